What follows belongs to an exercise in optimizing a design on an open flow for small area, a short achievable clock period and few clock cycles per item; a production flow would make more cautious choices. The RTL was checked by simulation tests, not by an equivalence proof against the original design. Runs are listed by start time; runs that overlapped did not see each other's results, and the first one shown may already differ from the original design. Not every run is shown, and edits may drop behaviour that the tests do not exercise.

===== design/flow/constraint.sdc =====
create_clock -name core_clock -period 20.0 [get_ports {clk}]
set_input_delay 4.0000 -clock core_clock [delete_from_list [all_inputs] [get_ports {clk}]]
set_output_delay 4.0000 -clock core_clock [all_outputs]
set_load 0.01 [all_outputs]

===== design/flow/config.mk =====
export PLATFORM = sky130hd
export DESIGN_NAME = cluster_finder
export DESIGN_NICKNAME = cluster_finder
export VERILOG_FILES = /design/flow/design.v
export SDC_FILE = /design/flow/constraint.sdc
export NUM_CORES = 4
export LEC_CHECK = 0
export CAP_MARGIN = 20
export CORE_MARGIN = 2
export CORE_UTILIZATION = 40
export PLACE_DENSITY = 0.6
export SLEW_MARGIN = 20

===== design/flow/run.sh =====
#!/bin/bash
# synth_recipe.tcl (not shown) runs the flow's synth.tcl, then flattens the netlist and writes it again
# the make line also repeats each setting of config.mk as NAME=value (left out here)
make -C /OpenROAD-flow-scripts/flow DESIGN_CONFIG=/design/flow/config.mk WORK_HOME=/design/flow/orfs CLKGATE_MAP_FILE= SYNTH_SCRIPT=/design/flow/synth_recipe.tcl finish

===== design/flow/design.v =====
module cluster_finder (
    input  wire         clk,
    input  wire         rst,           
    input  wire [13:0]  cl_seed,       
    input  wire         in_valid,
    output wire         in_ready,
    input  wire [139:0] in_row,        
    input  wire [9:0]   in_miss,       
    input  wire [15:0]  in_cn,         
    input  wire [11:0]  in_addr,
    input  wire         in_ts_lost,
    input  wire         in_nsync,
    output wire         out_valid,
    input  wire         out_ready,
    output wire [191:0] out_frame
);
    localparam [1:0] S_LOAD = 2'd0,
                     S_SCAN = 2'd1,
                     S_OUT  = 2'd2;
    reg  [1:0]   state;
    reg  [3:0]   row_cnt;           
    reg  [5:0]   k;                 
    reg  [139:0] rows  [0:9];       
    reg  [9:0]   mrows [0:9];       
    reg  [15:0]  h_cn;
    reg  [11:0]  h_addr;
    reg          h_ts_lost, h_nsync;
    wire         edge_row = (row_cnt == 4'd0) || (row_cnt == 4'd9);
    wire [9:0]   ring_mask = edge_row ? 10'h3ff : 10'h201;
    wire [9:0]   miss_in   = in_miss & ring_mask;
    reg  [139:0] row_in;
    integer p;
    always @(*) begin
        for (p = 0; p < 10; p = p + 1)
            row_in[14*p +: 14] = miss_in[p] ? 14'd0 : in_row[14*p +: 14];
    end
    wire [3:0]   fr = {1'b0, k[5:3]} + 4'd1;
    wire [3:0]   fq = {1'b0, k[2:0]} + 4'd1;
    wire [139:0] row_n = rows[fr - 4'd1];
    wire [139:0] row_c = rows[fr];
    wire [139:0] row_s = rows[fr + 4'd1];
    wire [9:0]   mr_n  = mrows[fr - 4'd1];
    wire [9:0]   mr_c  = mrows[fr];
    wire [9:0]   mr_s  = mrows[fr + 4'd1];
    wire [13:0]  v    = row_c[14*fq +: 14];
    wire [13:0]  nb0  = row_n[14*fq +: 14];
    wire [13:0]  nb1  = row_n[14*(fq+4'd1) +: 14];
    wire [13:0]  nb2  = row_c[14*(fq+4'd1) +: 14];
    wire [13:0]  nb3  = row_s[14*(fq+4'd1) +: 14];
    wire [13:0]  nb4  = row_s[14*fq +: 14];
    wire [13:0]  nb5  = row_s[14*(fq-4'd1) +: 14];
    wire [13:0]  nb6  = row_c[14*(fq-4'd1) +: 14];
    wire [13:0]  nb7  = row_n[14*(fq-4'd1) +: 14];
    wire [13:0]  thr  = (cl_seed == 14'd0) ? 14'd1 : cl_seed;
    wire         seed = (v >= thr)
                     && (v >  nb0) && (v >  nb1) && (v >= nb2) && (v >= nb3)
                     && (v >= nb4) && (v >= nb5) && (v >  nb6) && (v >  nb7);
    wire [17:0]  sum9 = v + nb0 + nb1 + nb2 + nb3 + nb4 + nb5 + nb6 + nb7;
    wire [13:0]  energy = (sum9 > 18'd16383) ? 14'h3fff : sum9[13:0];
    wire [2:0]   mwin_n = mr_n[fq - 4'd1 +: 3];
    wire [2:0]   mwin_c = mr_c[fq - 4'd1 +: 3];
    wire [2:0]   mwin_s = mr_s[fq - 4'd1 +: 3];
    wire         em = (mwin_n != 3'd0) || (mwin_c != 3'd0) || (mwin_s != 3'd0);
    reg  [2:0]   shape;
    reg  [13:0]  best;
    always @(*) begin
        shape = 3'd0;
        best  = nb0;
        if (nb1 > best) begin best = nb1; shape = 3'd1; end
        if (nb2 > best) begin best = nb2; shape = 3'd2; end
        if (nb3 > best) begin best = nb3; shape = 3'd3; end
        if (nb4 > best) begin best = nb4; shape = 3'd4; end
        if (nb5 > best) begin best = nb5; shape = 3'd5; end
        if (nb6 > best) begin best = nb6; shape = 3'd6; end
        if (nb7 > best) begin best = nb7; shape = 3'd7; end
    end
    wire [23:0]  cand = {k, energy, em, shape};
    reg  [23:0]  cl [0:5];
    reg  [2:0]   nseed;             
    reg  [5:0]   above;             
    integer i;
    always @(*) begin
        for (i = 0; i < 6; i = i + 1)
            above[i] = (energy > cl[i][17:4]);
    end
    reg  [9:0]   ring_miss;
    always @(*) begin
        ring_miss = mrows[0] | mrows[9];
        for (i = 1; i < 9; i = i + 1)
            ring_miss = ring_miss | mrows[i];
    end
    wire         edge_missing = (ring_miss != 10'd0);
    wire         cl_ovf = (nseed == 3'd7);
    wire [175:0] body = {h_cn, h_addr, h_ts_lost, edge_missing, cl_ovf, h_nsync,
                         cl[0], cl[1], cl[2], cl[3], cl[4], cl[5]};
    reg  [15:0]  crc;
    reg          fb;
    always @(*) begin
        crc = 16'hffff;
        for (i = 175; i >= 0; i = i - 1) begin
            fb  = crc[15] ^ body[i];
            crc = {crc[14:0], 1'b0} ^ (fb ? 16'h1021 : 16'h0000);
        end
    end
    assign in_ready  = (state == S_LOAD);
    assign out_valid = (state == S_OUT);
    assign out_frame = {body, crc};
    always @(posedge clk) begin
        if (rst) begin
            state     <= S_LOAD;
            row_cnt   <= 4'd0;
            k         <= 6'd0;
            nseed     <= 3'd0;
            for (i = 0; i < 6; i = i + 1)
                cl[i] <= 24'd0;
        end else begin
            case (state)
            S_LOAD: if (in_valid) begin
                rows[row_cnt]  <= row_in;
                mrows[row_cnt] <= miss_in;
                if (row_cnt == 4'd0) begin
                    h_cn      <= in_cn;
                    h_addr    <= in_addr;
                    h_ts_lost <= in_ts_lost;
                    h_nsync   <= in_nsync;
                end
                if (row_cnt == 4'd9) begin
                    row_cnt <= 4'd0;
                    k       <= 6'd0;
                    nseed   <= 3'd0;
                    for (i = 0; i < 6; i = i + 1)
                        cl[i] <= 24'd0;
                    state   <= S_SCAN;
                end else begin
                    row_cnt <= row_cnt + 4'd1;
                end
            end
            S_SCAN: begin
                if (seed) begin
                    if (nseed != 3'd7)
                        nseed <= nseed + 3'd1;
                    if (above[0])
                        cl[0] <= cand;
                    for (i = 1; i < 6; i = i + 1) begin
                        if (above[i])
                            cl[i] <= above[i-1] ? cl[i-1] : cand;
                    end
                end
                k <= k + 6'd1;
                if (k == 6'd63)
                    state <= S_OUT;
            end
            S_OUT: if (out_ready)
                state <= S_LOAD;
            default: state <= S_LOAD;
            endcase
        end
    end
endmodule

==> impl_metrics.toml, run 1 <==
[clock_tree]
cts.sinks = 1749
cts_max_path_buffers = 4
clk-insertion-delay-late_ns = 0.93
numCtsBuffers = 201
clk_pin_slew_worst_paths_ns = 0.06
root_buffer = "clkbuf_16"
cts_max_level = 4
cts_tree = "done"

[placement]
dp.final_hpwl_mm = 401
port_buffers = 391
gp_congestion = 1.10

[synth]
synth_xor_area_share_pct = 6.68
synthesis.nets = 11300
synthAdderAreaFrac_pct = 5.09
seq_area_frac_synth_pct = 40.4
synth-simple-area-share_pct = 8.16
synth_comb_area_leader = "multiplexers"
syn_inst = 10700
synth_ff_type = "edfxtp_1"
muxShareOfSynthArea_pct = 26.2
synth-edff-count = 1590
ys_ff_latch = 1749
syn_area_per_cell_um2 = 11.8
syn_area_um2 = 126000
async_reset_ff_share_pct = 0
synth_compound_area_share_pct = 9.76
yosys_warnings = 2
synth_cell_types = 77

[worst_hold_path]
hp-class = "reg -> reg"
holdPathStages = 2

[layout]
mostFrequentLayoutCells = "1,590 x edfxtp_1, 1,430 x mux2i_1, 766 x nor2_1, 731 x a21oi_1, 725 x mux4_2"
fillers = 28400
drive_above_1_share_pct = 17.8
regArea_um2 = 50900
syn2layout_area_growth_pct = 14.5
multiInputGateArea_um2 = 71000
final_common_cell = "edfxtp_1"
nets = 11700

[die]
die-area_um2 = 320000
core_um2 = 314000
fp-row-count = 206
die_w_um = 565
start_util_pct = 40.1
pin_count = 392
dieHeight_um = 565

[route]
via_count = 99600
antenna_left = 0
wl_met3_mm = 60.3
vias_per_cell = 6.47
dr.pass1.iters = 13
wl_per_cell_um = 35.9
wl_met1_mm = 216
routed.top_layer = "met5"
drt_wl_total_mm = 552
met2_length_mm = 240
drt_iter0_drc = 13100
drc = 0

[sta]
hold_violations = 0
fin_setup_tns_ns = 0
fmax_mhz = 53.7
setup_violations = 0
fin_skew_ns = 0.108
timing.hold.ws_ns = 0.473
slew_headroom_pct = 2.44
slew_violations = 0
worst_pin_slew_ns = 1.42
finalCriticalPeriod_ns = 18.63
rsz0062_at_grt = "false"
period_share_pct = 93.1

[critical_path]
crit_arrival_ns = 19.29
cp_top_family = "compound AO/OA/AOI/OAI gates"
worstPathRequired_ns = 20.66
critPathBufInv = 10
cpMostUsedCell = "a21oi_1"
crit_path_end_kind = "flip-flop"
cp_slowest_cell = "mux2i_2"
worst-path-stages = 100
reg2reg_depth = 100
cp_slowest_stage_delay_ns = 0.73
cp_max_fo = 102
start_kind = "flip-flop"
critPathKind = "reg -> reg"

[global_routing]
grt-ovfl-total = 0
antenna_found_initial = 47
grt_pass1_wl_mm = 759
grt_start_max_net_pins = 136
grt_usage_pct = 33.7
grt_pass1_vias = 96300

[flow_run]
drv_cap = 0

[run_status]
status = "finished clean"
## routing by layer
metal  track usage, %  vias to the layer above
li1                 -                    41400
met3             8.93                     1272
met4             19.0                       26
met5                0                        -
met2             50.7                     6060
met1             44.1                    50800
## worst register-to-register path: cells and delay by family (launching register included)
family | cells | cell delay (ns)
AO/OA/AOI/OAI | 47 | 7.68
adder cells (fa/ha/maj) | 8 | 2.31
buffers and inverters | 10 | 2.26
flip-flops | 1 | 0.39
multiplexers | 9 | 3.63
AND/OR/NAND/NOR | 26 | 2.20
## state kept, by name, indices dropped and copies added (netlist names)
name       flops
cl           144
nseed          3
row_cnt        4
h_cn          16
h_addr        12
state          2
mrows        160
h_ts_lost      1
rows        1400
k              6
h_nsync        1
## logic make-up after synthesis
kind of cell	count (synthesis)
simple gates	2256
compound gates	2042
fa+ha+maj	452
flops	1749
xor+xnor	564
buf+inv	1244
mux	2365
## Yosys cell counts, drive strengths merged, types with 59 or more instances
cell / number / area [µm²]
dfxtp: 159 / 3180
nor3: 89 / 445
buf: 242 / 936
edfxtp: 1590 / 47700
mux4: 725 / 16300
mux2i: 1452 / 14500
nand2: 600 / 2250
fa: 101 / 2020
inv: 398 / 1490
and2: 129 / 807
a211oi: 198 / 1490
xnor2: 253 / 2430
xor2: 83 / 783
clkbuf: 602 / 2260
o211ai: 63 / 473
o21ai: 508 / 2540
nor2b: 204 / 1280
a21oi: 748 / 3740
o22a: 67 / 587
xnor3: 193 / 4370
mux2: 188 / 2120
nor2: 780 / 2930
ha: 350 / 4380
nand3: 227 / 1140
nand4: 72 / 450
o22ai: 118 / 738
a211o: 59 / 517
## metrics by stage
stage,cell area (µm²),instances,setup WS [ns],util [%]
2_1_floorplan,126000,10700,1.48,-
3_3_place_gp,137000,15000,0.393,43.8
3_5_place_dp,138000,15000,1.14,43.8
4_1_cts,144000,15300,1.05,45.8
5_1_grt,144000,15400,0.131,45.9
6_report,144000,15400,1.37,45.9
## final timing paths
check                           slack (ns)                  start                     to
worst max-delay path                  1.37      k[3]$_SDFFE_PP0P_  cl[1][1]$_SDFFE_PP0P_
worst min-delay path                  0.47  nseed[2]$_SDFFE_PP0P_  nseed[2]$_SDFFE_PP0P_
worst max register to register        1.37      k[3]$_SDFFE_PP0P_  cl[1][1]$_SDFFE_PP0P_
worst min register to register        0.47  nseed[2]$_SDFFE_PP0P_  nseed[2]$_SDFFE_PP0P_
## cell type report
cell class                      count  share of cell area, %
Clock buffer                      242                   3.63
Clock inverter                    116                  0.769
Sequential cell                  1749                   35.3
Tap cell                         4160                   3.61
Inverter                          400                   1.06
Multi-Input combinational cell   7679                   49.2
Timing Repair Buffer             1000                   6.36
Antenna cell                       44                 0.0763
## timing repair
action                                  CTS  global route
setup buffers                             0            15
hold endpoints to repair                  0             0
hold buffers                              0             0
resized for setup                         0            17
endpoints found under the setup margin    0            18
Testbench counts, summed over its fixed seeds: cycles 24,000, frames 320.
Power of run 1 is not shown: default switching activity piles up to over one toggle a cycle in this logic, so the estimate is an artifact.
==> run 2: changes to the inputs <==
==> design/flow/design.v (replaced) <==
module cluster_finder (
    input  wire         clk,
    input  wire         rst,           
    input  wire [13:0]  cl_seed,       
    input  wire         in_valid,
    output wire         in_ready,
    input  wire [139:0] in_row,        
    input  wire [9:0]   in_miss,       
    input  wire [15:0]  in_cn,         
    input  wire [11:0]  in_addr,
    input  wire         in_ts_lost,
    input  wire         in_nsync,
    output wire         out_valid,
    input  wire         out_ready,
    output wire [191:0] out_frame
);
    integer i;
    reg  [13:0]  thr;
    always @(posedge clk)
        if (rst)
            thr <= (cl_seed == 14'd0) ? 14'd1 : cl_seed;
    reg  [3:0]   nidx;              
    reg          rdy;
    wire         take = in_valid & rdy;
    wire         ring_row = (nidx == 4'd0) || (nidx == 4'd9);
    wire [9:0]   miss_x   = in_miss & (ring_row ? 10'h3ff : 10'h201);
    reg  [139:0] x;
    always @(*)
        for (i = 0; i < 10; i = i + 1)
            x[14*i +: 14] = miss_x[i] ? 14'd0 : in_row[14*i +: 14];
    reg  [139:0] ra, rb, rc;        
    reg  [9:0]   ma, mb, mc;        
    reg  [2:0]   rrow;              
    reg  [7:0]   candc;             
    reg  [7:0]   pend;              
    reg          eofp;              
    reg  [9:0]   g;                 
    reg  [9:0]   vn;                
    reg  [9:0]   vne;               
    reg  [9:0]   vnw;               
    reg  [9:0]   vt;                
    always @(*) begin
        g = 10'd0; vn = 10'd0; vne = 10'd0; vnw = 10'd0; vt = 10'd0;
        for (i = 1; i < 10; i = i + 1)
            g[i] = x[14*i +: 14] > x[14*(i-1) +: 14];
        for (i = 1; i < 9; i = i + 1) begin
            vn[i] = x[14*i +: 14] > rc[14*i +: 14];
            vt[i] = x[14*i +: 14] >= thr;
        end
        for (i = 0; i < 9; i = i + 1)
            vne[i] = x[14*i +: 14] > rc[14*(i+1) +: 14];
        for (i = 1; i < 10; i = i + 1)
            vnw[i] = x[14*i +: 14] > rc[14*(i-1) +: 14];
    end
    reg  [7:0]   candx;             
    reg  [7:0]   seedc;             
    always @(*)
        for (i = 1; i < 9; i = i + 1) begin
            candx[i-1] = vt[i] & g[i] & ~g[i+1] & vn[i] & vne[i] & vnw[i];
            seedc[i-1] = candc[i-1] & ~vn[i] & ~vne[i-1] & ~vnw[i+1];
        end
    wire         own_x = (nidx != 4'd0) && (nidx != 4'd9);
    reg          cvalid, ceof;      
    reg  [23:0]  cdat;
    reg          ovalid;
    wire         lock   = ovalid | ceof;      
    wire         go     = ~lock;
    wire [7:0]   sel    = pend & (~pend + 8'd1);
    wire         last1  = ((pend & (pend - 8'd1)) == 8'd0);    
    wire         iss    = go & (pend != 8'd0);
    wire         iss_e  = go & eofp & last1;
    reg  [2:0]   q;
    reg  [13:0]  wn, wne, we, wse, ws, wsw, ww, wnw, wc;
    reg  [8:0]   wm;
    always @(*) begin
        q = 3'd0;
        wn = 14'd0; wne = 14'd0; we = 14'd0; wse = 14'd0; ws = 14'd0;
        wsw = 14'd0; ww = 14'd0; wnw = 14'd0; wc = 14'd0; wm = 9'd0;
        for (i = 0; i < 8; i = i + 1) begin
            q   = q   | (sel[i] ? i[2:0] : 3'd0);
            wnw = wnw | ({14{sel[i]}} & ra[14*i     +: 14]);
            wn  = wn  | ({14{sel[i]}} & ra[14*(i+1) +: 14]);
            wne = wne | ({14{sel[i]}} & ra[14*(i+2) +: 14]);
            ww  = ww  | ({14{sel[i]}} & rb[14*i     +: 14]);
            wc  = wc  | ({14{sel[i]}} & rb[14*(i+1) +: 14]);
            we  = we  | ({14{sel[i]}} & rb[14*(i+2) +: 14]);
            wsw = wsw | ({14{sel[i]}} & rc[14*i     +: 14]);
            ws  = ws  | ({14{sel[i]}} & rc[14*(i+1) +: 14]);
            wse = wse | ({14{sel[i]}} & rc[14*(i+2) +: 14]);
            wm  = wm  | ({9{sel[i]}} & {ma[i +: 3], mb[i +: 3], mc[i +: 3]});
        end
    end
    wire [17:0]  sum9   = wc + wn + wne + we + wse + ws + wsw + ww + wnw;
    wire [13:0]  energy = (sum9[17:14] != 4'd0) ? 14'h3fff : sum9[13:0];
    wire         em     = (wm != 9'd0);
    wire         t01 = wne > wn;
    wire         t23 = wse > we;
    wire         t45 = wsw > ws;
    wire         t67 = wnw > ww;
    wire [13:0]  m01 = t01 ? wne : wn;
    wire [13:0]  m23 = t23 ? wse : we;
    wire [13:0]  m45 = t45 ? wsw : ws;
    wire [13:0]  m67 = t67 ? wnw : ww;
    wire         t03 = m23 > m01;
    wire         t47 = m67 > m45;
    wire [13:0]  m03 = t03 ? m23 : m01;
    wire [13:0]  m47 = t47 ? m67 : m45;
    wire         t07 = m47 > m03;
    wire [2:0]   shape = t07 ? {1'b1, t47, t47 ? t67 : t45}
                             : {1'b0, t03, t03 ? t23 : t01};
    reg  [23:0]  cl [0:5];
    reg  [2:0]   nseed;             
    reg          clr;               
    reg  [5:0]   above;
    reg  [23:0]  cln [0:5];
    always @(*) begin
        for (i = 0; i < 6; i = i + 1)
            above[i] = cvalid & (cdat[17:4] > cl[i][17:4]);
        cln[0] = above[0] ? cdat : cl[0];
        for (i = 1; i < 6; i = i + 1)
            cln[i] = above[i] ? (above[i-1] ? cl[i-1] : cdat) : cl[i];
    end
    wire [2:0]   nseedn = (cvalid && nseed != 3'd7) ? nseed + 3'd1 : nseed;
    reg  [29:0]  hin, hout;         
    reg          eacc, eout;        
    reg          oovf;
    reg  [15:0]  crc;
    wire [175:0] bodyn = {hout[29:2], hout[1], eout, (nseedn == 3'd7), hout[0],
                          cln[0], cln[1], cln[2], cln[3], cln[4], cln[5]};
    reg  [15:0]  crcn;
    reg          fb;
    always @(*) begin
        crcn = 16'hffff;
        for (i = 175; i >= 0; i = i - 1) begin
            fb   = crcn[15] ^ bodyn[i];
            crcn = {crcn[14:0], 1'b0} ^ (fb ? 16'h1021 : 16'h0000);
        end
    end
    wire [7:0]   pend_s = iss ? (pend & ~sel) : pend;
    wire         eofp_s = eofp & ~iss_e;
    wire         lockn  = (ovalid & ~out_ready) | ceof | iss_e;
    wire         one_c  = ((candc & (candc - 8'd1)) == 8'd0);
    wire         one_s  = ((pend_s & (pend_s - 8'd1)) == 8'd0);
    wire         done_t = ((candc == 8'd0) & (nidx != 4'd9)) | (~lockn & one_c);
    wire         done_s = ((pend_s == 8'd0) & ~eofp_s) | (~lockn & one_s);
    assign in_ready  = rdy;
    assign out_valid = ovalid;
    assign out_frame = {hout[29:2], hout[1], eout, oovf, hout[0],
                        cl[0], cl[1], cl[2], cl[3], cl[4], cl[5], crc};
    always @(posedge clk) begin
        if (take) begin
            ra <= rb; rb <= rc; rc <= x;
            ma <= mb; mb <= mc; mc <= miss_x;
            rrow <= nidx[2:0] - 3'd2;
            if (nidx == 4'd0)
                hin <= {in_cn, in_addr, in_ts_lost, in_nsync};
            eacc <= ((nidx == 4'd0) ? 1'b0 : eacc) | (miss_x != 10'd0);
        end
        cvalid <= iss;
        ceof   <= iss_e;
        cdat   <= {rrow, q, energy, em, shape};
        if (iss_e) begin
            hout <= hin;
            eout <= eacc;
        end
        if (clr) begin
            for (i = 0; i < 6; i = i + 1)
                cl[i] <= 24'd0;
            nseed <= 3'd0;
        end else begin
            for (i = 0; i < 6; i = i + 1)
                cl[i] <= cln[i];
            nseed <= nseedn;
        end
        if (ceof) begin
            crc  <= crcn;
            oovf <= (nseedn == 3'd7);
        end
        if (rst) begin
            nidx   <= 4'd0;
            candc  <= 8'd0;
            pend   <= 8'd0;
            eofp   <= 1'b0;
            cvalid <= 1'b0;
            ceof   <= 1'b0;
            ovalid <= 1'b0;
            clr    <= 1'b1;
            rdy    <= 1'b1;
        end else begin
            if (take) begin
                nidx  <= (nidx == 4'd9) ? 4'd0 : nidx + 4'd1;
                candc <= own_x ? candx : 8'd0;
                pend  <= seedc;
                eofp  <= (nidx == 4'd9);
                rdy   <= done_t;
            end else begin
                pend  <= pend_s;
                eofp  <= eofp_s;
                rdy   <= done_s;
            end
            ovalid <= ceof | (ovalid & ~out_ready);
            clr    <= ovalid & out_ready;
        end
    end
endmodule
==> impl_metrics.toml, run 2 <==
[run_status]
status = "finished clean"

[global_routing]
grt_pass1_wl_mm = 330
busiest_layer = "met2"
grt_usage_pct = 28.2
antenna_found_initial = 2
grt_start_max_net_pins = 161
use_met3_pct = 3.77
grt-ovfl-total = 0
grt_pass1_vias = 49600
grtUsageMet2_pct = 47.5
grt_use_met1_pct = 35.4

[sta]
period_share_pct = 53.7
fin_setup_tns_ns = 0
hold_violations = 0
slew_headroom_pct = 19.4
rsz0062_at_grt = "false"
setup_violations = 0
fin_skew_ns = 0.0376
fmax_mhz = 93.2
finalCriticalPeriod_ns = 10.73
slew_violations = 0
worst_pin_slew_ns = 1.20

[layout]
drive_above_1_share_pct = 5.13
largest_reg_flops = 144
syn2layout_area_growth_pct = 14.2
nets = 7561
mostFrequentLayoutCells = "834 x ha_1, 553 x inv_1, 546 x edfxtp_1, 504 x a21oi_1, 431 x nand2_1"
multiInputGateArea_um2 = 38600
regMostFlops = "cl"
fillers = 14500
final_common_cell = "ha_1"
postLayoutCellArea_um2 = 70900
regArea_um2 = 20400

[synth]
ys_ff_latch = 743
syn_inst = 6165
synth_area_leaders = "edfxtp_1 26%, ha_1 17%, dfxtp_1 6.4%, xnor3_1 4.5%, a21oi_1 4.1%"
yosys_warnings = 3
synth_top_area_share_pct = 26.4
synth_common_cells = "834 x ha_1, 554 x inv_1, 546 x edfxtp_1"
syn_area_per_cell_um2 = 10.1
synth_top_cell_by_area = "edfxtp_1"
synth_ff_type = "edfxtp_1"
seq_area_frac_synth_pct = 32.8
synth.most_common_cell = "ha_1"
synth-edff-count = 546
synth_cell_types = 75
syn_area_um2 = 62100
synthesis.nets = 7293
async_reset_ff_share_pct = 0

[route]
antenna_left = 0
dr.pass1.iters = 8
drc = 0
vias_per_cell = 5.87
via_count = 50200
drt_iter0_drc = 4528
wl_per_cell_um = 26.6
drt_wl_total_mm = 228

[critical_path]
critPathKind = "reg -> reg"
cp_max_fo = 40
start_kind = "flip-flop"
crit_arrival_ns = 11.20
crit_path_end_kind = "flip-flop"
worstPathRequired_ns = 20.47

[die]
dieHeight_um = 398
start_util_pct = 40.3
pin_count = 392
die-area_um2 = 158000
fp-row-count = 144
die_w_um = 398
core_um2 = 154000

[placement]
dp.final_hpwl_mm = 179
port_buffers = 391
gp_congestion = 0.987
place_area_um2 = 68000

[clock_tree]
post_cts_resize_count = 0
numCtsBuffers = 88
post_cts_buffers = 0
cts_max_level = 3
clk_pin_slew_worst_paths_ns = 0.06
root_buffer = "clkbuf_16"
cts_tree = "done"
cts_hold_buffers = 0
cts.sinks = 743
cts_max_path_buffers = 3
clk-insertion-delay-late_ns = 0.72

[worst_hold_path]
hp-class = "reg -> reg"

[flow_run]
drv_cap = 0
==> run 2: through the flow <==
step / utilization, % / std cells / hold slack (ns) / worst slack, ns
global route: 46.0 / 8549 / 0.343 / 8.14
CTS: 46.0 / 8549 / 0.330 / 9.32
global placement: 44.2 / 8387 / 0.329 / 9.41
finish: 46.0 / 8550 / 0.328 / 9.27
floorplan: - / 6165 / 0.323 / 1.77
detailed placement: 44.2 / 8387 / 0.334 / 9.32
==> run 2: area by class of cell <==
type / count / share of cell area [%]
clock buffers: 107 / 3.28
clock inverters: 55 / 0.739
repair buffers: 459 / 6.25
well taps: 2044 / 3.61
inverters: 554 / 2.94
diodes: 1 / 0.00353
flip-flops and latches: 743 / 28.7
multi-input cells: 4587 / 54.5
==> run 2: worst paths after layout <==
kind,startpoint,to,slack [ns],cells past startpoint
min reg2reg,rrow[0]$_DFFE_PP_,cdat[21]$_DFF_P_,0.33,0
max,cdat[4]$_SDFF_PP1_,crc[12]$_DFFE_PP_,9.27,26
max reg2reg,cdat[4]$_SDFF_PP1_,crc[12]$_DFFE_PP_,9.27,26
min,rrow[0]$_DFFE_PP_,cdat[21]$_DFF_P_,0.33,0
==> run 2: kinds of logic (layout without fill, tap and decap cells) <==
logic type               count (synthesis)  count (layout)  synth area share (%)
AND/OR/NAND/NOR                       1425            1425                  11.2
flip-flops                             743             743                  32.8
adder cells (fa/ha/maj)                934             934                  20.0
multiplexers                           137             137                  2.26
other                                    0               1                     0
AO/OA/AOI/OAI                         1521            1521                  16.1
buffers and inverters                  835            1175                  5.27
XOR/XNOR                               570             570                  12.5
==> run 2: metal layers <==
layer / routed length [µm] / vias to the layer above
met5: 22 / -
met1: 91800 / 24400
li1: - / 23000
met2: 108000 / 2272
met4: 12800 / 4
met3: 15400 / 563
==> run 2: critical path, stage by stage, from the launching register on <==
cell and delay (ns):
dfxtp_1 0.46, inv_1 0.28, ha_1 0.37, nand4_1 0.13, or4_1 0.48, nand2_1 0.53
nor2_4 0.06, buf_4 0.31, mux2i_1 0.25, xnor2_1 0.52, xor3_2 0.51, xor3_2 0.45
xnor3_2 0.46, xnor2_1 0.39, xnor3_1 0.46, xor2_1 0.48, xnor3_2 0.54, xnor3_1 0.45
xnor3_1 0.46, xnor3_1 0.44, xor2_1 0.20, xnor2_1 0.36, xor3_1 0.50, xnor3_2 0.30
xnor3_2 0.48, xnor3_2 0.43, xor2_1 0.17
Testbench counts for the RTL of run 2, summed over its fixed seeds: cycles 3,294, frames 320.
Power of run 2 is not shown: the default activity estimate is doubtful for this run.
==> run 3: changes to the inputs <==
==> design/flow/design.v (replaced) <==
module cluster_finder (
    input  wire         clk,
    input  wire         rst,           
    input  wire [13:0]  cl_seed,       
    input  wire         in_valid,
    output wire         in_ready,
    input  wire [139:0] in_row,        
    input  wire [9:0]   in_miss,       
    input  wire [15:0]  in_cn,         
    input  wire [11:0]  in_addr,
    input  wire         in_ts_lost,
    input  wire         in_nsync,
    output wire         out_valid,
    input  wire         out_ready,
    output wire [191:0] out_frame
);
    integer i, d;
    function automatic gt14;
        input [13:0] a, b;
        reg   [15:0] g0, e0;
        reg   [7:0]  g1, e1;
        reg   [3:0]  g2, e2;
        reg   [1:0]  g3, e3;
        integer j;
        begin
            g0 = {2'b00, a & ~b};
            e0 = {2'b11, ~(a ^ b)};
            for (j = 0; j < 8; j = j + 1) begin
                g1[j] = g0[2*j+1] | (e0[2*j+1] & g0[2*j]);
                e1[j] = e0[2*j+1] & e0[2*j];
            end
            for (j = 0; j < 4; j = j + 1) begin
                g2[j] = g1[2*j+1] | (e1[2*j+1] & g1[2*j]);
                e2[j] = e1[2*j+1] & e1[2*j];
            end
            for (j = 0; j < 2; j = j + 1) begin
                g3[j] = g2[2*j+1] | (e2[2*j+1] & g2[2*j]);
                e3[j] = e2[2*j+1] & e2[2*j];
            end
            gt14 = g3[1] | (e3[1] & g3[0]);
        end
    endfunction
    function automatic [7:0] low8;
        input [7:0] v;
        integer j;
        begin
            for (j = 0; j < 8; j = j + 1)
                low8[j] = v[j] & ((v & ((8'd1 << j) - 8'd1)) == 8'd0);
        end
    endfunction
    reg  [13:0]  thr;
    always @(posedge clk)
        if (rst)
            thr <= (cl_seed == 14'd0) ? 14'd1 : cl_seed;
    reg  [3:0]   nidx;              
    reg          rdy;               
    wire         take = in_valid & rdy;
    wire         ring_row = (nidx == 4'd0) || (nidx == 4'd9);
    wire [9:0]   miss_in  = in_miss & (ring_row ? 10'h3ff : 10'h201);
    reg  [139:0] row_in;
    always @(*)
        for (i = 0; i < 10; i = i + 1)
            row_in[14*i +: 14] = miss_in[i] ? 14'd0 : in_row[14*i +: 14];
    reg  [139:0] rx;                
    reg  [9:0]   mx;
    reg          xv;                
    reg  [3:0]   xidx;              
    reg  [29:0]  hx;                
    reg  [139:0] ra, rb, rc;        
    reg  [9:0]   ma, mb, mc;
    reg  [2:0]   rrow;              
    reg  [7:0]   candc;             
    reg  [7:0]   pend;              
    reg  [7:0]   sel;               
    reg          eofp;              
    reg          done_r;            
    reg          eacc;              
    reg  [9:0]   g;                 
    reg  [9:0]   vn;                
    reg  [9:0]   vne;               
    reg  [9:0]   vnw;               
    reg  [9:0]   vt;                
    always @(*) begin
        g = 10'd0; vn = 10'd0; vne = 10'd0; vnw = 10'd0; vt = 10'd0;
        for (i = 1; i < 10; i = i + 1)
            g[i] = gt14(rx[14*i +: 14], rx[14*(i-1) +: 14]);
        for (i = 1; i < 9; i = i + 1) begin
            vn[i] = gt14(rx[14*i +: 14], rc[14*i +: 14]);
            vt[i] = ~gt14(thr, rx[14*i +: 14]);
        end
        for (i = 0; i < 9; i = i + 1)
            vne[i] = gt14(rx[14*i +: 14], rc[14*(i+1) +: 14]);
        for (i = 1; i < 10; i = i + 1)
            vnw[i] = gt14(rx[14*i +: 14], rc[14*(i-1) +: 14]);
    end
    reg  [7:0]   candx;             
    reg  [7:0]   seedc;             
    always @(*)
        for (i = 1; i < 9; i = i + 1) begin
            candx[i-1] = vt[i] & g[i] & ~g[i+1] & vn[i] & vne[i] & vnw[i];
            seedc[i-1] = candc[i-1] & ~vn[i] & ~vne[i-1] & ~vnw[i+1];
        end
    wire         own_x = (xidx != 4'd0) && (xidx != 4'd9);
    reg          cvalid, ceof;      
    reg          ovalid;
    wire         lock   = ovalid | ceof;      
    wire         last1  = ((pend & ~sel) == 8'd0);
    wire         iss    = ~lock & (pend != 8'd0);
    wire         iss_e  = ~lock & eofp & last1;
    wire         shift  = xv & done_r;
    wire [7:0]   pend_s = iss ? (pend & ~sel) : pend;       
    wire         eofp_s = eofp & ~iss_e;
    wire [7:0]   pend_n = shift ? seedc : pend_s;
    wire         eofp_n = shift ? (xidx == 4'd9) : eofp_s;
    wire [7:0]   sel_n  = low8(pend_n);
    wire         lock_n = (ovalid & ~out_ready) | ceof | iss_e;
    wire         done_n = ((pend_n == 8'd0) & ~eofp_n)
                        | (~lock_n & ((pend_n & ~sel_n) == 8'd0));
    wire         xv_n   = rdy ? in_valid : 1'b1;
    wire [3:0]   xidx_n = rdy ? nidx : xidx;
    wire         ok_n   = done_n & ~((xidx_n == 4'd9) & lock_n);
    reg  [2:0]   q;
    reg  [13:0]  wn, wne, we, wse, ws, wsw, ww, wnw, wc;
    reg  [8:0]   wm;
    always @(*) begin
        q = 3'd0;
        wn = 14'd0; wne = 14'd0; we = 14'd0; wse = 14'd0; ws = 14'd0;
        wsw = 14'd0; ww = 14'd0; wnw = 14'd0; wc = 14'd0; wm = 9'd0;
        for (i = 0; i < 8; i = i + 1) begin
            q   = q   | (sel[i] ? i[2:0] : 3'd0);
            wnw = wnw | ({14{sel[i]}} & ra[14*i     +: 14]);
            wn  = wn  | ({14{sel[i]}} & ra[14*(i+1) +: 14]);
            wne = wne | ({14{sel[i]}} & ra[14*(i+2) +: 14]);
            ww  = ww  | ({14{sel[i]}} & rb[14*i     +: 14]);
            wc  = wc  | ({14{sel[i]}} & rb[14*(i+1) +: 14]);
            we  = we  | ({14{sel[i]}} & rb[14*(i+2) +: 14]);
            wsw = wsw | ({14{sel[i]}} & rc[14*i     +: 14]);
            ws  = ws  | ({14{sel[i]}} & rc[14*(i+1) +: 14]);
            wse = wse | ({14{sel[i]}} & rc[14*(i+2) +: 14]);
            wm  = wm  | ({9{sel[i]}} & {ma[i +: 3], mb[i +: 3], mc[i +: 3]});
        end
    end
    wire [17:0]  a0 = wc,  a1 = wn,  a2 = wne, a3 = we, a4 = wse;
    wire [17:0]  a5 = ws,  a6 = wsw, a7 = ww,  a8 = wnw;
    wire [17:0]  s1 = a0 ^ a1 ^ a2, c1 = {(a0 & a1 | a0 & a2 | a1 & a2), 1'b0};
    wire [17:0]  s2 = a3 ^ a4 ^ a5, c2 = {(a3 & a4 | a3 & a5 | a4 & a5), 1'b0};
    wire [17:0]  s3 = a6 ^ a7 ^ a8, c3 = {(a6 & a7 | a6 & a8 | a7 & a8), 1'b0};
    wire [17:0]  s4 = s1 ^ c1 ^ s2, c4 = {(s1 & c1 | s1 & s2 | c1 & s2), 1'b0};
    wire [17:0]  s5 = c2 ^ s3 ^ c3, c5 = {(c2 & s3 | c2 & c3 | s3 & c3), 1'b0};
    wire [17:0]  s6 = s4 ^ c4 ^ s5, c6 = {(s4 & c4 | s4 & s5 | c4 & s5), 1'b0};
    wire [17:0]  s7 = s6 ^ c6 ^ c5, c7 = {(s6 & c6 | s6 & c5 | c6 & c5), 1'b0};
    reg  [17:0]  kg, kp, sum9;
    always @(*) begin
        kg = s7 & c7;
        kp = s7 ^ c7;
        for (d = 1; d < 18; d = d * 2)
            for (i = 17; i >= 0; i = i - 1)
                if (i >= d) begin
                    kg[i] = kg[i] | (kp[i] & kg[i-d]);
                    kp[i] = kp[i] & kp[i-d];
                end
        sum9 = (s7 ^ c7) ^ {kg[16:0], 1'b0};
    end
    wire         em  = (wm != 9'd0);
    wire         t01 = gt14(wne, wn);
    wire         t23 = gt14(wse, we);
    wire         t45 = gt14(wsw, ws);
    wire         t67 = gt14(wnw, ww);
    wire [13:0]  m01 = t01 ? wne : wn;
    wire [13:0]  m23 = t23 ? wse : we;
    wire [13:0]  m45 = t45 ? wsw : ws;
    wire [13:0]  m67 = t67 ? wnw : ww;
    wire         t03 = gt14(m23, m01);
    wire         t47 = gt14(m67, m45);
    wire [13:0]  m03 = t03 ? m23 : m01;
    wire [13:0]  m47 = t47 ? m67 : m45;
    wire [1:0]   s03 = {t03, t03 ? t23 : t01};
    wire [1:0]   s47 = {t47, t47 ? t67 : t45};
    reg  [5:0]   ck;                
    reg  [17:0]  csum;
    reg          cem;
    reg  [13:0]  cm03, cm47;
    reg  [1:0]   cs03, cs47;
    wire         ct07   = gt14(cm47, cm03);
    wire [2:0]   cshape = ct07 ? {1'b1, cs47} : {1'b0, cs03};
    wire         covf   = (csum[17:14] != 4'd0);      
    wire [13:0]  cen    = covf ? 14'h3fff : csum[13:0];
    wire [23:0]  cdat   = {ck, cen, cem, cshape};
    reg  [23:0]  cl [0:5];
    reg  [2:0]   nseed;             
    reg          clr;               
    reg  [5:0]   above;
    reg  [23:0]  cln [0:5];
    always @(*) begin
        for (i = 0; i < 6; i = i + 1)
            above[i] = cvalid & (covf ? (cl[i][17:4] != 14'h3fff)
                                      : gt14(csum[13:0], cl[i][17:4]));
        cln[0] = above[0] ? cdat : cl[0];
        for (i = 1; i < 6; i = i + 1)
            cln[i] = above[i] ? (above[i-1] ? cl[i-1] : cdat) : cl[i];
    end
    wire [2:0]   nseedn = (cvalid && nseed != 3'd7) ? nseed + 3'd1 : nseed;
    reg  [29:0]  hout;              
    reg          eout, oovf;
    reg  [15:0]  crc;
    wire [175:0] bodyn = {hout[29:2], hout[1], eout, (nseedn == 3'd7), hout[0],
                          cln[0], cln[1], cln[2], cln[3], cln[4], cln[5]};
    wire [258:0] cx;
    assign cx[0] = bodyn[140] ^ bodyn[141];
    assign cx[1] = bodyn[66] ^ bodyn[109];
    assign cx[2] = bodyn[67] ^ bodyn[110];
    assign cx[3] = bodyn[142] ^ bodyn[143];
    assign cx[4] = bodyn[68] ^ bodyn[111];
    assign cx[5] = bodyn[69] ^ bodyn[112];
    assign cx[6] = bodyn[52] ^ bodyn[162];
    assign cx[7] = bodyn[55] ^ bodyn[107];
    assign cx[8] = bodyn[63] ^ bodyn[106];
    assign cx[9] = bodyn[65] ^ bodyn[108];
    assign cx[10] = bodyn[70] ^ bodyn[113];
    assign cx[11] = bodyn[139] ^ bodyn[158];
    assign cx[12] = bodyn[53] ^ bodyn[159];
    assign cx[13] = bodyn[71] ^ bodyn[114];
    assign cx[14] = bodyn[160] ^ bodyn[163];
    assign cx[15] = bodyn[22] ^ bodyn[155];
    assign cx[16] = bodyn[51] ^ bodyn[161];
    assign cx[17] = bodyn[138] ^ cx[0];
    assign cx[18] = bodyn[144] ^ bodyn[145];
    assign cx[19] = bodyn[164] ^ cx[1];
    assign cx[20] = bodyn[165] ^ cx[2];
    assign cx[21] = bodyn[166] ^ cx[4];
    assign cx[22] = bodyn[54] ^ bodyn[154];
    assign cx[23] = bodyn[167] ^ cx[5];
    assign cx[24] = bodyn[168] ^ cx[10];
    assign cx[25] = bodyn[169] ^ cx[13];
    assign cx[26] = bodyn[61] ^ bodyn[104];
    assign cx[27] = bodyn[62] ^ bodyn[105];
    assign cx[28] = bodyn[28] ^ bodyn[171];
    assign cx[29] = bodyn[56] ^ bodyn[156];
    assign cx[30] = bodyn[58] ^ bodyn[72];
    assign cx[31] = bodyn[64] ^ cx[3];
    assign cx[32] = bodyn[152] ^ cx[6];
    assign cx[33] = cx[7] ^ cx[11];
    assign cx[34] = bodyn[23] ^ bodyn[29];
    assign cx[35] = bodyn[57] ^ bodyn[157];
    assign cx[36] = bodyn[59] ^ bodyn[73];
    assign cx[37] = bodyn[85] ^ cx[12];
    assign cx[38] = bodyn[174] ^ cx[14];
    assign cx[39] = bodyn[24] ^ bodyn[30];
    assign cx[40] = bodyn[60] ^ bodyn[74];
    assign cx[41] = bodyn[25] ^ bodyn[31];
    assign cx[42] = bodyn[153] ^ cx[26];
    assign cx[43] = bodyn[11] ^ bodyn[19];
    assign cx[44] = bodyn[12] ^ bodyn[20];
    assign cx[45] = bodyn[26] ^ bodyn[32];
    assign cx[46] = bodyn[84] ^ bodyn[98];
    assign cx[47] = bodyn[95] ^ bodyn[173];
    assign cx[48] = bodyn[96] ^ cx[9];
    assign cx[49] = bodyn[115] ^ bodyn[170];
    assign cx[50] = bodyn[137] ^ cx[17];
    assign cx[51] = bodyn[146] ^ cx[18];
    assign cx[52] = bodyn[151] ^ cx[16];
    assign cx[53] = bodyn[175] ^ cx[8];
    assign cx[54] = cx[15] ^ cx[20];
    assign cx[55] = bodyn[13] ^ bodyn[21];
    assign cx[56] = bodyn[116] ^ cx[36];
    assign cx[57] = bodyn[10] ^ cx[19];
    assign cx[58] = bodyn[14] ^ bodyn[90];
    assign cx[59] = bodyn[88] ^ cx[21];
    assign cx[60] = bodyn[117] ^ bodyn[172];
    assign cx[61] = bodyn[15] ^ bodyn[91];
    assign cx[62] = bodyn[89] ^ cx[23];
    assign cx[63] = bodyn[8] ^ bodyn[16];
    assign cx[64] = bodyn[9] ^ bodyn[17];
    assign cx[65] = bodyn[18] ^ bodyn[94];
    assign cx[66] = cx[22] ^ cx[27];
    assign cx[67] = bodyn[48] ^ bodyn[80];
    assign cx[68] = bodyn[49] ^ bodyn[81];
    assign cx[69] = bodyn[75] ^ cx[29];
    assign cx[70] = bodyn[77] ^ bodyn[148];
    assign cx[71] = bodyn[136] ^ cx[50];
    assign cx[72] = cx[28] ^ cx[47];
    assign cx[73] = cx[30] ^ cx[49];
    assign cx[74] = cx[43] ^ cx[54];
    assign cx[75] = bodyn[27] ^ bodyn[50];
    assign cx[76] = bodyn[76] ^ bodyn[147];
    assign cx[77] = bodyn[78] ^ bodyn[149];
    assign cx[78] = bodyn[83] ^ bodyn[97];
    assign cx[79] = bodyn[99] ^ cx[34];
    assign cx[80] = cx[35] ^ cx[55];
    assign cx[81] = bodyn[79] ^ bodyn[150];
    assign cx[82] = bodyn[86] ^ cx[39];
    assign cx[83] = cx[57] ^ cx[58];
    assign cx[84] = bodyn[87] ^ cx[41];
    assign cx[85] = bodyn[101] ^ cx[24];
    assign cx[86] = bodyn[92] ^ cx[63];
    assign cx[87] = bodyn[100] ^ cx[25];
    assign cx[88] = cx[32] ^ cx[40];
    assign cx[89] = bodyn[93] ^ cx[42];
    assign cx[90] = cx[65] ^ cx[66];
    assign cx[91] = bodyn[33] ^ cx[48];
    assign cx[92] = bodyn[35] ^ cx[46];
    assign cx[93] = bodyn[42] ^ cx[72];
    assign cx[94] = bodyn[82] ^ bodyn[123];
    assign cx[95] = bodyn[121] ^ cx[33];
    assign cx[96] = bodyn[127] ^ cx[45];
    assign cx[97] = cx[31] ^ cx[44];
    assign cx[98] = cx[52] ^ cx[53];
    assign cx[99] = bodyn[5] ^ cx[37];
    assign cx[100] = bodyn[36] ^ cx[38];
    assign cx[101] = bodyn[122] ^ cx[75];
    assign cx[102] = bodyn[124] ^ cx[79];
    assign cx[103] = cx[56] ^ cx[80];
    assign cx[104] = bodyn[6] ^ cx[83];
    assign cx[105] = bodyn[34] ^ cx[60];
    assign cx[106] = bodyn[125] ^ cx[82];
    assign cx[107] = bodyn[7] ^ cx[61];
    assign cx[108] = bodyn[126] ^ cx[84];
    assign cx[109] = bodyn[4] ^ cx[87];
    assign cx[110] = bodyn[39] ^ bodyn[102];
    assign cx[111] = bodyn[40] ^ bodyn[103];
    assign cx[112] = cx[62] ^ cx[64];
    assign cx[113] = bodyn[43] ^ cx[85];
    assign cx[114] = bodyn[46] ^ cx[89];
    assign cx[115] = bodyn[47] ^ cx[90];
    assign cx[116] = bodyn[135] ^ cx[71];
    assign cx[117] = bodyn[118] ^ bodyn[132];
    assign cx[118] = cx[51] ^ cx[70];
    assign cx[119] = cx[67] ^ cx[96];
    assign cx[120] = cx[68] ^ cx[74];
    assign cx[121] = cx[69] ^ cx[73];
    assign cx[122] = cx[92] ^ cx[95];
    assign cx[123] = cx[93] ^ cx[120];
    assign cx[124] = bodyn[1] ^ bodyn[172];
    assign cx[125] = bodyn[119] ^ bodyn[133];
    assign cx[126] = bodyn[128] ^ cx[99];
    assign cx[127] = cx[76] ^ cx[78];
    assign cx[128] = cx[97] ^ cx[102];
    assign cx[129] = bodyn[37] ^ bodyn[44];
    assign cx[130] = bodyn[120] ^ bodyn[134];
    assign cx[131] = bodyn[129] ^ cx[59];
    assign cx[132] = cx[81] ^ cx[106];
    assign cx[133] = cx[104] ^ cx[129];
    assign cx[134] = bodyn[38] ^ bodyn[45];
    assign cx[135] = bodyn[130] ^ cx[107];
    assign cx[136] = bodyn[131] ^ cx[86];
    assign cx[137] = cx[59] ^ cx[109];
    assign cx[138] = cx[88] ^ cx[111];
    assign cx[139] = bodyn[41] ^ cx[113];
    assign cx[140] = cx[25] ^ cx[105];
    assign cx[141] = bodyn[103] ^ cx[116];
    assign cx[142] = bodyn[0] ^ cx[94];
    assign cx[143] = bodyn[27] ^ cx[91];
    assign cx[144] = bodyn[74] ^ cx[98];
    assign cx[145] = bodyn[86] ^ cx[119];
    assign cx[146] = bodyn[159] ^ cx[19];
    assign cx[147] = cx[117] ^ cx[121];
    assign cx[148] = cx[118] ^ cx[122];
    assign cx[149] = cx[146] ^ cx[148];
    assign cx[150] = bodyn[82] ^ bodyn[107];
    assign cx[151] = bodyn[87] ^ cx[101];
    assign cx[152] = bodyn[139] ^ cx[69];
    assign cx[153] = bodyn[153] ^ cx[127];
    assign cx[154] = cx[1] ^ cx[21];
    assign cx[155] = cx[20] ^ cx[51];
    assign cx[156] = cx[28] ^ cx[125];
    assign cx[157] = cx[68] ^ cx[77];
    assign cx[158] = cx[91] ^ cx[150];
    assign cx[159] = cx[100] ^ cx[103];
    assign cx[160] = cx[124] ^ cx[126];
    assign cx[161] = cx[152] ^ cx[158];
    assign cx[162] = cx[154] ^ cx[156];
    assign cx[163] = bodyn[2] ^ bodyn[50];
    assign cx[164] = bodyn[28] ^ cx[16];
    assign cx[165] = bodyn[29] ^ bodyn[53];
    assign cx[166] = bodyn[100] ^ cx[165];
    assign cx[167] = bodyn[106] ^ cx[14];
    assign cx[168] = bodyn[173] ^ cx[3];
    assign cx[169] = bodyn[175] ^ cx[9];
    assign cx[170] = cx[2] ^ cx[23];
    assign cx[171] = cx[17] ^ cx[133];
    assign cx[172] = cx[22] ^ cx[168];
    assign cx[173] = cx[30] ^ cx[40];
    assign cx[174] = cx[94] ^ cx[131];
    assign cx[175] = cx[130] ^ cx[170];
    assign cx[176] = cx[132] ^ cx[163];
    assign cx[177] = cx[164] ^ cx[174];
    assign cx[178] = bodyn[3] ^ bodyn[85];
    assign cx[179] = bodyn[30] ^ bodyn[75];
    assign cx[180] = bodyn[58] ^ bodyn[147];
    assign cx[181] = bodyn[80] ^ cx[4];
    assign cx[182] = bodyn[83] ^ bodyn[118];
    assign cx[183] = bodyn[174] ^ cx[134];
    assign cx[184] = cx[0] ^ cx[77];
    assign cx[185] = cx[6] ^ cx[52];
    assign cx[186] = cx[56] ^ cx[108];
    assign cx[187] = cx[62] ^ cx[135];
    assign cx[188] = cx[179] ^ cx[186];
    assign cx[189] = bodyn[23] ^ bodyn[99];
    assign cx[190] = bodyn[31] ^ bodyn[84];
    assign cx[191] = bodyn[37] ^ bodyn[136];
    assign cx[192] = bodyn[55] ^ bodyn[108];
    assign cx[193] = bodyn[59] ^ bodyn[148];
    assign cx[194] = bodyn[81] ^ bodyn[155];
    assign cx[195] = bodyn[119] ^ cx[24];
    assign cx[196] = cx[5] ^ cx[194];
    assign cx[197] = cx[29] ^ cx[136];
    assign cx[198] = cx[37] ^ cx[110];
    assign cx[199] = cx[76] ^ cx[190];
    assign cx[200] = cx[100] ^ cx[193];
    assign cx[201] = cx[137] ^ cx[191];
    assign cx[202] = bodyn[26] ^ bodyn[149];
    assign cx[203] = bodyn[38] ^ cx[44];
    assign cx[204] = bodyn[48] ^ bodyn[101];
    assign cx[205] = bodyn[54] ^ bodyn[64];
    assign cx[206] = bodyn[120] ^ cx[35];
    assign cx[207] = bodyn[140] ^ cx[112];
    assign cx[208] = cx[48] ^ cx[203];
    assign cx[209] = cx[81] ^ cx[108];
    assign cx[210] = cx[123] ^ cx[202];
    assign cx[211] = cx[206] ^ cx[209];
    assign cx[212] = bodyn[25] ^ bodyn[161];
    assign cx[213] = bodyn[92] ^ cx[112];
    assign cx[214] = bodyn[97] ^ cx[139];
    assign cx[215] = bodyn[150] ^ cx[42];
    assign cx[216] = bodyn[56] ^ bodyn[76];
    assign cx[217] = bodyn[60] ^ bodyn[128];
    assign cx[218] = bodyn[93] ^ cx[216];
    assign cx[219] = bodyn[142] ^ bodyn[152];
    assign cx[220] = bodyn[160] ^ cx[98];
    assign cx[221] = bodyn[162] ^ cx[12];
    assign cx[222] = cx[78] ^ cx[103];
    assign cx[223] = cx[217] ^ cx[219];
    assign cx[224] = cx[220] ^ cx[223];
    assign cx[225] = bodyn[57] ^ bodyn[77];
    assign cx[226] = bodyn[141] ^ cx[8];
    assign cx[227] = cx[33] ^ cx[38];
    assign cx[228] = cx[46] ^ cx[73];
    assign cx[229] = cx[74] ^ cx[140];
    assign cx[230] = cx[138] ^ cx[226];
    assign cx[231] = cx[225] ^ cx[229];
    assign cx[232] = cx[228] ^ cx[230];
    assign cx[233] = bodyn[41] ^ cx[45];
    assign cx[234] = bodyn[44] ^ bodyn[70];
    assign cx[235] = bodyn[78] ^ bodyn[144];
    assign cx[236] = bodyn[130] ^ cx[114];
    assign cx[237] = bodyn[163] ^ cx[7];
    assign cx[238] = cx[27] ^ cx[39];
    assign cx[239] = cx[61] ^ cx[237];
    assign cx[240] = cx[234] ^ cx[235];
    assign cx[241] = bodyn[45] ^ bodyn[71];
    assign cx[242] = bodyn[79] ^ cx[241];
    assign cx[243] = bodyn[131] ^ cx[18];
    assign cx[244] = bodyn[132] ^ cx[15];
    assign cx[245] = bodyn[171] ^ cx[41];
    assign cx[246] = cx[60] ^ cx[115];
    assign cx[247] = cx[244] ^ cx[246];
    assign cx[248] = bodyn[133] ^ bodyn[156];
    assign cx[249] = cx[53] ^ cx[114];
    assign cx[250] = cx[248] ^ cx[249];
    assign cx[251] = bodyn[102] ^ bodyn[134];
    assign cx[252] = bodyn[157] ^ cx[251];
    assign cx[253] = cx[34] ^ cx[70];
    assign cx[254] = cx[67] ^ cx[141];
    assign cx[255] = cx[86] ^ cx[253];
    assign cx[256] = bodyn[72] ^ cx[31];
    assign cx[257] = cx[64] ^ cx[256];
    assign cx[258] = bodyn[73] ^ cx[115];
    wire crcn_0 = ((((cx[145] ^ cx[147]) ^ (cx[97] ^ ((cx[10] ^ ((bodyn[104] ^ bodyn[4]) ^ (bodyn[88] ^ bodyn[8]))) ^ (cx[142] ^ cx[32])))) ^ (cx[71] ^ (cx[143] ^ cx[144]))) ^ (cx[123] ^ cx[149]));
    wire crcn_1 = (((cx[159] ^ cx[162]) ^ cx[160]) ^ (cx[161] ^ ((((((bodyn[43] ^ bodyn[89]) ^ cx[13]) ^ (bodyn[9] ^ (bodyn[105] ^ bodyn[34]))) ^ (cx[157] ^ cx[32])) ^ (cx[151] ^ cx[153])) ^ ((cx[155] ^ cx[50]) ^ cx[128]))));
    wire crcn_2 = ~(cx[171] ^ (cx[177] ^ (((cx[172] ^ ((((bodyn[115] ^ bodyn[22]) ^ cx[11]) ^ cx[105]) ^ (cx[166] ^ cx[167]))) ^ cx[176]) ^ (cx[175] ^ (((cx[169] ^ cx[173]) ^ (cx[80] ^ cx[92])) ^ (cx[118] ^ cx[153]))))));
    wire crcn_3 = (cx[149] ^ ((((cx[172] ^ cx[185]) ^ (cx[54] ^ cx[85])) ^ cx[188]) ^ (cx[187] ^ (((((bodyn[14] ^ bodyn[36]) ^ cx[178]) ^ (bodyn[61] ^ (bodyn[11] ^ bodyn[135]))) ^ ((cx[180] ^ cx[182]) ^ cx[181])) ^ ((cx[183] ^ cx[184]) ^ cx[102])))));
    wire crcn_4 = ~(cx[201] ^ ((((cx[155] ^ cx[195]) ^ (cx[198] ^ cx[88])) ^ (cx[132] ^ cx[197])) ^ (cx[200] ^ (((((bodyn[175] ^ bodyn[46]) ^ (bodyn[62] ^ bodyn[90])) ^ (cx[189] ^ cx[192])) ^ (cx[184] ^ cx[196])) ^ ((cx[199] ^ cx[96]) ^ (cx[3] ^ ((bodyn[117] ^ bodyn[122]) ^ (bodyn[12] ^ bodyn[15]))))))));
    wire crcn_5 = ~(cx[210] ^ ((((cx[89] ^ ((((bodyn[51] ^ bodyn[66]) ^ cx[180]) ^ (bodyn[91] ^ (bodyn[0] ^ bodyn[127]))) ^ ((cx[204] ^ cx[205]) ^ cx[167]))) ^ cx[207]) ^ cx[201]) ^ (cx[211] ^ ((((cx[63] ^ ((bodyn[138] ^ bodyn[13]) ^ (bodyn[24] ^ bodyn[47]))) ^ cx[208]) ^ cx[122]) ^ (cx[126] ^ cx[138])))));
    wire crcn_6 = ((cx[213] ^ (((cx[208] ^ cx[215]) ^ (cx[90] ^ cx[95])) ^ (cx[131] ^ cx[145]))) ^ (cx[214] ^ ((cx[104] ^ cx[160]) ^ (cx[200] ^ (((((bodyn[67] ^ bodyn[82]) ^ cx[0]) ^ (cx[110] ^ cx[212])) ^ (cx[101] ^ cx[79])) ^ ((cx[55] ^ ((bodyn[137] ^ bodyn[151]) ^ (bodyn[49] ^ bodyn[52]))) ^ cx[121]))))));
    wire crcn_7 = ~(cx[210] ^ ((((((cx[24] ^ cx[66]) ^ cx[151]) ^ (cx[82] ^ ((bodyn[98] ^ (bodyn[123] ^ bodyn[129])) ^ (cx[110] ^ cx[111])))) ^ (cx[187] ^ cx[222])) ^ ((cx[87] ^ ((cx[192] ^ ((bodyn[18] ^ bodyn[2]) ^ (bodyn[33] ^ bodyn[68]))) ^ (cx[218] ^ cx[221]))) ^ cx[224])) ^ cx[171]));
    wire crcn_8 = ~((cx[177] ^ cx[231]) ^ (cx[232] ^ (((cx[227] ^ ((((bodyn[109] ^ bodyn[3]) ^ (bodyn[54] ^ bodyn[69])) ^ ((bodyn[94] ^ bodyn[96]) ^ cx[134])) ^ ((cx[58] ^ cx[75]) ^ cx[84]))) ^ cx[139]) ^ (cx[197] ^ ((cx[135] ^ cx[215]) ^ cx[128])))));
    wire crcn_9 = ~(((cx[137] ^ cx[207]) ^ (cx[222] ^ ((((bodyn[154] ^ bodyn[164]) ^ (bodyn[35] ^ (bodyn[110] ^ bodyn[125]))) ^ (cx[169] ^ cx[233])) ^ ((cx[238] ^ cx[240]) ^ cx[136])))) ^ (cx[236] ^ (((cx[185] ^ cx[198]) ^ (cx[239] ^ cx[93])) ^ (cx[128] ^ cx[147]))));
    wire crcn_10 = ~((cx[213] ^ ((cx[106] ^ ((((bodyn[165] ^ bodyn[16]) ^ (bodyn[42] ^ bodyn[5])) ^ cx[166]) ^ (cx[125] ^ ((bodyn[111] ^ bodyn[126]) ^ (bodyn[143] ^ bodyn[158]))))) ^ (cx[143] ^ cx[159]))) ^ (cx[247] ^ ((cx[83] ^ (((cx[218] ^ cx[242]) ^ (cx[243] ^ cx[245])) ^ cx[113])) ^ cx[232])));
    wire crcn_11 = ~((cx[231] ^ cx[250]) ^ ((cx[133] ^ cx[214]) ^ (cx[188] ^ ((((cx[65] ^ ((bodyn[142] ^ bodyn[158]) ^ (bodyn[161] ^ bodyn[166]))) ^ cx[119]) ^ (cx[72] ^ ((bodyn[17] ^ (bodyn[102] ^ bodyn[112])) ^ (cx[117] ^ cx[130])))) ^ (cx[239] ^ (((cx[189] ^ cx[205]) ^ cx[173]) ^ (cx[37] ^ cx[51])))))));
    wire crcn_12 = ~(cx[254] ^ (cx[247] ^ ((((cx[252] ^ ((cx[11] ^ cx[26]) ^ cx[107])) ^ cx[109]) ^ cx[224]) ^ (cx[162] ^ (((cx[142] ^ cx[183]) ^ (cx[199] ^ cx[240])) ^ ((cx[36] ^ (bodyn[52] ^ (bodyn[167] ^ bodyn[24]))) ^ cx[255]))))));
    wire crcn_13 = (((cx[175] ^ cx[257]) ^ (((((cx[124] ^ cx[182]) ^ (cx[204] ^ cx[212])) ^ ((cx[47] ^ cx[49]) ^ cx[157])) ^ ((cx[238] ^ cx[242]) ^ cx[255])) ^ ((cx[33] ^ (((bodyn[124] ^ bodyn[129]) ^ (bodyn[145] ^ bodyn[155])) ^ ((bodyn[168] ^ bodyn[19]) ^ (bodyn[32] ^ bodyn[39])))) ^ (cx[88] ^ cx[99])))) ^ (cx[141] ^ cx[250]));
    wire crcn_14 = (((cx[116] ^ cx[161]) ^ (cx[176] ^ cx[236])) ^ (cx[258] ^ ((((((bodyn[173] ^ bodyn[20]) ^ (bodyn[26] ^ bodyn[40])) ^ ((bodyn[49] ^ bodyn[6]) ^ cx[77])) ^ ((bodyn[84] ^ (bodyn[10] ^ bodyn[116])) ^ cx[181])) ^ ((cx[221] ^ cx[245]) ^ (cx[252] ^ cx[38]))) ^ (((cx[8] ^ ((bodyn[121] ^ bodyn[144]) ^ (bodyn[146] ^ bodyn[169]))) ^ cx[195]) ^ cx[257]))));
    wire crcn_15 = ~(cx[254] ^ ((cx[144] ^ (((cx[127] ^ cx[196]) ^ (cx[233] ^ cx[243])) ^ ((cx[9] ^ ((bodyn[170] ^ bodyn[21]) ^ (bodyn[7] ^ bodyn[95]))) ^ cx[140]))) ^ (cx[258] ^ (((cx[227] ^ cx[57]) ^ (cx[31] ^ ((cx[178] ^ cx[43]) ^ cx[101]))) ^ cx[211]))));
    wire [15:0] crcn = {crcn_15, crcn_14, crcn_13, crcn_12, crcn_11, crcn_10, crcn_9, crcn_8, crcn_7, crcn_6, crcn_5, crcn_4, crcn_3, crcn_2, crcn_1, crcn_0};
    assign in_ready  = rdy;
    assign out_valid = ovalid;
    assign out_frame = {hout[29:2], hout[1], eout, oovf, hout[0],
                        cl[0], cl[1], cl[2], cl[3], cl[4], cl[5], crc};
    always @(posedge clk) begin
        if (rdy) begin
            rx   <= row_in;
            mx   <= miss_in;
            xidx <= nidx;
            if (nidx == 4'd0)
                hx <= {in_cn, in_addr, in_ts_lost, in_nsync};
        end
        if (shift) begin
            ra <= rb; rb <= rc; rc <= rx;
            ma <= mb; mb <= mc; mc <= mx;
            rrow <= xidx[2:0] - 3'd2;
            if (xidx == 4'd9)
                hout <= hx;
            eacc <= ((xidx == 4'd0) ? 1'b0 : eacc) | (mx != 10'd0);
        end
        sel <= sel_n;
        ck   <= {rrow, q};
        csum <= sum9;
        cem  <= em;
        cm03 <= m03;
        cm47 <= m47;
        cs03 <= s03;
        cs47 <= s47;
        if (iss_e)
            eout <= eacc;
        if (clr) begin
            for (i = 0; i < 6; i = i + 1)
                cl[i] <= 24'd0;
            nseed <= 3'd0;
        end else begin
            for (i = 0; i < 6; i = i + 1)
                cl[i] <= cln[i];
            nseed <= nseedn;
        end
        if (ceof) begin
            crc  <= crcn;
            oovf <= (nseedn == 3'd7);
        end
        if (rst) begin
            nidx   <= 4'd0;
            xv     <= 1'b0;
            candc  <= 8'd0;
            pend   <= 8'd0;
            sel    <= 8'd0;
            eofp   <= 1'b0;
            done_r <= 1'b1;
            cvalid <= 1'b0;
            ceof   <= 1'b0;
            ovalid <= 1'b0;
            clr    <= 1'b1;
            rdy    <= 1'b1;
        end else begin
            if (take)
                nidx <= (nidx == 4'd9) ? 4'd0 : nidx + 4'd1;
            xv     <= xv_n;
            if (shift)
                candc <= own_x ? candx : 8'd0;
            pend   <= pend_n;
            eofp   <= eofp_n;
            done_r <= ok_n;
            rdy    <= ~xv_n | ok_n;
            cvalid <= iss;
            ceof   <= iss_e;
            ovalid <= ceof | (ovalid & ~out_ready);
            clr    <= ovalid & out_ready;
        end
    end
endmodule
==> design/flow/flow/run.sh (new file) <==
#!/bin/bash
# Own layout flow: the standard flow (standard.sh), with two changes.
#  1. Synthesis maps the logic with a delay-driven ABC script (flow/abc_speed.script)
#     and without Yosys's full-adder extraction, so that ABC sees whole logic cones.
#     Registers are mapped before ABC, exactly as in the standard synthesis.
#  2. Timing repair aims for a setup margin of SETUP_SLACK_MARGIN ns at the design's
#     clock period, so that repair works toward a shorter achieved period.
# Every tool's output goes to a log file in this folder (and ORFS's own logs under orfs/logs).
set -uo pipefail
HERE=$(pwd)
rm -rf "$HERE/scripts_own"
cp -r "$FLOW_HOME/scripts" "$HERE/scripts_own"
cp "$HERE/flow/abc_speed.script" "$HERE/scripts_own/abc_speed.script"
MARGIN=$(cat "$HERE/flow/margin.txt" 2>/dev/null || echo 14)
bash standard.sh SCRIPTS_DIR="$HERE/scripts_own" ADDER_MAP_FILE= SETUP_SLACK_MARGIN="$MARGIN" finish > "$HERE/standard_flow.log" 2>&1
status=$?
echo "standard.sh exit status $status" >> "$HERE/standard_flow.log"
exit $status
==> design/flow/flow/abc_speed.script (new file) <==
strash
dch
map -D 3500
topo
buffer -c
upsize -D 3500
dnsize -D 3500
stime -c
==> design/flow/flow/margin.txt (new file) <==
15
==> design/flow/standard.sh (new file) <==
#!/bin/bash
# synth_recipe.tcl (not shown) runs the flow's synth.tcl, then flattens the netlist and writes it again
# the make line also repeats each setting of config.mk as NAME=value (left out here)
make -C /OpenROAD-flow-scripts/flow DESIGN_CONFIG=/design/flow/config.mk WORK_HOME=/design/flow/orfs CLKGATE_MAP_FILE= SYNTH_SCRIPT=/design/flow/synth_recipe.tcl "${@:-finish}"
--- a/design/flow/config.mk
+++ b/design/flow/config.mk
@@ -8,5 +8,8 @@
 export CAP_MARGIN = 20
 export CORE_MARGIN = 2
-export CORE_UTILIZATION = 40
-export PLACE_DENSITY = 0.6
+export CORE_UTILIZATION = 60
+export CTS_CLUSTER_DIAMETER = 100
+export CTS_CLUSTER_SIZE = 24
+export PLACE_DENSITY = 0.75
 export SLEW_MARGIN = 20
+export TNS_END_PERCENT = 0
removed: design/flow/run.sh
==> impl_metrics.toml, run 3 <==
[worst_hold_path]
hp-class = "reg -> reg"
worstHoldStart = "rrow[2]$_DFFE_PP_"
min_to = "ck[5]$_DFF_P_"
holdPathStages = 0

[synth]
synth_cell_types = 86
ys_ff_latch = 939
synth_top_cell_by_area = "edfxtp_1"
yosys_warnings = 3
seq_area_frac_synth_pct = 43.7
synth_ff_type = "edfxtp_1"
syn_inst = 7031
synth_area_leaders = "edfxtp_1 35%, dfxtp_1 8.3%, xor2_1 7.6%, nor2_1 6.8%, a22oi_1 6.6%"
synth.most_common_cell = "nor2_1"
syn_area_per_cell_um2 = 8.38
synthesis.nets = 7229
async_reset_ff_share_pct = 0
synth_top_area_share_pct = 35.5
synth_common_cells = "1,075 x nor2_1, 919 x inv_1, 728 x nand2_1"
synth-edff-count = 696
syn_area_um2 = 58900

[critical_path]
crit_path_start = "hout[13]$_DFFE_PP_"
critPathBufInv = 1
cp_slowest_cell = "edfxtp_1"
cp_top_family = "flip-flops"
cp_slowest_stage_delay_ns = 0.50
crit_arrival_ns = 1.55
r2r_end = "crc[11]$_DFFE_PP_"
critPathKind = "reg -> out"
cp_max_fo = 2
worstPathRequired_ns = 16.00
rrSetupSlack_ns = 14.47
r2r-start = "cl[0][5]$_SDFF_PP0_"
start_kind = "flip-flop"
crit_path_end_kind = "primary output"
cp_cell_sequence = "dlygate4sd2_1"
reg2reg_depth = 17

[layout]
nets = 7497
finish.utilization_pct = 69.0
mostFrequentLayoutCells = "1,061 x nor2_1, 919 x inv_1, 725 x nand2_1, 696 x edfxtp_1, 515 x a22oi_1"
drive_above_1_share_pct = 8.06
syn2layout_area_growth_pct = 13.6
final_common_cell = "nor2_1"
largest_reg_flops = 144
regMostFlops = "cl"

[die]
start_util_pct = 60.7
dieHeight_um = 317
fp-row-count = 114
core_um2 = 97000
pin_count = 392
die-area_um2 = 101000
die_w_um = 317

[sta]
rsz0062_at_grt = "true"
fin_setup_tns_ns = 0
slew_headroom_pct = 7.99
hold_violations = 0
timing.hold.ws_ns = 0.356
fmax_mhz = 180
slew_violations = 0
worst_pin_slew_ns = 1.36
fin_skew_ns = 0.0614
setup_violations = 0
period_share_pct = 27.8
finalCriticalPeriod_ns = 5.55

[clock_tree]
clk-insertion-delay-late_ns = 0.74
cts_tree = "done"
cts_max_level = 2
cts.sinks = 939
numCtsBuffers = 51
clk_pin_slew_worst_paths_ns = 0.09
cts_max_path_buffers = 3
root_buffer = "clkbuf_16"

[global_routing]
grt_pass1_wl_mm = 366
grt_pass1_vias = 53700
grt-ovfl-total = 0
grt_usage_pct = 50.1
grt_start_max_net_pins = 229
antenna_found_initial = 14

[route]
drt_wl_total_mm = 263
wl_per_cell_um = 30.5
dr.pass1.iters = 30
vias_per_cell = 6.93
drt_iter0_drc = 12800
drc = 0
antenna_left = 0
via_count = 59700

[run_status]
status = "finished clean"

[placement]
gp_congestion = 1.15
port_buffers = 391
dp.final_hpwl_mm = 199

[flow_run]
drv_cap = 0
==> run 3: layer usage <==
metal	GRT usage, %	vias to the layer above	share of wire, %
li1	-	25000	-
met1	64.1	27500	34
met2	70.5	5837	40
met3	21.6	1424	18
met4	29.2	26	8.2
met5	0.379	-	0.13
==> run 3: area by class of cell <==
type | instances | area (µm²)
antenna | 11 | 27.5
inverter | 961 | 3660
timing repair buffer | 543 | 5150
clock buffer | 71 | 1370
multi-input combinational | 4803 | 28800
sequential | 939 | 26000
tap | 1276 | 1600
clock inverter | 17 | 244
fill | 7581 | 30100
==> run 3: cells by family after synthesis <==
group | after synthesis | share of synthesized area (%)
AO/OA/AOI/OAI | 1934 | 21.7
XOR/XNOR | 664 | 10.0
adder cells (fa/ha/maj) | 1 | 0.0191
buffers and inverters | 1294 | 9.08
flip-flops | 939 | 43.7
AND/OR/NAND/NOR | 2199 | 15.4
==> run 3: how the worst max path moves through the flow <==
stage	cells past startpoint	slack (ns)	end
global route	24	14.45	crc[5]$_DFFE_PP_
detailed placement	25	13.32	cm03[7]$_DFF_P_
floorplan	0	14.68	in_ready
finish	1	14.45	out_frame[175]
CTS	1	14.47	out_frame[13]
global placement	21	12.88	crc[6]$_DFFE_PP_
==> run 3: what timing repair did <==
item,4_1_cts,5_1_grt
hold buffers,0,0
resized for setup,450,152
endpoints found under the setup margin,274,270
setup buffers,44,23
pin swaps,7,21
cloned,3,3
==> run 3: metrics by stage <==
stage / setup WS (ns) / instance area [µm²] / cells
3_3_place_gp: 12.88 / 63400 / 8448
6_report: 14.45 / 66900 / 8621
3_5_place_dp: 13.32 / 63400 / 8449
5_1_grt: 14.45 / 66900 / 8610
2_1_floorplan: 14.68 / 58900 / 7031
4_1_cts: 14.47 / 65900 / 8584
Testbench counts for the RTL of run 3, summed over its fixed seeds: cycles 3,240, frames 320.
Power of run 3 is not shown: the default activity estimate is doubtful for this run.
==> run 4: changes to the inputs <==
==> design/flow/flow/run.sh (replaced) <==
#!/bin/bash
set -uo pipefail
HERE=$(pwd)
MARGIN=$(cat "$HERE/flow/margin.txt" 2>/dev/null || echo 14)
bash standard.sh SETUP_SLACK_MARGIN="$MARGIN" finish > "$HERE/standard_flow.log" 2>&1
status=$?
echo "standard.sh exit status $status" >> "$HERE/standard_flow.log"
exit $status
removed: design/flow/flow/abc_speed.script
==> impl_metrics.toml, run 4 <==
[sta]
setup_violations = 0
fin_ws_ns = 14.11
finalCriticalPeriod_ns = 5.89
rsz0062_at_grt = "true"
fmax_mhz = 170
period_share_pct = 29.5
slew_headroom_pct = 21.0
fin_setup_tns_ns = 0
timing.hold.ws_ns = 0.352
worst_pin_slew_ns = 1.19
slew_violations = 0
fin_skew_ns = 0.0558
hold_violations = 0

[clock_tree]
cts_tree = "done"
cts_max_path_buffers = 3
root_buffer = "clkbuf_16"
cts_max_level = 2
clk-insertion-delay-late_ns = 0.73
cts.sinks = 939
clk_pin_slew_worst_paths_ns = 0.10
numCtsBuffers = 47

[synth]
syn_inst = 5955
synth-edff-count = 696
synth_cell_types = 86
async_reset_ff_share_pct = 0
synth_common_cells = "781 x ha_1, 696 x edfxtp_1, 582 x inv_1"
ys_ff_latch = 939
synth_top_cell_by_area = "edfxtp_1"
synth_ff_type = "edfxtp_1"
yosys_warnings = 3
synth_area_leaders = "edfxtp_1 33%, ha_1 15%, dfxtp_1 7.6%, a22oi_1 6.0%, xnor2_1 5.7%"
synth_top_area_share_pct = 32.7
synth.most_common_cell = "ha_1"
syn_area_per_cell_um2 = 10.7
synthesis.nets = 7029
syn_area_um2 = 63900
seq_area_frac_synth_pct = 40.3

[critical_path]
cp_slowest_stage_delay_ns = 0.56
crit_path_end_kind = "flip-flop"
worstPathRequired_ns = 20.61
start_kind = "flip-flop"
cp_slowest_cell = "fa_1"
cp_top_family = "adder cells"
critPathBufInv = 6
critPathKind = "reg -> reg"
cp_max_fo = 8
crit_arrival_ns = 6.50

[route]
via_count = 50800
antenna_left = 0
drc = 0
vias_per_cell = 6.52
dr.pass1.iters = 9
drt_iter0_drc = 7017
wl_per_cell_um = 29.6
drt_wl_total_mm = 230

[layout]
largest_reg_flops = 144
fillers = 8036
drive_above_1_share_pct = 8.26
final_common_cell = "ha_1"
mostFrequentLayoutCells = "779 x ha_1, 696 x edfxtp_1, 571 x inv_1, 495 x a22oi_1, 409 x xnor2_1"
syn2layout_area_growth_pct = 14.1
postLayoutCellArea_um2 = 73000
nets = 7444
regMostFlops = "cl"

[die]
dieHeight_um = 330
start_util_pct = 60.6
die-area_um2 = 109000
pin_count = 392
core_um2 = 106000
die_w_um = 330
fp-row-count = 119

[placement]
gp_congestion = 1.05
post-place-ws_ns = 12.85
port_buffers = 391
place_area_um2 = 69200
dp.final_hpwl_mm = 172

[global_routing]
grt-ovfl-total = 0
grt_start_max_net_pins = 186
grt_pass1_vias = 50100
grt_pass1_wl_mm = 331
antenna_found_initial = 8
grt_usage_pct = 41.6

[run_status]
status = "finished clean"

[flow_run]
drv_cap = 0

[worst_hold_path]
hp-class = "reg -> reg"
-- run 4: changes by cell type in the layout (fill, tap and decap cells not counted), moves of 128 or more --
| cell | delta |
|---|---|
| nor2_1 | -758 |
| xnor2_1 | +286 |
| o21ai_0 | -228 |
| inv_1 | -348 |
| nor2b_1 | +128 |
| nand2_1 | -562 |
| o21a_1 | +132 |
| a21o_1 | +154 |
| ha_1 | +779 |
| clkdlybuf4s50_1 | +192 |
| dlygate4sd2_1 | -180 |
| xor2_1 | -331 |
| o22ai_1 | -209 |
-- run 4: layout make-up --
cell class | instances | area, µm² | area share, %
well taps | 1391 | 1740 | 2.39
inverters | 582 | 2200 | 3.01
flip-flops and latches | 939 | 25900 | 35.5
multi-input cells | 4172 | 35100 | 48.1
clock buffers | 63 | 1260 | 1.72
clock inverters | 11 | 136 | 0.187
diodes | 2 | 5.00 | 0.00686
repair buffers | 628 | 6650 | 9.11
-- run 4: final timing paths --
kind                           from          endpoint  slack [ns]  cells after the start
setup / recovery  sel[6]$_SDFF_PP0_  csum[16]$_DFF_P_       14.11                     27
hold / removal    rrow[2]$_DFFE_PP_     ck[5]$_DFF_P_        0.35                      0
setup reg to reg  sel[6]$_SDFF_PP0_  csum[16]$_DFF_P_       14.11                     27
hold reg to reg   rrow[2]$_DFFE_PP_     ck[5]$_DFF_P_        0.35                      0
-- run 4: worst register-to-register path: cells and delay by family (launching register included) --
family          cells  cell delay (ns)
fa+ha+maj           5             2.30
flops               1             0.39
compound gates     12             1.73
xor+xnor            1             0.13
buf+inv             6             0.74
simple gates        3             0.47
-- run 4: metrics by stage --
stage / std cells / utilization [%]
6_report: 7788 / 69.1
3_5_place_dp: 7563 / 65.6
2_1_floorplan: 5955 / -
5_1_grt: 7786 / 69.1
4_1_cts: 7769 / 68.9
3_3_place_gp: 7563 / 65.5
-- run 4: routing by layer --
layer  track usage (%)  part of all wire (%)
met2              68.5                    46
met3              7.24                   8.9
met4              33.7                   9.9
met5                 0                 0.010
met1              47.8                    35
-- run 4: logic make-up (layout without fill, tap and decap cells) --
kind of cell | Yosys count | after routing | share of synthesized area (%)
AOI/OAI and AO/OA | 1454 | 1454 | 15.8
xor gates and xnor gates | 581 | 581 | 8.70
adders and majority gates | 879 | 879 | 18.3
buffers and inverters | 845 | 1284 | 5.36
DFF | 939 | 939 | 40.3
muxes | 137 | 137 | 2.20
other | 0 | 2 | 0
and+or+nand+nor | 1120 | 1121 | 9.31
-- run 4: timing repair --
| action | CTS | global route |
|---|---|---|
| hold buffers | 0 | 0 |
| pin swaps | 43 | 44 |
| cloned | 19 | 1 |
| setup endpoints to repair | 262 | 260 |
| setup buffers | 113 | 16 |
| gates resized for setup | 153 | 22 |
Power of run 4 is not shown: the default activity estimate is doubtful for this run.
==> run 5: changes to the inputs <==
==> design/flow/flow/run.sh (replaced) <==
#!/bin/bash
# Own layout flow: the standard flow (standard.sh), with two changes.
#  1. Synthesis maps the logic with a delay-driven ABC script (flow/abc_speed.script)
#     and without Yosys's full-adder extraction, so that ABC sees whole logic cones.
#     Registers are mapped before ABC, exactly as in the standard synthesis.
#  2. Timing repair aims for a setup margin of SETUP_SLACK_MARGIN ns at the design's
#     clock period, so that repair works toward a shorter achieved period.
# Every tool's output goes to a log file in this folder (and ORFS's own logs under orfs/logs).
set -uo pipefail
HERE=$(pwd)
rm -rf "$HERE/scripts_own"
cp -r "$FLOW_HOME/scripts" "$HERE/scripts_own"
cp "$HERE/flow/abc_speed.script" "$HERE/scripts_own/abc_speed.script"
MARGIN=$(cat "$HERE/flow/margin.txt" 2>/dev/null || echo 14)
bash standard.sh SCRIPTS_DIR="$HERE/scripts_own" ADDER_MAP_FILE= SETUP_SLACK_MARGIN="$MARGIN" finish > "$HERE/standard_flow.log" 2>&1
status=$?
echo "standard.sh exit status $status" >> "$HERE/standard_flow.log"
exit $status
==> design/flow/flow/abc_speed.script (new file) <==
strash
dch
map -D 3500
topo
buffer -c
upsize -D 3500
dnsize -D 3500
stime -c
--- a/design/flow/config.mk
+++ b/design/flow/config.mk
@@ -8,8 +8,8 @@
 export CAP_MARGIN = 20
 export CORE_MARGIN = 2
-export CORE_UTILIZATION = 60
+export CORE_UTILIZATION = 50
 export CTS_CLUSTER_DIAMETER = 100
 export CTS_CLUSTER_SIZE = 24
-export PLACE_DENSITY = 0.75
+export PLACE_DENSITY = 0.65
 export SLEW_MARGIN = 20
 export TNS_END_PERCENT = 0
==> impl_metrics.toml, run 5 <==
[run_status]
status = "finished clean"

[synth]
yosys_warnings = 3
synthesis.nets = 7229
synth_area_leaders = "edfxtp_1 35%, dfxtp_1 8.3%, xor2_1 7.6%, nor2_1 6.8%, a22oi_1 6.6%"
synth_top_area_share_pct = 35.5
synth.most_common_cell = "nor2_1"
ys_ff_latch = 939
synth_common_cells = "1,075 x nor2_1, 919 x inv_1, 728 x nand2_1"
synth_cell_types = 86
synth-edff-count = 696
synth_ff_type = "edfxtp_1"
synth_top_cell_by_area = "edfxtp_1"
seq_area_frac_synth_pct = 43.7
syn_area_per_cell_um2 = 8.38
async_reset_ff_share_pct = 0
syn_inst = 7031
syn_area_um2 = 58900

[sta]
fin_setup_tns_ns = 0
setup_violations = 0
rsz0062_at_grt = "true"
slew_violations = 0
period_share_pct = 27.6
fin_skew_ns = 0.0497
slew_headroom_pct = 17.0
worst_pin_slew_ns = 1.23
finalCriticalPeriod_ns = 5.52
hold_violations = 0
fmax_mhz = 181

[route]
drt_wl_total_mm = 262
via_count = 57400
drc = 0
drt_iter0_drc = 9977
antenna_left = 0
wl_per_cell_um = 29.4
dr.pass1.iters = 7
vias_per_cell = 6.45

[placement]
dp.final_hpwl_mm = 199
port_buffers = 391
gp_congestion = 1.10

[critical_path]
critPathKind = "reg -> reg"
start_kind = "flip-flop"
r2r_end = "crc[0]$_DFFE_PP_"
cp_slowest_stage_delay_ns = 0.51
crit_path_end = "crc[0]$_DFFE_PP_"
critPathBufInv = 4
rrSetupSlack_ns = 14.48
crit_path_end_kind = "flip-flop"
crit_arrival_ns = 5.99
cp_max_fo = 29
cp_top_family = "XOR/XNOR gates"
cpMostUsedCell = "xor2_1"
reg2reg_depth = 20
crit_path_start = "csum[12]$_DFF_P_"
r2r-start = "csum[12]$_DFF_P_"
cp_slowest_cell = "xor2_2"
cp_cell_sequence = "inv_2 > o22ai_1 > a211oi_2 > nand4_1 > a41oi_2 > nor2_1 > nand2_1 > nand2_2 > inv_2 > buf_12 > o21ai_0 > o21ai_1 > buf_4 > xor2_1 > xor2_2 > xor2_1 > xor2_1 > xor2_1 > xor2_1 > xor2_2"
worst-path-stages = 20
worstPathRequired_ns = 20.47

[global_routing]
grt_pass1_vias = 51300
grt_use_met1_pct = 59.0
antenna_found_initial = 25
busiest_layer = "met1"
grt_usage_pct = 41.2
grtUsageMet2_pct = 57.1
use_met3_pct = 13.2
grt-ovfl-total = 0
grt_pass1_wl_mm = 362
grt_start_max_net_pins = 161

[flow_run]
drv_cap = 0

[die]
pin_count = 392
dieHeight_um = 347
core_um2 = 117000
start_util_pct = 50.6
die-area_um2 = 121000
fp-row-count = 125
die_w_um = 347

[layout]
fillers = 10600
nets = 7530
regArea_um2 = 26000
syn2layout_area_growth_pct = 14.7
largest_reg_flops = 144
mostFrequentLayoutCells = "1,057 x nor2_1, 916 x inv_1, 724 x nand2_1, 696 x edfxtp_1, 514 x a22oi_1"
multiInputGateArea_um2 = 28800
final_common_cell = "nor2_1"
drive_above_1_share_pct = 8.65
regMostFlops = "cl"

[clock_tree]
root_buffer = "clkbuf_16"
clk_pin_slew_worst_paths_ns = 0.10
cts_max_level = 2
clk-insertion-delay-late_ns = 0.73
cts_hold_buffers = 0
cts.sinks = 939
cts_tree = "done"
cts_max_path_buffers = 3
numCtsBuffers = 51

[worst_hold_path]
hp-class = "reg -> reg"
## run 5: cell types whose count changed after synthesis, moves of 129 or more
| cell | previous run | this run |
|---|---|---|
| inv_1 | 582 | 919 |
| xnor2_1 | 413 | 139 |
| nor2b_1 | 129 | 0 |
| o21ai_0 | 165 | 412 |
| nor2_1 | 303 | 1075 |
| o21a_1 | 158 | 28 |
| o22ai_1 | 3 | 213 |
| a21o_1 | 156 | 2 |
| ha_1 | 781 | 0 |
| nand2_1 | 163 | 728 |
| xor2_1 | 122 | 511 |
## run 5: area by class of cell
class	count	share of cell area [%]
Multi-Input combinational cell	4803	42.6
Sequential cell	939	38.5
Timing Repair Buffer	576	8.21
Inverter	961	5.43
Tap cell	1524	2.82
Clock buffer	69	2.02
Clock inverter	20	0.313
Antenna cell	11	0.0407
## run 5: logic make-up (layout without fill, tap and decap cells)
family	after synthesis	in the layout	synth area share, %
other	0	11	0
xor gates and xnor gates	664	664	10.0
buffers and inverters	1294	1626	9.08
adders and majority gates	1	1	0.0191
and+or+nand+nor	2199	2201	15.4
DFF	939	939	43.7
AOI/OAI and AO/OA	1934	1937	21.7
## run 5: worst min path at each step
stage                       from       endpoint  slack [ns]  cells past startpoint
2_1_floorplan  rrow[0]$_DFFE_PP_  ck[3]$_DFF_P_        0.32                      0
3_3_place_gp   rrow[2]$_DFFE_PP_  ck[5]$_DFF_P_        0.33                      0
3_5_place_dp   rrow[0]$_DFFE_PP_  ck[3]$_DFF_P_        0.33                      0
4_1_cts        rrow[0]$_DFFE_PP_  ck[3]$_DFF_P_        0.35                      0
5_1_grt        rrow[1]$_DFFE_PP_  ck[4]$_DFF_P_        0.36                      0
6_report       rrow[0]$_DFFE_PP_  ck[3]$_DFF_P_        0.35                      0
## run 5: worst register-to-register path: cells and delay by family (launching register included)
kind | cells | cell delay (ns)
xor gates and xnor gates | 7 | 2.56
buffers and inverters | 4 | 0.92
AOI/OAI and AO/OA | 5 | 0.92
and+or+nand+nor | 4 | 0.49
DFF | 1 | 0.41
## run 5: routing by layer
layer,part of all wire [%],routed length (µm),vias up
met5,0.071,185,-
met4,5.1,13300,28
met3,15,40000,716
met2,40,105000,4253
met1,40,104000,27400
li1,-,-,25000
## run 5: timing repair
item / CTS / global route
endpoints found under the setup margin: 274 / 271
pin swaps: 9 / 12
resized for setup: 489 / 173
setup buffers: 50 / 29
cloned: 4 / 6
## run 5: through the flow
| stage | util (%) | instance area (µm²) | hold slack, ns | worst slack (ns) | cells |
|---|---|---|---|---|---|
| floorplan | - | 58900 | 0.323 | 14.68 | 7031 |
| global placement | 54.8 | 63800 | 0.325 | 13.17 | 8712 |
| detailed placement | 54.8 | 63800 | 0.327 | 13.09 | 8712 |
| CTS | 56.9 | 66300 | 0.349 | 14.50 | 8855 |
| global route | 58.0 | 67600 | 0.355 | 14.47 | 8898 |
| finish | 58.0 | 67600 | 0.348 | 14.48 | 8903 |
Power of run 5 is not shown: the default activity estimate is doubtful for this run.
==> run 6: changes to the inputs <==
==> design/flow/flow/abc_speed.script (replaced) <==
strash
dch
map -D 5000
topo
buffer -c
upsize -D 5000
dnsize -D 5000
stime -c
==> impl_metrics.toml, run 6 <==
[global_routing]
grt_usage_pct = 41.7
grt_pass1_wl_mm = 364
grt_start_max_net_pins = 258
grt-ovfl-total = 0
grt_pass1_vias = 51100
antenna_found_initial = 21

[sta]
slew_violations = 0
setup_violations = 0
timing.hold.ws_ns = 0.347
worst_pin_slew_ns = 1.42
period_share_pct = 27.3
fmax_mhz = 183
fin_setup_tns_ns = 0
fin_skew_ns = 0.0385
hold_violations = 0
finalCriticalPeriod_ns = 5.46
rsz0062_at_grt = "true"
slew_headroom_pct = 5.18

[synth]
syn_inst = 7027
ys_ff_latch = 939
synth-edff-count = 696
synthesis.nets = 7225
async_reset_ff_share_pct = 0
synth_top_cell_by_area = "edfxtp_1"
synth_ff_type = "edfxtp_1"
seq_area_frac_synth_pct = 44.3
yosys_warnings = 3
syn_area_per_cell_um2 = 8.28
synth.most_common_cell = "nor2_1"
synth_area_leaders = "edfxtp_1 36%, dfxtp_1 8.4%, xor2_1 7.4%, nor2_1 7.2%, a22oi_1 6.6%"
synth_common_cells = "1,121 x nor2_1, 929 x inv_1, 696 x edfxtp_1, 696 x nand2_1, 509 x a22oi_1"
syn_area_um2 = 58200
synth_top_area_share_pct = 35.9
synth_cell_types = 63

[route]
antenna_left = 0
drt_wl_total_mm = 265
wl_per_cell_um = 29.5
drt_iter0_drc = 10600
vias_per_cell = 6.48
dr.pass1.iters = 10
via_count = 58100
drc = 0

[die]
die_w_um = 345
core_um2 = 116000
pin_count = 392
fp-row-count = 125
start_util_pct = 50.2
dieHeight_um = 345
die-area_um2 = 119000

[layout]
drive_above_1_share_pct = 10.9
regMostFlops = "cl"
final_cells = 8976
final_common_cell = "nor2_1"
mostFrequentLayoutCells = "1,104 x nor2_1, 921 x inv_1, 696 x edfxtp_1, 689 x nand2_1, 507 x a22oi_1"
postLayoutCellArea_um2 = 68400
largest_reg_flops = 144
nets = 7590
syn2layout_area_growth_pct = 17.6

[critical_path]
critPathKind = "reg -> reg"
cp_max_fo = 30
cp_cell_sequence = "clkinv_2 > o22ai_1 > a31oi_1 > o211ai_1 > nor2_1 > a21oi_2 > o31ai_1 > a211oi_1 > a31oi_1 > nand2_1 > buf_4 > inv_1 > buf_12 > o21ai_1 > xnor2_1 > xor2_1 > xnor2_1 > xor2_1 > xor2_1 > xor2_1"
start_kind = "flip-flop"
cp_slowest_cell = "o21ai_1"
crit_arrival_ns = 5.99
cpMostUsedCell = "xor2_1"
critPathBufInv = 4
rrSetupSlack_ns = 14.55
cp_slowest_stage_delay_ns = 0.83
crit_path_end_kind = "flip-flop"
r2r_end = "crc[13]$_DFFE_PP_"
worstPathRequired_ns = 20.53
r2r-start = "csum[5]$_DFF_P_"
cp_top_family = "XOR/XNOR gates"
reg2reg_depth = 20

[clock_tree]
clk-insertion-delay-late_ns = 0.72
cts_hold_buffers = 0
root_buffer = "clkbuf_16"
numCtsBuffers = 51
cts_max_path_buffers = 3
cts.sinks = 939
clk_pin_slew_worst_paths_ns = 0.11
cts_max_level = 2
cts_tree = "done"

[flow_run]
drv_cap = 0

[placement]
gp_congestion = 1.08
place_area_um2 = 63500
port_buffers = 391
dp.final_hpwl_mm = 199
dp.cells = 8714

[worst_hold_path]
holdPathStages = 0
hp-class = "reg -> reg"
min_to = "ck[5]$_DFF_P_"
worstHoldStart = "rrow[2]$_DFFE_PP_"

[run_status]
status = "finished clean"
[run 6: cell types whose count changed after synthesis, sizes merged, moves of 30 or more]
cell,before,now
buf,188,50
clkbuf,145,283
nor2,1079,1121
nand2,732,696
xnor2,140,172
xor2,524,494
[run 6: worst max path at each step]
stage | startpoint | endpoint | cells past startpoint
after floorplan | rdy$_SDFF_PP1_ | in_ready | 0
after global placement | csum[15]$_DFF_P_ | crc[6]$_DFFE_PP_ | 19
after detailed placement | csum[15]$_DFF_P_ | crc[6]$_DFFE_PP_ | 19
after CTS | eout$_DFFE_PP_ | out_frame[162] | 1
after global routing | sel[0]$_SDFF_PP0_ | csum[12]$_DFF_P_ | 36
final | csum[5]$_DFF_P_ | crc[13]$_DFFE_PP_ | 20
[run 6: repair_timing]
item	in CTS	in global routing
resized for setup	784	184
cloned	3	9
setup buffers	80	56
setup endpoints to repair	265	256
pin swaps	13	31
hold endpoints to repair	0	0
[run 6: final cells by class]
cell class,count,area (µm²)
fill,10400,47400
multi-input combinational,4797,28800
sequential,939,26200
timing repair buffer,640,6120
inverter,961,3690
tap,1524,1910
clock buffer,70,1390
clock inverter,19,278
antenna,24,60.1
timing repair inverter,2,12.5
[run 6: cell families after synthesis]
kind of cell / count (synthesis) / synth area share, %
simple gates: 2192 / 15.5
flops: 939 / 44.3
compound gates: 1936 / 21.6
xor+xnor: 666 / 10.0
buf+inv: 1294 / 8.57
[run 6: per-layer routing]
metal	wire, µm	up-vias	global-route usage, %	part of all wire (%)
met4	13300	18	15.5	5.0
li1	-	25200	-	-
met3	39900	700	13.2	15
met2	106000	4543	58.5	40
met5	197	-	0.320	0.074
met1	105000	27700	59.7	40
[run 6: per-stage QoR]
step / utilization [%] / worst slack [ns]
global placement: 54.9 / 12.28
detailed placement: 54.9 / 12.34
finish: 59.1 / 14.55
global route: 59.1 / 14.51
floorplan: - / 14.68
CTS: 57.6 / 14.58
Power of run 6 is not shown: the default activity estimate is doubtful for this run.
==> run 7: changes to the inputs <==
--- a/design/flow/design.v
+++ b/design/flow/design.v
@@ -104,5 +104,6 @@
     reg          cvalid, ceof;      
     reg          ovalid;
-    wire         lock   = ovalid | ceof;      
+    reg          cfin;              
+    wire         lock   = ovalid | ceof | cfin;      
     wire         last1  = ((pend & ~sel) == 8'd0);
     wire         iss    = ~lock & (pend != 8'd0);
@@ -114,5 +115,5 @@
     wire         eofp_n = shift ? (xidx == 4'd9) : eofp_s;
     wire [7:0]   sel_n  = low8(pend_n);
-    wire         lock_n = (ovalid & ~out_ready) | ceof | iss_e;
+    wire         lock_n = (ovalid & ~out_ready) | cfin | ceof | iss_e;
     wire         done_n = ((pend_n == 8'd0) & ~eofp_n)
                         | (~lock_n & ((pend_n & ~sel_n) == 8'd0));
@@ -204,6 +205,6 @@
     reg          eout, oovf;
     reg  [15:0]  crc;
-    wire [175:0] bodyn = {hout[29:2], hout[1], eout, (nseedn == 3'd7), hout[0],
-                          cln[0], cln[1], cln[2], cln[3], cln[4], cln[5]};
+    wire [175:0] bodyn = {hout[29:2], hout[1], eout, oovf, hout[0],
+                          cl[0], cl[1], cl[2], cl[3], cl[4], cl[5]};
     wire [258:0] cx;
     assign cx[0] = bodyn[140] ^ bodyn[141];
@@ -522,8 +523,8 @@
             nseed <= nseedn;
         end
-        if (ceof) begin
-            crc  <= crcn;
+        if (ceof)
             oovf <= (nseedn == 3'd7);
-        end
+        if (cfin)
+            crc  <= crcn;
         if (rst) begin
             nidx   <= 4'd0;
@@ -536,4 +537,5 @@
             cvalid <= 1'b0;
             ceof   <= 1'b0;
+            cfin   <= 1'b0;
             ovalid <= 1'b0;
             clr    <= 1'b1;
@@ -551,5 +553,6 @@
             cvalid <= iss;
             ceof   <= iss_e;
-            ovalid <= ceof | (ovalid & ~out_ready);
+            cfin   <= ceof;
+            ovalid <= cfin | (ovalid & ~out_ready);
             clr    <= ovalid & out_ready;
         end
==> impl_metrics.toml, run 7 <==
[sta]
slew_headroom_pct = 24.3
worst_pin_slew_ns = 1.13
finalCriticalPeriod_ns = 5.51
rsz0062_at_grt = "true"
timing.hold.ws_ns = 0.349
fin_setup_tns_ns = 0
fmax_mhz = 181
setup_violations = 0
fin_skew_ns = 0.0638
hold_violations = 0
period_share_pct = 27.6
slew_violations = 0

[route]
antenna_left = 0
dr.pass1.iters = 10
vias_per_cell = 6.45
drt_iter0_drc = 9227
wl_per_cell_um = 29.4
drc = 0
drt_wl_total_mm = 257
via_count = 56400

[synth]
synth_compound_area_share_pct = 22.4
synth_comb_area_leader = "compound AO/OA/AOI/OAI gates"
synth_common_cells = "928 x nor2_1, 829 x inv_1, 780 x nand2_1"
synthAdderAreaFrac_pct = 0.0523
synthesis.nets = 7034
synth_top_area_share_pct = 36.4
yosys_warnings = 3
synth-edff-count = 696
syn_inst = 6836
synth.most_common_cell = "nor2_1"
synth_cell_types = 55
synth_top_cell_by_area = "edfxtp_1"
muxShareOfSynthArea_pct = 0
ys_ff_latch = 940
synth_xor_area_share_pct = 10.4
synth-simple-area-share_pct = 14.4
synth_area_leaders = "edfxtp_1 36%, dfxtp_1 8.5%, a22oi_1 6.5%, nor2_1 6.1%, xor2_1 5.5%"
syn_area_um2 = 57400
syn_area_per_cell_um2 = 8.40
async_reset_ff_share_pct = 0
seq_area_frac_synth_pct = 44.9
synth_ff_type = "edfxtp_1"

[die]
die_w_um = 343
die-area_um2 = 118000
start_util_pct = 50.3
core_um2 = 114000
dieHeight_um = 343
fp-row-count = 124
pin_count = 392

[global_routing]
antenna_found_initial = 27
grt_pass1_vias = 50400
grt_use_met1_pct = 56.7
grt-ovfl-total = 0
grtUsageMet2_pct = 61.2
grt_usage_pct = 41.8
busiest_layer = "met2"
use_met3_pct = 11.7
grt_pass1_wl_mm = 357
grt_start_max_net_pins = 103

[layout]
nets = 7378
fillers = 10400
mostFrequentLayoutCells = "907 x nor2_1, 821 x inv_1, 774 x nand2_1, 696 x edfxtp_1, 500 x a22oi_1"
regMostFlops = "cl"
syn2layout_area_growth_pct = 15.4
largest_reg_flops = 144
drive_above_1_share_pct = 8.13
final_common_cell = "nor2_1"

[critical_path]
crit_arrival_ns = 1.51
reg2reg_depth = 24
critPathKind = "reg -> out"
worstPathRequired_ns = 16.00
r2r-start = "sel[2]$_SDFF_PP0_"
cp_slowest_cell = "dfxtp_1"
cp_slowest_stage_delay_ns = 0.35
cp_cell_sequence = "buf_6 > clkdlybuf4s15_1"
crit_path_end = "out_frame[64]"
r2r_end = "cm47[12]$_DFF_P_"
cp_max_fo = 5
start_kind = "flip-flop"
crit_path_end_kind = "primary output"
rrSetupSlack_ns = 14.66
crit_path_start = "cl[3][0]$_SDFFE_PP0P_"

[clock_tree]
cts_tree = "done"
cts_max_level = 2
cts_max_path_buffers = 3
numCtsBuffers = 50
root_buffer = "clkbuf_16"
cts.sinks = 940
clk_pin_slew_worst_paths_ns = 0.11
clk-insertion-delay-late_ns = 0.75

[run_status]
status = "finished clean"

[flow_run]
drv_cap = 0

[placement]
port_buffers = 391
gp_congestion = 1.06
dp.final_hpwl_mm = 190

[worst_hold_path]
hp-class = "reg -> reg"
-- run 7: changes by cell type after synthesis, moves of 84 or more --
cell     before  now
xor2_1      494  358
nor2_1     1121  928
a21oi_1     309  436
xnor2_1     172  321
inv_1       929  829
nand2_1     696  780
-- run 7: what timing repair did --
item,in CTS,in global routing
hold endpoints to repair,0,0
cloned,0,6
resized for setup,535,102
endpoints found under the setup margin,337,357
setup buffers,104,43
pin swaps,0,9
hold buffers,0,0
-- run 7: how the worst min path moves through the flow --
stage                           start             to  depth (start not counted)
floorplan           rrow[0]$_DFFE_PP_  ck[3]$_DFF_P_                          0
global placement    rrow[0]$_DFFE_PP_  ck[3]$_DFF_P_                          0
detailed placement  rrow[1]$_DFFE_PP_  ck[4]$_DFF_P_                          0
CTS                 rrow[1]$_DFFE_PP_  ck[4]$_DFF_P_                          0
global route        rrow[0]$_DFFE_PP_  ck[3]$_DFF_P_                          0
finish              rrow[1]$_DFFE_PP_  ck[4]$_DFF_P_                          0
-- run 7: worst max-delay path: cells and delay by family, from the launching register on --
family | cells | cell delay [ns]
buffers and inverters | 2 | 0.42
flip-flops | 1 | 0.35
-- run 7: cell families (layout without fill, tap and decap cells) --
kind of cell,count (synthesis),in the layout
xor gates and xnor gates,679,679
DFF,940,940
other,0,8
buffers and inverters,1191,1572
and+or+nand+nor,2040,2044
adders and majority gates,3,3
AOI/OAI and AO/OA,1983,1984
-- run 7: cell type report --
class                      count  area (µm²)  area share [%]
timing repair buffer         626        5730            8.65
multi-input combinational   4710       27500            41.5
clock buffer                  77        1380            2.09
tap                         1512        1890            2.86
sequential                   940       26300            39.7
antenna                        8        20.0          0.0302
inverter                     852        3230            4.88
clock inverter                17         249           0.376
-- run 7: layer usage --
layer / vias up / part of all wire (%)
met1: 26700 / 39
met2: 4111 / 42
met3: 827 / 13
li1: 24700 / -
met4: 32 / 6.2
met5: - / 0.084
-- run 7: per-stage QoR --
stage	cell area [µm²]	cells	util, %	worst slack, ns
after floorplan	57400	6836	-	14.68
after global placement	62700	8486	54.9	13.73
after detailed placement	62700	8487	55.0	13.63
after CTS	65500	8685	57.5	14.49
after global routing	66200	8735	58.1	14.47
final	66200	8742	58.1	14.49
Testbench counts for the RTL of run 7, summed over its fixed seeds: cycles 3,282, frames 320.
Power of run 7 is not shown: the default activity estimate is doubtful for this run.

-- afterwards: timing with drivers on the ports --
The flow's constraints put no driver on any port. The routed layouts listed below were extracted and timed again, unchanged, in two steps.
Step 1 sets driving cells, clkbuf_16 on the clock port and buf_2 on the other inputs (assumed; they add their load-dependent delay and slew).
Step 2 times the ports against the registers' clock, not the clock port: input delays grow and output delays shrink by t, the midpoint of the rising clock arrivals with the driver on.
Slacks: ideal ports / drivers / drivers and shift; pairs: ideal ports / drivers.
run | t (ns) | setup WS [ns] | worst setup path after step 2 | clock arrival spread, ns | slew at the worst register clock pin (ns)
run 1 | 0.984 | 1.374 / 1.374 / 1.374 | register to register | 0.121 / 0.121 | 0.08 / 0.08
run 2 | 0.787 | 9.269 / 9.269 / 9.269 | register to register | 0.041 / 0.042 | 0.07 / 0.07
run 3 | 0.785 | 14.446 / 14.369 / 13.791 | input to register | 0.077 / 0.077 | 0.12 / 0.12
run 4 | 0.784 | 14.108 / 14.108 / 14.013 | input to register | 0.055 / 0.055 | 0.11 / 0.11
run 5 | 0.778 | 14.476 / 14.416 / 13.873 | input to register | 0.050 / 0.051 | 0.11 / 0.11
run 6 | 0.776 | 14.545 / 14.505 / 13.831 | input to register | 0.043 / 0.043 | 0.11 / 0.11
run 7 | 0.799 | 14.486 / 14.401 / 13.874 | input to register | 0.064 / 0.063 | 0.12 / 0.12
After both steps every run listed still meets setup and hold. For run 6, which loses most, drivers alone change the setup slack by -0.040 ns; drivers and shift together by -0.714 ns.
